Background: an optimization exercise with open tools, aiming at small area, a short achievable clock period and few clock cycles per item. Do not read the settings as production practice. Function was checked by simulation only, so behaviour that the tests miss may differ from the original. The runs stand in the order in which they began. Some may have run side by side, so a run need not build on the results above it, and the first need not be the original design. The series may have gaps, and a smaller design here may also do less where the tests do not look. Power figures rest on the tool's default switching activity, not on a simulated workload.

**design/flow/config.mk**
```make
export PLATFORM = sky130hd
export DESIGN_NAME = loop_law
export DESIGN_NICKNAME = loop_law
export VERILOG_FILES = /design/flow/design.v
export SDC_FILE = /design/flow/constraint.sdc
export NUM_CORES = 4
export LEC_CHECK = 0
export CAP_MARGIN = 20
export CORE_MARGIN = 2
export CORE_UTILIZATION = 40
export SLEW_MARGIN = 20
```
**design/flow/constraint.sdc**
```tcl
create_clock -name core_clock -period 30.0 [get_ports {clk}]
set_input_delay 6.0000 -clock core_clock [delete_from_list [all_inputs] [get_ports {clk}]]
set_output_delay 6.0000 -clock core_clock [all_outputs]
set_load 0.01 [all_outputs]
```
**design/flow/design.v**
```verilog
module loop_law (
    input  wire        clk,
    input  wire        rst,
    input  wire        start,
    output wire        ready,
    output reg         done,
    input  wire [31:0] r,
    input  wire [31:0] y,
    input  wire [63:0] ff,
    input  wire        scanner,
    input  wire        reverse,
    input  wire        d_on_error,
    input  wire        preset,
    input  wire [6:0]  gain_table,
    input  wire [31:0] e_norm,
    input  wire [15:0] dfilt,
    input  wire [15:0] aw,
    input  wire [31:0] umin,
    input  wire [31:0] umax,
    input  wire [31:0] imin,
    input  wire [31:0] imax,
    input  wire [31:0] slew,
    input  wire [63:0] i_in,
    input  wire [63:0] yf_in,
    input  wire [32:0] e_prev,
    input  wire [31:0] u_prev,
    output wire        tbl_rd,
    output wire [11:0] tbl_addr,
    input  wire [15:0] tbl_en,
    input  wire [31:0] tbl_kp,
    input  wire [31:0] tbl_ki,
    input  wire [31:0] tbl_kd,
    output reg  [31:0] u_out,
    output reg  [63:0] i_out,
    output reg  [63:0] yf_out,
    output reg  [32:0] e_out
);
    localparam S_IDLE = 4'd0;    
    localparam S_DIV1 = 4'd1;    
    localparam S_SCAN = 4'd2;    
    localparam S_DIV2 = 4'd3;    
    localparam S_IKP  = 4'd4;    
    localparam S_IKI  = 4'd5;    
    localparam S_IKD  = 4'd6;    
    localparam S_YF   = 4'd7;    
    localparam S_D    = 4'd8;    
    localparam S_P    = 4'd9;    
    localparam S_KIE  = 4'd10;   
    localparam S_U    = 4'd11;   
    localparam S_I    = 4'd12;   
    reg [3:0] state;
    wire signed [32:0] diff_full = $signed({r[31], r}) - $signed({y[31], y});
    wire        [31:0] diff_wrap = r - y;
    wire signed [32:0] e_raw     = scanner ? $signed({diff_wrap[31], diff_wrap}) : diff_full;
    wire signed [32:0] e_now     = reverse ? -e_raw : e_raw;
    wire        [32:0] ae_now    = e_now[32] ? -e_now : e_now;
    reg signed [32:0] e;
    reg  [15:0] en;
    reg  [31:0] rem1;
    reg  [15:0] div1_bits;    
    reg  [4:0]  cnt;
    wire [32:0] rem1_sh  = {rem1, div1_bits[15]};
    wire        rem1_ge  = rem1_sh >= {1'b0, e_norm};
    wire [32:0] rem1_sub = rem1_sh - {1'b0, e_norm};
    wire        en_sat   = {3'b000, ae_now} >= {e_norm, 4'b0000};
    reg  [4:0]  pt;           
    reg  [15:0] en_lo;
    reg  [31:0] kp_lo, ki_lo, kd_lo;
    reg  [15:0] en_hi;
    reg  [31:0] kp_hi, ki_hi, kd_hi;
    assign tbl_rd   = (state == S_IDLE && start) ||
                      (state == S_DIV1 && cnt == 5'd15) ||
                      (state == S_SCAN && tbl_en <= en && pt != 5'd31);
    assign tbl_addr = {gain_table, (state == S_SCAN) ? pt + 5'd1 : 5'd0};
    reg  [15:0] f;
    reg  [15:0] rem2;
    wire [15:0] den2     = en_hi - en_lo;
    wire [16:0] rem2_sh  = {rem2, 1'b0};
    wire        rem2_ge  = rem2_sh >= {1'b0, den2};
    wire [16:0] rem2_sub = rem2_sh - {1'b0, den2};
    reg [31:0] kp, ki, kd;
    reg  signed [32:0] mul_a;
    reg  signed [63:0] mul_b;
    wire signed [63:0] mul_y = {{31{mul_a[32]}}, mul_a} * mul_b;
    wire signed [63:0] e64     = {{31{e[32]}}, e};
    wire signed [63:0] ep64    = {{31{e_prev[32]}}, e_prev};
    wire signed [63:0] y64     = {{32{y[31]}}, y};
    wire signed [63:0] up64    = {{32{u_prev[31]}}, u_prev};
    wire signed [63:0] imin64  = {{32{imin[31]}}, imin} <<< 16;
    wire signed [63:0] imax64  = {{32{imax[31]}}, imax} <<< 16;
    wire signed [63:0] umin64  = {{32{umin[31]}}, umin} <<< 16;
    wire signed [63:0] umax64  = {{32{umax[31]}}, umax} <<< 16;
    wire signed [63:0] slew64  = {32'd0, slew};
    function [63:0] clamp;
        input signed [63:0] v;
        input signed [63:0] lo;
        input signed [63:0] hi;
        begin
            if (v < lo)
                clamp = lo;
            else if (v > hi)
                clamp = hi;
            else
                clamp = v;
        end
    endfunction
    reg signed [63:0] yf_new, p, d, kie, i0, u_raw, u;
    wire signed [32:0] dkp = $signed({kp_hi[31], kp_hi}) - $signed({kp_lo[31], kp_lo});
    wire signed [32:0] dki = $signed({ki_hi[31], ki_hi}) - $signed({ki_lo[31], ki_lo});
    wire signed [32:0] dkd = $signed({kd_hi[31], kd_hi}) - $signed({kd_lo[31], kd_lo});
    wire signed [63:0] k_rnd = mul_y + 64'sd32768;
    wire signed [63:0] d_filt   = mul_y >>> 16;
    wire signed [63:0] i_pre    = clamp((up64 <<< 16) - $signed(ff) - p - d, imin64, imax64);
    wire signed [63:0] i0_next  = preset ? i_pre : $signed(i_in);
    wire signed [63:0] uraw_nxt = $signed(ff) + p + i0_next + d;
    wire signed [63:0] u1       = clamp(uraw_nxt, umin64, umax64);
    wire signed [63:0] u2       = (slew != 32'd0) ? clamp(u1, (up64 - slew64) <<< 16, (up64 + slew64) <<< 16) : u1;
    wire signed [63:0] i_next   = clamp(i0 + kie + (mul_y >>> 16), imin64, imax64);
    wire        [63:0] u_neg    = -u;
    wire        [63:0] u_rnd_p  = (u + 64'sd32768) >>> 16;
    wire        [63:0] u_rnd_n  = (u_neg + 64'd32768) >> 16;
    wire        [63:0] u_round  = u[63] ? -u_rnd_n : u_rnd_p;
    always @(*) begin
        mul_a = 33'sd0;
        mul_b = 64'sd0;
        case (state)
            S_IKP: begin mul_a = dkp; mul_b = {48'd0, f}; end
            S_IKI: begin mul_a = dki; mul_b = {48'd0, f}; end
            S_IKD: begin mul_a = dkd; mul_b = {48'd0, f}; end
            S_YF:  begin mul_a = {17'd0, dfilt}; mul_b = (y64 <<< 16) - $signed(yf_in); end
            S_D:   begin mul_a = {kd[31], kd}; mul_b = d_on_error ? (e64 - ep64) : ($signed(yf_in) - yf_new); end
            S_P:   begin mul_a = {kp[31], kp}; mul_b = e64; end
            S_KIE: begin mul_a = {ki[31], ki}; mul_b = e64; end
            S_I:   begin mul_a = {17'd0, aw}; mul_b = u - u_raw; end
            default: ;
        endcase
    end
    assign ready = (state == S_IDLE);
    always @(posedge clk) begin
        if (rst) begin
            state <= S_IDLE;
            done  <= 1'b0;
        end else begin
            done <= 1'b0;
            case (state)
                S_IDLE: begin
                    if (start) begin
                        e         <= e_now;
                        rem1      <= {3'b000, ae_now[32:4]};
                        div1_bits <= {ae_now[3:0], 12'd0};
                        cnt       <= 5'd0;
                        pt        <= 5'd0;
                        if (en_sat) begin
                            en    <= 16'hFFFF;
                            state <= S_SCAN;
                        end else begin
                            state <= S_DIV1;
                        end
                    end
                end
                S_DIV1: begin
                    rem1      <= rem1_ge ? rem1_sub[31:0] : rem1_sh[31:0];
                    div1_bits <= {div1_bits[14:0], 1'b0};
                    en        <= {en[14:0], rem1_ge};
                    cnt       <= cnt + 5'd1;
                    if (cnt == 5'd15)
                        state <= S_SCAN;
                end
                S_SCAN: begin
                    if (tbl_en <= en) begin
                        en_lo <= tbl_en;
                        kp_lo <= tbl_kp;
                        ki_lo <= tbl_ki;
                        kd_lo <= tbl_kd;
                        pt    <= pt + 5'd1;
                        if (pt == 5'd31) begin
                            kp    <= tbl_kp;
                            ki    <= tbl_ki;
                            kd    <= tbl_kd;
                            state <= S_YF;
                        end
                    end else begin
                        en_hi <= tbl_en;
                        kp_hi <= tbl_kp;
                        ki_hi <= tbl_ki;
                        kd_hi <= tbl_kd;
                        rem2  <= en - en_lo;
                        cnt   <= 5'd0;
                        state <= S_DIV2;
                    end
                end
                S_DIV2: begin
                    rem2 <= rem2_ge ? rem2_sub[15:0] : rem2_sh[15:0];
                    f    <= {f[14:0], rem2_ge};
                    cnt  <= cnt + 5'd1;
                    if (cnt == 5'd15)
                        state <= S_IKP;
                end
                S_IKP: begin
                    kp    <= kp_lo + k_rnd[47:16];
                    state <= S_IKI;
                end
                S_IKI: begin
                    ki    <= ki_lo + k_rnd[47:16];
                    state <= S_IKD;
                end
                S_IKD: begin
                    kd    <= kd_lo + k_rnd[47:16];
                    state <= S_YF;
                end
                S_YF: begin
                    yf_new <= $signed(yf_in) + (mul_y >>> 16);
                    state  <= S_D;
                end
                S_D: begin
                    d     <= d_on_error ? mul_y : (reverse ? -d_filt : d_filt);
                    state <= S_P;
                end
                S_P: begin
                    p     <= mul_y;
                    state <= S_KIE;
                end
                S_KIE: begin
                    kie   <= mul_y;
                    state <= S_U;
                end
                S_U: begin
                    i0    <= i0_next;
                    u_raw <= uraw_nxt;
                    u     <= u2;
                    state <= S_I;
                end
                S_I: begin
                    u_out  <= u_round[31:0];
                    i_out  <= i_next;
                    yf_out <= yf_new;
                    e_out  <= e;
                    done   <= 1'b1;
                    state  <= S_IDLE;
                end
                default: state <= S_IDLE;
            endcase
        end
    end
endmodule
```
**design/flow/run.sh**
```bash
#!/bin/bash
# synth_recipe.tcl (not shown) runs the flow's synth.tcl, then flattens the netlist and writes it again
# the make line also repeats each setting of config.mk as NAME=value (left out here)
make -C /OpenROAD-flow-scripts/flow DESIGN_CONFIG=/design/flow/config.mk WORK_HOME=/design/flow/orfs CLKGATE_MAP_FILE= SYNTH_SCRIPT=/design/flow/synth_recipe.tcl finish
```
==> results of run 1 <==
[path summary, 6_finish.rpt]
kind            start        end  slack (ns)  cells after the start
min              f[4]       f[5]        0.41                      0
max          yf_in[2]  i_out[56]        1.19                     77
min reg2reg      f[4]       f[5]        0.41                      0
max reg2reg      e[0]  i_out[56]        5.93                     82
[through the flow]
stage / hold WS [ns] / cells
after floorplan: 0.425 / 16800
after global placement: 0.435 / 22400
after detailed placement: 0.435 / 22400
after CTS: 0.409 / 22700
after global routing: 0.423 / 22700
final: 0.407 / 22800
[critical path, delay by kind of cell]
| family | cells | cell delay [ns] |
|---|---|---|
| AOI/OAI and AO/OA | 36 | 9.01 |
| adders and majority gates | 13 | 6.32 |
| and+or+nand+nor | 13 | 4.24 |
| buffers and inverters | 10 | 1.83 |
| xor gates and xnor gates | 4 | 1.42 |
| muxes | 1 | 0.65 |
[cells by family (layout without fill, tap and decap cells)]
kind of cell,count (synthesis),in the layout,share of synthesized area [%]
buffers and inverters,3468,4374,8.66
AO/OA/AOI/OAI,3417,3417,14.4
AND/OR/NAND/NOR,4531,4531,13.9
other,0,64,0
XOR/XNOR,1019,1019,5.99
flip-flops,1093,1093,21.7
multiplexers,113,114,0.772
adder cells (fa/ha/maj),3160,3160,34.5
[area by class of cell]
type / count / area, sq um
antenna: 64 / 160
clock buffer: 181 / 3970
clock inverter: 84 / 800
fill: 36400 / 203000
inverter: 2875 / 10800
multi-input combinational: 12200 / 106000
sequential: 1093 / 32800
tap: 4994 / 6250
timing repair buffer: 1234 / 11500
[synth_stat cells, types with 26 or more instances]
cell type	n	area, sq um
xor2_1	278	2430
nand4_1	183	1140
a211oi_1	73	548
a22oi_1	62	465
a221oi_1	26	228
a31oi_1	114	713
o221ai_1	28	245
edfxtp_1	1088	32700
mux2i_1	87	871
a21o_1	448	3360
a21oi_1	1005	5030
clkbuf_1	554	2080
or3_1	74	463
a221o_1	30	300
nor2b_1	197	1230
nor4_1	61	382
a21boi_0	38	285
a211o_1	30	263
o21bai_1	154	1160
nand2b_1	230	1440
o31ai_1	59	443
and3_1	92	576
o21a_1	103	773
o31a_1	28	245
nand3_1	195	976
buf_1	31	116
o22a_1	31	272
nor3_1	169	846
nand2_1	2024	7600
inv_1	2870	10800
xnor2_1	733	6420
o21ai_0	792	3960
a222oi_1	40	400
o21ai_1	26	130
fa_1	1670	33400
or2_2	55	344
o211ai_1	87	653
mux2_2	26	293
and2_1	309	1930
ha_1	1490	18600
o41ai_1	29	254
nor2_1	834	3130
[layout by cell type (no fill, tap or decap), types with 272 or more instances in the layout]
cell and count:
a21o_1 446, a21oi_1 1001, and2_1 309, buf_4 360, clkdlybuf4s50_1 861, edfxtp_1 1088, fa_1 1670, ha_1 1490
inv_1 2869, nand2_1 2019, nor2_1 819, o21ai_0 780, xnor2_1 711, xor2_1 272
[routing by layer]
| layer | vias up | global-route usage, % |
|---|---|---|
| met5 | - | 0 |
| met4 | 38 | 22.8 |
| met3 | 1572 | 8.53 |
| met2 | 7209 | 49.4 |
| met1 | 64700 | 43.3 |
| li1 | 57600 | - |
[where the power goes]
part | internal [mW] | switching [mW] | leakage, nW
logic | 2.79 | 4.88 | 66.0
registers | 2.03 | 0.0705 | 9.91
clock network | 1.04 | 0.797 | 2.32
[timing repair]
item                                    CTS  global route
hold buffers                              0             0
endpoints found under the setup margin    0            88
resized for setup                         0            14
==> qor.csv, run 1 <==
metric,value,unit
Routed WL,650000,um
Clock Skew,0.113,ns
cells after synthesis,16800,
worst rel slew slack,14.6,%
distinct cell type count after synthesis,99,
first-pass GRT wire length,921000,um
worst setup margin,1.19,ns
fmax,0.0347,GHz
via count,131000,
nature of the critical path endpoint,flop,
critical path class,in -> reg,
final core utilization,45.9,%
Port Buf Inserts,864,
minimum clock period,28.81,ns
VDD IR max,254,uV
clk root buf,clkbuf_16,
TritonCTS clock tree,built,
setup bufs post-CTS,0,
DP HPWL,530000,um
Pwr Total,11.6,mW
CP Max Fanout,33,
initial antenna violation count,96,
DR vias/cell,5.76,
gr ovfl total,0,
"Slew Viols, Final",0,
Ys Warns,1,
Die ar.,382000,sq um
cell at the slowest stage of the critical path,nand3_1,
slew at the pin closest to its max-slew limit,1.27,ns
vias in the first global route,128000,
register area share after synthesis,21.7,%
top_reg_cell synth,edfxtp_1,
required time worst endpoint,30.78,ns
RSZ-0062 raised after global routing,no,
CTS H-Tree Depth,4,
largest net degree at the start of global routing,137,
Setup WS pre-CTS,0.0448,ns
max-cap violations,0,
Pleak,78.2,nW
class of the worst hold path,reg -> reg,
M1 WL,254000,um
Nets,21400,
CTS sink cnt,1093,
Fin Setup TNS,0,ns
Final Hold Fails,0,
placed inst area,167000,sq um
Clock Pin Slew Worst Setup and Hold Paths,0.06,ns
IO Pins,879,
metal2 WL,271000,um
met3 WL,72100,um
Post-synth ARST share,0,%
#FFs+latches synth,1093,
CTS buffer count,150,
router iterations before antenna repair,9,
"Avg Cell Area, Syn",8.97,sq um
largest stage delay on the critical path,0.90,ns
Area Growth Syn to Fin,14.2,%
Die H,618,um
Max Used Layer,met5,
Mapped Nets,20600,
Post-synth EDFFs,1088,
share of cells above drive strength 1,4.86,%
Final period util,96.0,%
critical path arrival,29.59,ns
status,timing/DRC/antenna clean,
crit path launch type,input port,
drt drc,0,
Routed Antenna Nets,0,
row count,225,
Global Route Usage Sum,33.6,%
maximum buffer depth of the clock tree,4,
Core ar.,375000,sq um
DRT iter0 DRCs,15200,
fin area,172000,sq um
Final Setup Violations,0,
"Clk Latency, worst-skew pair",0.94,ns
Power Dens Cells,67.5,nW/um^2
Die X,618,um
wire per inst,28.6,um
Most common cell on crit path,fa_1,
Starting Density,40.2,%
GP Congestion,1.03,
Netlist Area Pre-Place,151000,sq um
Testbench counts, summed over its fixed seeds: cycles 163,646, items 3,200.
==> run 2, diff against run 1 <==
==> design/flow/design.v (replaced) <==
module loop_law (
    input  wire        clk,
    input  wire        rst,
    input  wire        start,
    output wire        ready,
    output reg         done,
    input  wire [31:0] r,
    input  wire [31:0] y,
    input  wire [63:0] ff,
    input  wire        scanner,
    input  wire        reverse,
    input  wire        d_on_error,
    input  wire        preset,
    input  wire [6:0]  gain_table,
    input  wire [31:0] e_norm,
    input  wire [15:0] dfilt,
    input  wire [15:0] aw,
    input  wire [31:0] umin,
    input  wire [31:0] umax,
    input  wire [31:0] imin,
    input  wire [31:0] imax,
    input  wire [31:0] slew,
    input  wire [63:0] i_in,
    input  wire [63:0] yf_in,
    input  wire [32:0] e_prev,
    input  wire [31:0] u_prev,
    output wire        tbl_rd,
    output wire [11:0] tbl_addr,
    input  wire [15:0] tbl_en,
    input  wire [31:0] tbl_kp,
    input  wire [31:0] tbl_ki,
    input  wire [31:0] tbl_kd,
    output reg  [31:0] u_out,
    output wire [63:0] i_out,
    output reg  [63:0] yf_out,
    output wire [32:0] e_out
);
    reg        busy;
    reg [4:0]  cyc;
    wire       acc = start & ~busy;
    assign ready = ~busy;
    wire c1_ = busy && cyc == 5'd1;
    wire c2_ = busy && cyc == 5'd2;
    wire c3_ = busy && cyc == 5'd3;
    wire c4_ = busy && cyc == 5'd4;
    wire c5_ = busy && cyc == 5'd5;
    wire c6_ = busy && cyc == 5'd6;
    wire c7_ = busy && cyc == 5'd7;
    wire c8_ = busy && cyc == 5'd8;
    wire c9_ = busy && cyc == 5'd9;
    wire c10_ = busy && cyc == 5'd10;
    wire b1 = busy && cyc == 5'd11;
    wire b2 = busy && cyc == 5'd12;
    wire b3 = busy && cyc == 5'd13;
    wire b4 = busy && cyc == 5'd14;
    wire b5 = busy && cyc == 5'd15;
    wire b6 = busy && cyc == 5'd16;
    wire b7 = busy && cyc == 5'd17;
    wire [32:0] dpos = {r[31], r} - {y[31], y};
    wire [32:0] dneg = {y[31], y} - {r[31], r};
    wire [32:0] ep = scanner ? {dpos[31], dpos[31:0]} : dpos;
    wire [32:0] en_ = scanner ? {~dpos[31] & dneg[31], dneg[31:0]} : dneg;
    wire [32:0] e_now = reverse ? en_ : ep;
    wire [32:0] ae = ep[32] ? en_ : ep;
    wire        en_sat = {4'b0000, ae} >= {1'b0, e_norm, 4'b0000};
    reg  [32:0] e;
    assign e_out = e;
    wire [63:0] e64 = {{31{e[32]}}, e};
    reg  [31:0] dv_r;
    reg  [31:0] dv_d;
    reg  [33:0] dv_d3;
    reg  [5:0]  dv_b;
    reg  [17:0] q;           
    reg         sat;
    reg  [15:0] lo_en, hi_en;
    function [33:0] dstep;   
        input [31:0] rr;
        input [1:0]  bb;
        input [31:0] d;
        input [33:0] d3;
        reg [33:0] r4;
        reg [34:0] t1, t2, t3;
        begin
            r4 = {rr, bb};
            t1 = {1'b0, r4} - {3'b000, d};
            t2 = {1'b0, r4} - {2'b00, d, 1'b0};
            t3 = {1'b0, r4} - {1'b0, d3};
            if (!t3[34])
                dstep = {2'd3, t3[31:0]};
            else if (!t2[34])
                dstep = {2'd2, t2[31:0]};
            else if (!t1[34])
                dstep = {2'd1, t1[31:0]};
            else
                dstep = {2'd0, r4[31:0]};
        end
    endfunction
    wire [15:0] f_num  = q[15:0] - lo_en;
    wire [15:0] f_den  = hi_en - lo_en;
    wire [17:0] f_den3 = {2'b00, hi_en} + {1'b0, hi_en, 1'b0} - {2'b00, lo_en} - {1'b0, lo_en, 1'b0};
    wire [31:0] dv_rin  = c8_ ? {16'd0, f_num} : dv_r;
    wire [31:0] dv_din  = c8_ ? {16'd0, f_den} : dv_d;
    wire [33:0] dv_d3in = c8_ ? {16'd0, f_den3} : dv_d3;
    wire [5:0]  dv_bits = c1_ ? dv_b : 6'd0;
    wire [33:0] ds1 = dstep(dv_rin, dv_bits[5:4], dv_din, dv_d3in);
    wire [33:0] ds2 = dstep(ds1[31:0], dv_bits[3:2], dv_din, dv_d3in);
    wire [33:0] ds3 = dstep(ds2[31:0], dv_bits[1:0], dv_din, dv_d3in);
    reg  [15:0] s16, s8, s24;
    reg  [3:0]  pb;          
    reg  [4:0]  idx;         
    reg         t31;
    wire [15:0] en_q  = q[15:0];
    wire        ge31  = tbl_en <= en_q;            
    wire        k1    = s16 <= en_q;
    wire        k2    = k1 ? (s24 <= en_q) : (s8 <= en_q);
    wire        kl    = tbl_en <= en_q;            
    wire [4:0]  idx_hi = t31 ? 5'd31 : idx + 5'd1;
    reg  [4:0]  rd_pt;
    reg         rd;
    always @(*) begin
        rd    = 1'b0;
        rd_pt = 5'd0;
        if (!busy) begin
            rd    = start;
            rd_pt = 5'd16;
        end else begin
            case (cyc)
                5'd1:  begin rd = 1'b1; rd_pt = 5'd8;  end
                5'd2:  begin rd = 1'b1; rd_pt = 5'd24; end
                5'd3:  begin rd = 1'b1; rd_pt = 5'd31; end
                5'd4:  begin rd = 1'b1; rd_pt = {k1 | ge31, k2 | ge31, 1'b1, ge31, ge31}; end
                5'd5:  begin rd = 1'b1; rd_pt = {pb[1:0], kl, 2'b10}; end
                5'd6:  begin rd = 1'b1; rd_pt = {pb[2:0], kl, 1'b1}; end
                5'd7:  begin rd = 1'b1; rd_pt = {pb[3:0], kl}; end
                5'd8:  begin rd = 1'b1; rd_pt = idx_hi; end
                5'd10: begin rd = 1'b1; rd_pt = idx; end
                5'd11: begin rd = 1'b1; rd_pt = idx_hi; end
                5'd12: begin rd = 1'b1; rd_pt = idx; end
                5'd13: begin rd = 1'b1; rd_pt = idx_hi; end
                default: ;
            endcase
        end
    end
    assign tbl_rd   = rd;
    assign tbl_addr = {gain_table, rd_pt};
    reg  [31:0] klo;
    reg  [32:0] dk;
    reg  [31:0] ka;          
    reg  [63:0] acc_r;       
    reg  [63:0] xr;          
    reg  [63:0] du;          
    reg  [33:0] lo_b, hi_b;  
    reg  [31:0] iminr, imaxr;
    wire        interp = b1 | b3 | b5;
    wire [32:0] mu_a = interp ? {17'd0, q[15:0]} : {ka[31], ka};
    reg  [63:0] mu_b, mu_c;
    always @(*) begin
        mu_b = acc_r;
        mu_c = 64'd0;
        if (interp) begin
            mu_b = {{31{dk[32]}}, dk};
            mu_c = {{16{klo[31]}}, klo, 16'h8000};
        end else if (b2) begin
            mu_b = xr;
        end else if (b4) begin
            mu_b = e64;
            mu_c = acc_r;
        end else if (b6) begin
            mu_b = e64;
            mu_c = xr;
        end else if (b7) begin
            mu_b = du;
        end
    end
    wire [34:0] ax = {mu_a[32], mu_a, 1'b0};
    wire [63:0] b2x = {mu_b[62:0], 1'b0};
    wire [63:0] rows [0:16];
    wire [63:0] negrow;
    genvar gk;
    generate
        for (gk = 0; gk < 17; gk = gk + 1) begin : g_booth
            wire bp = ax[2*gk+2];
            wire b0 = ax[2*gk+1];
            wire bm = ax[2*gk];
            wire one = b0 ^ bm;
            wire two = (bp & ~b0 & ~bm) | (~bp & b0 & bm);
            wire [63:0] pp = (({64{one}} & mu_b) | ({64{two}} & b2x)) ^ {64{bp}};
            assign rows[gk] = pp << (2*gk);
            assign negrow[2*gk] = bp;
            if (gk < 16) begin : g_z
                assign negrow[2*gk+1] = 1'b0;
            end
        end
    endgenerate
    assign negrow[63:33] = 31'd0;
    wire [63:0] mu_y = rows[0] + rows[1] + rows[2] + rows[3] + rows[4] + rows[5] +
                       rows[6] + rows[7] + rows[8] + rows[9] + rows[10] + rows[11] +
                       rows[12] + rows[13] + rows[14] + rows[15] + rows[16] +
                       negrow + mu_c;
    wire [63:0] mu_sh = {{16{mu_y[63]}}, mu_y[63:16]};    
    wire [63:0] yf_diff = {{16{y[31]}}, y, 16'd0} - yf_in;
    wire [63:0] dd_err  = {{31{e[32]}}, e} - {{31{e_prev[32]}}, e_prev};
    wire [63:0] dd_x    = d_on_error ? dd_err : (64'd0 - mu_sh);
    wire [63:0] d_sh    = {{16{acc_r[63]}}, acc_r[63:16]};
    wire        d_neg   = ~d_on_error & reverse;
    wire [63:0] d_term  = d_on_error ? acc_r : (d_neg ? ~d_sh : d_sh);
    wire [63:0] d_ff    = d_term + ff + {63'd0, d_neg};
    wire [64:0] u0_65   = {{17{u_prev[31]}}, u_prev, 16'd0};
    wire [64:0] imin65  = {{17{iminr[31]}}, iminr, 16'd0};
    wire [64:0] imax65  = {{17{imaxr[31]}}, imaxr, 16'd0};
    wire [64:0] r65     = {acc_r[63], acc_r};
    wire [64:0] t1      = u0_65 - r65;                  
    wire        t1_odd  = t1[64] ^ t1[63];
    wire [64:0] t1_lo   = imin65 - u0_65 + r65;         
    wire [64:0] t1_hi   = imax65 - u0_65 + r65;
    wire        i_below = ~(t1_lo[64] ^ t1_odd);        
    wire        i_above = t1_hi[64] ^ t1_odd;           
    wire [63:0] i0_pre  = i_below ? imin65[63:0] : (i_above ? imax65[63:0] : t1[63:0]);
    wire [63:0] i0_next = preset ? i0_pre : i_in;
    wire [64:0] lo65    = {{15{lo_b[33]}}, lo_b, 16'd0};
    wire [64:0] hi65    = {{15{hi_b[33]}}, hi_b, 16'd0};
    wire [64:0] x65     = {xr[63], xr};
    wire [64:0] t2      = r65 + x65;                    
    wire        t2_odd  = t2[64] ^ t2[63];
    wire [64:0] t2_lo   = lo65 - r65 - x65;
    wire [64:0] t2_hi   = hi65 - r65 - x65;
    wire        u_below = ~(t2_lo[64] ^ t2_odd);
    wire        u_above = t2_hi[64] ^ t2_odd;
    wire [63:0] u_v     = u_below ? lo65[63:0] : (u_above ? hi65[63:0] : t2[63:0]);
    wire [63:0] du_next = u_below ? t2_lo[63:0] : (u_above ? t2_hi[63:0] : 64'd0);
    wire [47:0] u_rnd   = u_v[47:0] + (u_v[63] ? 48'd32767 : 48'd32768);
    wire [33:0] ua   = {{2{umin[31]}}, umin};
    wire [33:0] ub   = {{2{umax[31]}}, umax};
    wire [33:0] up   = {{2{u_prev[31]}}, u_prev};
    wire [33:0] sl   = {2'b00, slew};
    wire [33:0] uc   = up - sl;
    wire [33:0] ud   = up + sl;
    wire [34:0] x_bc = {ub[33], ub} - {up[33], up} + {sl[33], sl};    
    wire [34:0] x_da = {up[33], up} + {sl[33], sl} - {ua[33], ua};    
    wire [34:0] x_ac = {ua[33], ua} - {up[33], up} + {sl[33], sl};    
    wire [34:0] x_bd = {ub[33], ub} - {up[33], up} - {sl[33], sl};    
    wire        slew_on = |slew;
    wire [33:0] lo_next = !slew_on ? ua : x_bc[34] ? uc : x_da[34] ? ud : (x_ac[34] ? uc : ua);
    wire [33:0] hi_next = !slew_on ? ub : x_bc[34] ? uc : x_da[34] ? ud : (x_bd[34] ? ub : ud);
    wire [63:0] imin64 = imin65[63:0];
    wire [63:0] imax64 = imax65[63:0];
    assign i_out = ($signed(acc_r) < $signed(imin64)) ? imin64 :
                   ($signed(acc_r) > $signed(imax64)) ? imax64 : acc_r;
    always @(posedge clk) begin
        if (rst) begin
            busy <= 1'b0;
            done <= 1'b0;
            cyc  <= 5'd0;
        end else begin
            done <= 1'b0;
            if (acc) begin
                busy <= 1'b1;
                cyc  <= 5'd1;
            end else if (busy) begin
                if (c4_ && ge31)
                    cyc <= 5'd11;
                else
                    cyc <= cyc + 5'd1;
                if (b7) begin
                    busy <= 1'b0;
                    done <= 1'b1;
                end
            end
        end
    end
    always @(posedge clk) begin
        if (acc) begin
            e      <= e_now;
            dv_r   <= {5'd0, ae[32:6]};
            dv_b   <= ae[5:0];
            dv_d   <= e_norm;
            dv_d3  <= {2'b00, e_norm} + {1'b0, e_norm, 1'b0};
            q      <= 18'd0;
            sat    <= en_sat;
            acc_r  <= yf_diff;
            ka     <= {16'd0, dfilt};
            lo_b   <= lo_next;
            hi_b   <= hi_next;
            iminr  <= imin;
            imaxr  <= imax;
        end
        if (c1_ || c2_ || c3_ || c9_ || c10_) begin
            dv_r <= ds3[31:0];
            q    <= {q[11:0], ds1[33:32], ds2[33:32], ds3[33:32]};
        end
        if (c3_ && sat)
            q <= 18'h0FFFF;
        if (c8_) begin
            dv_r  <= ds2[31:0];
            dv_d  <= {16'd0, f_den};
            dv_d3 <= {16'd0, f_den3};
            q     <= {14'd0, ds1[33:32], ds2[33:32]};
        end
        if (c1_) begin
            yf_out <= yf_in + mu_sh;
            xr     <= dd_x;
        end
        if (c1_) s16 <= tbl_en;
        if (c2_) s8  <= tbl_en;
        if (c3_) s24 <= tbl_en;
        if (c4_) begin
            t31 <= ge31;
            pb  <= {2'b00, k1, k2};
            case ({k1, k2})
                2'b00: begin lo_en <= 16'd0; hi_en <= s8;    end
                2'b01: begin lo_en <= s8;    hi_en <= s16;   end
                2'b10: begin lo_en <= s16;   hi_en <= s24;   end
                default: begin lo_en <= s24; hi_en <= tbl_en; end
            endcase
            if (ge31) begin
                idx <= 5'd31;
                klo <= tbl_kd;
                q   <= 18'd0;
            end
        end
        if (c5_ || c6_ || c7_) begin
            pb <= {pb[2:0], kl};
            if (kl)
                lo_en <= tbl_en;
            else
                hi_en <= tbl_en;
        end
        if (c7_)
            idx <= {pb[3:0], kl};
        if (c8_) klo <= tbl_kd;
        if (c9_) dk  <= {tbl_kd[31], tbl_kd} - {klo[31], klo};
        if (b1)  klo <= tbl_kp;
        if (b2)  dk  <= {tbl_kp[31], tbl_kp} - {klo[31], klo};
        if (b3)  klo <= tbl_ki;
        if (b4)  dk  <= {tbl_ki[31], tbl_ki} - {klo[31], klo};
        if (interp)
            ka <= mu_y[47:16];
        if (b2)
            acc_r <= mu_y;
        if (b3)
            acc_r <= d_ff;
        if (b4)
            acc_r <= mu_y;
        if (b5)
            xr <= i0_next;
        if (b6) begin
            acc_r <= mu_y;
            du    <= du_next;
            u_out <= u_rnd[47:16];
            ka    <= {16'd0, aw};
        end
        if (b7)
            acc_r <= acc_r + mu_sh;
    end
endmodule
==> qor.csv, run 2 <==
metric,value,unit,change
slew at the pin closest to its max-slew limit,1.34,ns,+0.0647 ns
hold-critical path endpoint,dv_d[29],,
Hold WS,0.458,ns,+0.0509 ns
Core ar.,406000,sq um,+8.1%
Final Hold Fails,0,,unchanged
largest net degree at the start of global routing,144,,+5.1%
top_reg_cell synth,edfxtp_1,,
critical path arrival,19.88,ns,-9.71 ns
distinct cell type count after synthesis,117,,+18%
Post-synth EDFFs,663,,-39%
DP HPWL,702000,um,+33%
most frequent cells in the layout,"a21oi_1 (2,297), inv_1 (1,829), ha_1 (1,813)",,
minimum clock period,19.26,ns,-9.55 ns
vias in the first global route,160000,,+24%
Final Setup Violations,0,,unchanged
Reg2Reg Setup Slack,10.74,ns,+4.81 ns
Post-synth ARST share,0,%,unchanged
RSZ-0062 raised after global routing,no,,
"Avg Cell Area, Syn",7.79,sq um,-13%
Yosys top cell area share,13.9,%,-8.3 points
critical path class,reg -> reg,,
CTS buffer count,115,,-23%
Starting Density,40.2,%,about the same
Routed Antenna Nets,0,,unchanged
GP Congestion,1.05,,+2.5%
reg2reg path depth,67,,-18%
first-pass GRT wire length,1230000,um,+34%
Die X,642,um,+4.0%
wire per inst,33.6,um,+18%
worst hold path depth,2,,+2
router iterations before antenna repair,9,,unchanged
IO Pins,879,,unchanged
worst rel slew slack,10.6,%,-4.0 points
"Clk Latency, worst-skew pair",1.01,ns,+0.07 ns
Area Growth Syn to Fin,11.7,%,
cells after synthesis,20900,,+24%
gr ovfl total,0,,unchanged
fmax,0.0519,GHz,+50%
Mapped Nets,24400,,+18%
Area contributors post-synth,"ha_1 (14%), fa_1 (12%), edfxtp_1 (12%)",,
Final period util,64.2,%,-32 points
top post-synthesis cells by count,"a21oi_1 (2,305), inv_1 (1,833), ha_1 (1,813)",,
setup bufs post-CTS,0,,unchanged
R2R Path End,dv_r[6],,
CP Max Fanout,42,,+27%
class of the worst hold path,reg -> reg,,
clk root buf,clkbuf_16,,
hold_sp,dv_d[29],,
Global Route Usage Sum,41.3,%,+7.8 points
CTS H-Tree Depth,3,,-1
Clock Pin Slew Worst Setup and Hold Paths,0.06,ns,about the same
Clock Skew,0.164,ns,+0.0507 ns
cell with the most instances after synthesis,a21oi_1,,
Critical R2R Launch,hi_en[1],,
#FFs+latches synth,766,,-30%
Fin Setup TNS,0,ns,unchanged
cell at the slowest stage of the critical path,a2111oi_0,,
required time worst endpoint,30.61,ns,-0.17 ns
Most common cell on crit path,a21oi_1,,
initial antenna violation count,88,,-8.3%
"area leader, netlist",ha_1,,
DRT iter0 DRCs,25100,,+66%
TritonCTS clock tree,built,,
DR vias/cell,6.56,,+14%
row count,234,,+4.0%
Post-CTS Hold Buffers,0,,unchanged
register area share after synthesis,13.5,%,-8.3 points
Routed WL,891000,um,+37%
Die H,642,um,+4.0%
Ys Warns,1,,unchanged
crit path launch type,flop,,
status,timing/DRC/antenna clean,,
max-cap violations,0,,unchanged
via count,174000,,+33%
drt drc,0,,unchanged
CTS sink cnt,766,,-30%
Die ar.,413000,sq um,+8.1%
share of cells above drive strength 1,5.31,%,+0.45 points
CTS resizes,0,,unchanged
Netlist Area Pre-Place,163000,sq um,+8.1%
"most common cell after layout, fill and taps aside",a21oi_1,,
Port Buf Inserts,864,,unchanged
Nets,24500,,+14%
nature of the critical path endpoint,flop,,
maximum buffer depth of the clock tree,4,,unchanged
largest stage delay on the critical path,0.93,ns,+0.03 ns
"Slew Viols, Final",0,,unchanged
run 2: worst max-delay path, delay by kind of cell, from the launching register on:
kind | cells | cell delay, ns
adder cells (fa/ha/maj) | 6 | 2.33
multiplexers | 1 | 0.48
AO/OA/AOI/OAI | 39 | 11.14
AND/OR/NAND/NOR | 14 | 2.96
flip-flops | 1 | 0.41
buffers and inverters | 6 | 1.44
XOR/XNOR | 1 | 0.19
run 2: routing by layer:
layer	wire length, um	part of all wire (%)	global-route usage (%)
met5	358	0.040	0.139
met4	71700	8.0	26.7
met3	106000	12	11.8
met2	368000	41	60.6
met1	346000	39	52.9
run 2: area by class of cell:
class	instances	area [sq um]
multi-input combinational	16800	130000
fill	41100	224000
clock inverter	74	731
sequential	766	22000
antenna	41	103
timing repair buffer	1408	12800
inverter	1842	6930
tap	5428	6790
clock buffer	133	3010
run 2: cell families (layout without fill, tap and decap cells):
family                     count (synthesis)  after routing  share of synthesized area [%]
other                                      0             41                              0
muxes                                    339            339                           2.12
AOI/OAI and AO/OA                       7553           7553                           29.3
adders and majority gates               2934           2934                           27.0
xor gates and xnor gates                1267           1267                           6.84
buffers and inverters                   3324           3457                           7.70
DFF                                      766            766                           13.5
and+or+nand+nor                         4728           4728                           13.5
run 2: worst max-delay path by stage:
| stage | from | endpoint | slack [ns] | cells past startpoint |
|---|---|---|---|---|
| 2_1_floorplan | cyc[0] | dv_r[25] | 15.09 | 58 |
| 3_3_place_gp | hi_en[1] | dv_r[6] | 11.12 | 68 |
| 3_5_place_dp | hi_en[1] | dv_r[6] | 10.82 | 68 |
| 4_1_cts | hi_en[1] | dv_r[6] | 10.74 | 68 |
| 5_1_grt | hi_en[1] | dv_r[6] | 10.03 | 67 |
| 6_report | hi_en[1] | dv_r[6] | 10.74 | 67 |
run 2: stage by stage:
| stage | setup slack [ns] | instances | utilization, % | instance area (sq um) |
|---|---|---|---|---|
| CTS | 10.74 | 26500 | 44.8 | 182000 |
| detailed placement | 10.82 | 26300 | 43.9 | 178000 |
| global route | 10.03 | 26500 | 44.9 | 182000 |
| global placement | 11.12 | 26300 | 43.9 | 178000 |
| finish | 10.74 | 26500 | 44.9 | 182000 |
| floorplan | 15.09 | 20900 | - | 163000 |
Testbench counts for the RTL of run 2, summed over its fixed seeds: cycles 50,352, items 3,200.
Power of run 2 is not shown: default switching activity piles up to over one toggle a cycle in this logic, so the estimate is an artifact.
==> run 3, diff against run 2 <==
==> design/flow/design.v (replaced) <==
module loop_law (
    input  wire        clk,
    input  wire        rst,
    input  wire        start,
    output wire        ready,
    output reg         done,
    input  wire [31:0] r,
    input  wire [31:0] y,
    input  wire [63:0] ff,
    input  wire        scanner,
    input  wire        reverse,
    input  wire        d_on_error,
    input  wire        preset,
    input  wire [6:0]  gain_table,
    input  wire [31:0] e_norm,
    input  wire [15:0] dfilt,
    input  wire [15:0] aw,
    input  wire [31:0] umin,
    input  wire [31:0] umax,
    input  wire [31:0] imin,
    input  wire [31:0] imax,
    input  wire [31:0] slew,
    input  wire [63:0] i_in,
    input  wire [63:0] yf_in,
    input  wire [32:0] e_prev,
    input  wire [31:0] u_prev,
    output wire        tbl_rd,
    output wire [11:0] tbl_addr,
    input  wire [15:0] tbl_en,
    input  wire [31:0] tbl_kp,
    input  wire [31:0] tbl_ki,
    input  wire [31:0] tbl_kd,
    output reg  [31:0] u_out,
    output wire [63:0] i_out,
    output reg  [63:0] yf_out,
    output wire [32:0] e_out
);
    reg        busy;
    reg [4:0]  cyc;
    wire       acc = start & ~busy;
    assign ready = ~busy;
    wire c1_ = busy && cyc == 5'd1;
    wire c2_ = busy && cyc == 5'd2;
    wire c3_ = busy && cyc == 5'd3;
    wire c4_ = busy && cyc == 5'd4;
    wire c5_ = busy && cyc == 5'd5;
    wire c6_ = busy && cyc == 5'd6;
    wire c7_ = busy && cyc == 5'd7;
    wire c8_ = busy && cyc == 5'd8;
    wire c9_ = busy && cyc == 5'd9;
    wire c10_ = busy && cyc == 5'd10;
    wire b1 = busy && cyc == 5'd11;
    wire b2 = busy && cyc == 5'd12;
    wire b3 = busy && cyc == 5'd13;
    wire b4 = busy && cyc == 5'd14;
    wire b5 = busy && cyc == 5'd15;
    wire b6 = busy && cyc == 5'd16;
    wire b7 = busy && cyc == 5'd17;
    wire [32:0] dpos, dneg;
    wire        dpos_c, dneg_c;
    bk_add #(33) u_dpos (.a({r[31], r}), .b(~{y[31], y}), .ci(1'b1), .s(dpos), .co(dpos_c));
    bk_add #(33) u_dneg (.a({y[31], y}), .b(~{r[31], r}), .ci(1'b1), .s(dneg), .co(dneg_c));
    wire [32:0] ep = scanner ? {dpos[31], dpos[31:0]} : dpos;
    wire [32:0] en_ = scanner ? {~dpos[31] & dneg[31], dneg[31:0]} : dneg;
    wire [32:0] e_now = reverse ? en_ : ep;
    wire [32:0] ae = ep[32] ? en_ : ep;
    wire [36:0] sat_s;
    wire        en_sat;
    bk_add #(37) u_sat (.a({4'b0000, ae}), .b(~{1'b0, e_norm, 4'b0000}), .ci(1'b1), .s(sat_s), .co(en_sat));
    reg  [32:0] e;
    assign e_out = e;
    wire [63:0] e64 = {{31{e[32]}}, e};
    reg  [31:0] dv_r;        
    reg  [31:0] dv_d;        
    reg  [33:0] dv_d3;       
    reg  [5:0]  dv_b;
    reg  [17:0] q;           
    reg         sat;
    reg  [15:0] lo_en, hi_en;
    wire [33:0] en3;
    wire        en3_c;
    bk_add #(34) u_en3 (.a({2'b00, e_norm}), .b({1'b0, e_norm, 1'b0}), .ci(1'b0), .s(en3), .co(en3_c));
    wire [31:0] dv_rin  = dv_r;
    wire [31:0] dv_din  = dv_d;
    wire [33:0] dv_d3in = dv_d3;
    wire [5:0]  dv_bits = c1_ ? dv_b : 6'd0;
    wire [1:0]  dq1, dq2, dq3;
    wire [31:0] dr1, dr2, dr3;
    dv_step u_ds1 (.r(dv_rin), .bb(dv_bits[5:4]), .d(dv_din), .d3(dv_d3in), .q(dq1), .rn(dr1));
    dv_step u_ds2 (.r(dr1),    .bb(dv_bits[3:2]), .d(dv_din), .d3(dv_d3in), .q(dq2), .rn(dr2));
    dv_step u_ds3 (.r(dr2),    .bb(dv_bits[1:0]), .d(dv_din), .d3(dv_d3in), .q(dq3), .rn(dr3));
    reg  [3:0]  pb;          
    reg  [4:0]  idx;         
    reg         t31;
    reg  [33:0] klo;
    reg  [33:0] dk;
    wire [15:0] s16 = klo[15:0];
    wire [15:0] s8  = klo[31:16];
    wire [15:0] s24 = dk[15:0];
    wire [15:0] en_q  = q[15:0];
    wire [15:0] cmp_s0, cmp_s1, cmp_s2, cmp_s3;
    wire        kl, k1, k2a, k2b;
    assign kl = tbl_en <= en_q;
    bk_add #(16) u_k1  (.a(en_q), .b(~s16),    .ci(1'b1), .s(cmp_s1), .co(k1));
    bk_add #(16) u_k2a (.a(en_q), .b(~s24),    .ci(1'b1), .s(cmp_s2), .co(k2a));
    bk_add #(16) u_k2b (.a(en_q), .b(~s8),     .ci(1'b1), .s(cmp_s3), .co(k2b));
    wire        ge31  = kl;                        
    wire        k2    = k1 ? k2a : k2b;
    wire [15:0] na, da, db, nb, d0;
    wire        na_c, da_c, db_c, nb_c, d0_c;
    bk_add #(16) u_fdb (.a(tbl_en),  .b(~lo_en),  .ci(1'b1), .s(db), .co(db_c));
    bk_add #(16) u_fd0 (.a(hi_en),   .b(~lo_en),  .ci(1'b1), .s(d0), .co(d0_c));
    bk_add #(16) u_fnb (.a(q[15:0]), .b(~lo_en),  .ci(1'b1), .s(nb), .co(nb_c));
    bk_add #(16) u_fda (.a(d0),      .b(~db),     .ci(1'b1), .s(da), .co(da_c));
    bk_add #(16) u_fna (.a(nb),      .b(~db),     .ci(1'b1), .s(na), .co(na_c));
    wire [15:0] f_num = kl ? na : nb;
    wire [15:0] f_den = kl ? da : db;
    wire [17:0] f_den3;
    wire        f_den3_c;
    bk_add #(18) u_fden3 (.a({2'b00, f_den}), .b({1'b0, f_den, 1'b0}), .ci(1'b0), .s(f_den3), .co(f_den3_c));
    wire [4:0]  idx_hi = t31 ? 5'd31 : idx + 5'd1;
    reg  [4:0]  rd_pt;
    reg         rd;
    always @(*) begin
        rd    = 1'b0;
        rd_pt = 5'd0;
        if (!busy) begin
            rd    = start;
            rd_pt = 5'd16;
        end else begin
            case (cyc)
                5'd1:  begin rd = 1'b1; rd_pt = 5'd8;  end
                5'd2:  begin rd = 1'b1; rd_pt = 5'd24; end
                5'd3:  begin rd = 1'b1; rd_pt = 5'd31; end
                5'd4:  begin rd = 1'b1; rd_pt = {k1 | ge31, k2 | ge31, 1'b1, ge31, ge31}; end
                5'd5:  begin rd = 1'b1; rd_pt = {pb[1:0], kl, 2'b10}; end
                5'd6:  begin rd = 1'b1; rd_pt = {pb[2:0], kl, 1'b1}; end
                5'd7:  begin rd = 1'b1; rd_pt = {pb[3:0], kl}; end
                5'd8:  begin rd = 1'b1; rd_pt = idx_hi; end
                5'd10: begin rd = 1'b1; rd_pt = idx; end
                5'd11: begin rd = 1'b1; rd_pt = idx_hi; end
                5'd12: begin rd = 1'b1; rd_pt = idx; end
                5'd13: begin rd = 1'b1; rd_pt = idx_hi; end
                default: ;
            endcase
        end
    end
    assign tbl_rd   = rd;
    assign tbl_addr = {gain_table, rd_pt};
    wire [31:0] k_hi = b4 ? tbl_ki : b2 ? tbl_kp : tbl_kd;
    wire [32:0] dk_next;
    wire        dk_c;
    bk_add #(33) u_dk (.a({k_hi[31], k_hi}), .b(~{klo[31], klo[31:0]}), .ci(1'b1), .s(dk_next), .co(dk_c));
    reg  [31:0] ka;          
    reg  [63:0] acc_r;       
    reg  [63:0] xr;          
    wire        interp = b1 | b3 | b5;
    reg         doe_r, rev_r;
    wire [63:0] d_sh    = {{16{acc_r[63]}}, acc_r[63:16]};
    wire        d_neg   = ~doe_r & rev_r;
    wire [63:0] d_term  = doe_r ? acc_r : (d_neg ? ~d_sh : d_sh);
    wire [31:0] mu_a = interp ? {16'd0, q[15:0]} : ka;
    reg  [63:0] mu_b, mu_c;
    always @(*) begin
        mu_b = acc_r;
        mu_c = 64'd0;
        if (interp) begin
            mu_b = {{31{dk[32]}}, dk[32:0]};
            mu_c = {{16{klo[31]}}, klo[31:0], 16'h8000};
        end else if (b2 || b7) begin
            mu_b = xr;
        end else if (b4) begin
            mu_b = e64;
            mu_c = d_term;
        end else if (b6) begin
            mu_b = e64;
            mu_c = xr;
        end
    end
    wire [63:0] mu_c2  = b4 ? xr : 64'd0;        
    wire        mu_cin = b4 & d_neg;
    wire [33:0] ax = {mu_a[31], mu_a, 1'b0};
    wire [63:0] b2x = {mu_b[62:0], 1'b0};
    wire [63:0] rows [0:15];
    wire [63:0] negrow;
    genvar gk;
    generate
        for (gk = 0; gk < 16; gk = gk + 1) begin : g_booth
            wire bp = ax[2*gk+2];
            wire b0 = ax[2*gk+1];
            wire bm = ax[2*gk];
            wire one = b0 ^ bm;
            wire two = (bp & ~b0 & ~bm) | (~bp & b0 & bm);
            wire [63:0] pp = (({64{one}} & mu_b) | ({64{two}} & b2x)) ^ {64{bp}};
            assign rows[gk] = pp << (2*gk);
            assign negrow[2*gk] = bp;
            assign negrow[2*gk+1] = 1'b0;
        end
    endgenerate
    assign negrow[63:32] = 32'd0;
    wire [63:0] mu_y = rows[0] + rows[1] + rows[2] + rows[3] + rows[4] + rows[5] +
                       rows[6] + rows[7] + rows[8] + rows[9] + rows[10] + rows[11] +
                       rows[12] + rows[13] + rows[14] + rows[15] +
                       negrow + mu_c + mu_c2 + {63'd0, mu_cin};
    wire [63:0] mu_sh = {{16{mu_y[63]}}, mu_y[63:16]};    
    wire [63:0] yf_diff;
    wire        yf_diff_c;
    bk_add #(64) u_yfd (.a({{16{y[31]}}, y, 16'd0}), .b(~yf_in), .ci(1'b1), .s(yf_diff), .co(yf_diff_c));
    wire [63:0] yf_new;
    wire        yf_new_c;
    bk_add #(64) u_yfn (.a(yf_in), .b(d_sh), .ci(1'b0), .s(yf_new), .co(yf_new_c));
    wire [33:0] dd_err;
    wire        dd_err_c;
    bk_add #(34) u_dde (.a({e[32], e}), .b(~{e_prev[32], e_prev}), .ci(1'b1), .s(dd_err), .co(dd_err_c));
    wire [48:0] dd_yf;                                   
    wire        dd_yf_c;
    bk_add #(49) u_ddy (.a(49'd0), .b(~d_sh[48:0]), .ci(1'b1), .s(dd_yf), .co(dd_yf_c));
    wire [63:0] dd_x    = d_on_error ? {{30{dd_err[33]}}, dd_err} : {{15{dd_yf[48]}}, dd_yf};
    wire [63:0] imin64  = {{16{dv_r[31]}}, dv_r, 16'd0};
    wire [63:0] imax64  = {{16{dv_d3[31]}}, dv_d3[31:0], 16'd0};
    wire [63:0] pre;
    wire        pre_c;
    bk_add #(64) u_pre (.a({{16{dv_d[31]}}, dv_d, 16'd0}), .b(~acc_r), .ci(1'b1), .s(pre), .co(pre_c));
    wire        pre_lo, pre_hi;
    clamp_cmp #(32) u_cpre (.v(pre), .lo(dv_r), .hi(dv_d3[31:0]), .below(pre_lo), .above(pre_hi));
    wire [63:0] i0_pre  = pre_lo ? imin64 : (pre_hi ? imax64 : pre);
    wire [63:0] i0_next = preset ? i0_pre : i_in;
    wire [63:0] lo64    = {{14{klo[33]}}, klo, 16'd0};
    wire [63:0] hi64    = {{14{dk[33]}}, dk, 16'd0};
    wire [63:0] u_raw;
    wire        u_raw_c;
    bk_add #(64) u_ur (.a(acc_r), .b(xr), .ci(1'b0), .s(u_raw), .co(u_raw_c));
    wire        u_below, u_above;
    clamp_cmp #(34) u_cu (.v(u_raw), .lo(klo), .hi(dk), .below(u_below), .above(u_above));
    wire [63:0] du_d;
    wire        du_c;
    bk_add #(64) u_du (.a(u_below ? lo64 : hi64), .b(~u_raw), .ci(1'b1), .s(du_d), .co(du_c));
    wire [63:0] du_next = du_d & {64{u_below | u_above}};
    wire [47:0] u_rnd;
    wire        u_rnd_c;
    bk_add #(48) u_rd (.a(u_raw[47:0]), .b(u_raw[63] ? 48'd32767 : 48'd32768), .ci(1'b0), .s(u_rnd), .co(u_rnd_c));
    wire [31:0] u_fin   = u_below ? klo[31:0] : u_above ? dk[31:0] : u_rnd[47:16];
    wire [33:0] ua   = {{2{umin[31]}}, umin};
    wire [33:0] ub   = {{2{umax[31]}}, umax};
    wire [33:0] up   = {{2{u_prev[31]}}, u_prev};
    wire [33:0] uc, ud;
    wire        uc_c, ud_c;
    bk_add #(34) u_uc (.a(up), .b(~{2'b00, slew}), .ci(1'b1), .s(uc), .co(uc_c));
    bk_add #(34) u_ud (.a(up), .b({2'b00, slew}),  .ci(1'b0), .s(ud), .co(ud_c));
    wire        slew_on = |slew;
    wire        b_lt_c, d_lt_a, a_lt_c, b_lt_d;
    slt #(34) u_bc (.a(ub), .b(uc), .lt(b_lt_c));
    slt #(34) u_da (.a(ud), .b(ua), .lt(d_lt_a));
    slt #(34) u_ac (.a(ua), .b(uc), .lt(a_lt_c));
    slt #(34) u_bd (.a(ub), .b(ud), .lt(b_lt_d));
    wire [33:0] lo_next = !slew_on ? ua : b_lt_c ? uc : d_lt_a ? ud : (a_lt_c ? uc : ua);
    wire [33:0] hi_next = !slew_on ? ub : b_lt_c ? uc : d_lt_a ? ud : (b_lt_d ? ub : ud);
    wire [63:0] i_sum;
    wire        i_sum_c;
    bk_add #(64) u_is (.a(acc_r), .b(xr), .ci(1'b0), .s(i_sum), .co(i_sum_c));
    wire        i_lo, i_hi;
    clamp_cmp #(32) u_ci (.v(i_sum), .lo(dv_r), .hi(dv_d3[31:0]), .below(i_lo), .above(i_hi));
    assign i_out = i_lo ? imin64 : (i_hi ? imax64 : i_sum);
    always @(posedge clk) begin
        if (rst) begin
            busy <= 1'b0;
            done <= 1'b0;
            cyc  <= 5'd0;
        end else begin
            done <= 1'b0;
            if (acc) begin
                busy <= 1'b1;
                cyc  <= 5'd1;
            end else if (busy) begin
                if (c4_ && ge31)
                    cyc <= 5'd11;
                else
                    cyc <= cyc + 5'd1;
                if (b7) begin
                    busy <= 1'b0;
                    done <= 1'b1;
                end
            end
        end
    end
    always @(posedge clk) begin
        if (acc) begin
            e      <= e_now;
            dv_r   <= {5'd0, ae[32:6]};
            dv_b   <= ae[5:0];
            dv_d   <= e_norm;
            dv_d3  <= en3;
            q      <= 18'd0;
            sat    <= en_sat;
            acc_r  <= yf_diff;
            ka     <= {16'd0, dfilt};
            doe_r  <= d_on_error;
            rev_r  <= reverse;
        end
        if (c1_ || c2_ || c3_ || c9_ || c10_) begin
            dv_r <= dr3;
            q    <= {q[11:0], dq1, dq2, dq3};
        end
        if (c3_ && sat)
            q <= 18'h0FFFF;
        if (c7_) begin
            dv_r  <= {16'd0, f_num};
            dv_d  <= {16'd0, f_den};
            dv_d3 <= {16'd0, f_den3};
        end
        if (c8_) begin
            dv_r  <= dr2;
            q     <= {14'd0, dq1, dq2};
        end
        if (c1_)
            acc_r <= mu_y;
        if (c2_) begin
            yf_out <= yf_new;
            xr     <= dd_x;
        end
        if (c1_) klo[15:0]  <= tbl_en;
        if (c2_) klo[31:16] <= tbl_en;
        if (c3_) dk[15:0]   <= tbl_en;
        if (c4_) begin
            t31 <= ge31;
            pb  <= {2'b00, k1, k2};
            case ({k1, k2})
                2'b00: begin lo_en <= 16'd0; hi_en <= s8;    end
                2'b01: begin lo_en <= s8;    hi_en <= s16;   end
                2'b10: begin lo_en <= s16;   hi_en <= s24;   end
                default: begin lo_en <= s24; hi_en <= tbl_en; end
            endcase
            if (ge31) begin
                idx <= 5'd31;
                klo <= {2'b00, tbl_kd};
                q   <= 18'd0;
            end
        end
        if (c5_ || c6_ || c7_) begin
            pb <= {pb[2:0], kl};
            if (kl)
                lo_en <= tbl_en;
            else
                hi_en <= tbl_en;
        end
        if (c7_)
            idx <= {pb[3:0], kl};
        if (c8_) klo <= {2'b00, tbl_kd};
        if (b1)  klo <= {2'b00, tbl_kp};
        if (b3)  klo <= {2'b00, tbl_ki};
        if (c9_ || b2 || b4)
            dk <= {1'b0, dk_next};
        if (b5) begin
            klo <= lo_next;
            dk  <= hi_next;
        end
        if (b1) begin
            dv_r  <= imin;
            dv_d  <= u_prev;
            dv_d3 <= {2'b00, imax};
        end
        if (interp)
            ka <= mu_y[47:16];
        if (b2 || b4 || b6)
            acc_r <= mu_y;
        if (b2)
            xr <= ff;
        if (b5)
            xr <= i0_next;
        if (b6) begin
            xr    <= du_next;
            u_out <= u_fin;
            ka    <= {16'd0, aw};
        end
        if (b7)
            xr <= mu_sh;
    end
endmodule
module clamp_cmp #(parameter W = 32) (
    input  wire [63:0]  v,
    input  wire [W-1:0] lo,
    input  wire [W-1:0] hi,
    output wire         below,
    output wire         above
);
    wire [63-16-W+1:0] top = v[63:16+W-1];
    wire        fits = (&top) | ~(|top);
    wire [W-1:0] vh = v[16+W-1:16];
    wire        lt_lo, lt_hi, eq_hi;
    slt #(W) u_l (.a(vh), .b(lo), .lt(lt_lo));
    slt #(W) u_h (.a(hi), .b(vh), .lt(lt_hi));
    assign eq_hi = vh == hi;
    assign below = fits ? lt_lo : v[63];
    assign above = fits ? (lt_hi | (eq_hi & (|v[15:0]))) : ~v[63];
endmodule
module slt #(parameter W = 32) (
    input  wire [W-1:0] a,
    input  wire [W-1:0] b,
    output wire         lt
);
    wire [W-1:0] s;
    wire         c;
    bk_add #(W) u_a (.a({~a[W-1], a[W-2:0]}), .b(~{~b[W-1], b[W-2:0]}), .ci(1'b1), .s(s), .co(c));
    assign lt = ~c;
endmodule
module dv_step (
    input  wire [31:0] r,
    input  wire [1:0]  bb,
    input  wire [31:0] d,
    input  wire [33:0] d3,
    output wire [1:0]  q,
    output wire [31:0] rn
);
    wire [33:0] r4 = {r, bb};
    wire [33:0] t1, t2, t3;
    wire        c1, c2, c3;
    bk_add #(34) u_1 (.a(r4), .b(~{2'b00, d}),       .ci(1'b1), .s(t1), .co(c1));
    bk_add #(34) u_2 (.a(r4), .b(~{1'b0, d, 1'b0}),  .ci(1'b1), .s(t2), .co(c2));
    bk_add #(34) u_3 (.a(r4), .b(~d3),               .ci(1'b1), .s(t3), .co(c3));
    assign q  = c3 ? 2'd3 : c2 ? 2'd2 : c1 ? 2'd1 : 2'd0;
    assign rn = c3 ? t3[31:0] : c2 ? t2[31:0] : c1 ? t1[31:0] : r4[31:0];
endmodule
module bk_add #(parameter W = 64) (
    input  wire [W-1:0] a,
    input  wire [W-1:0] b,
    input  wire         ci,
    output wire [W-1:0] s,
    output wire         co
);
    localparam L = (W > 64) ? 7 : (W > 32) ? 6 : (W > 16) ? 5 : (W > 8) ? 4 : (W > 4) ? 3 : 2;
    wire [2*L*W-1:0] g;
    wire [2*L*W-1:0] p;
    wire [W-1:0] g0 = a & b;
    wire [W-1:0] p0 = a ^ b;
    assign g[W-1:0] = {g0[W-1:1], g0[0] | (p0[0] & ci)};
    assign p[W-1:0] = p0;
    genvar lv, i;
    generate
        for (lv = 0; lv < L; lv = lv + 1) begin : up
            for (i = 0; i < W; i = i + 1) begin : bt
                if ((i % (2 << lv)) == (2 << lv) - 1) begin : op
                    assign g[(lv+1)*W+i] = g[lv*W+i] | (p[lv*W+i] & g[lv*W+i-(1<<lv)]);
                    assign p[(lv+1)*W+i] = p[lv*W+i] & p[lv*W+i-(1<<lv)];
                end else begin : pass
                    assign g[(lv+1)*W+i] = g[lv*W+i];
                    assign p[(lv+1)*W+i] = p[lv*W+i];
                end
            end
        end
        for (lv = 0; lv < L - 1; lv = lv + 1) begin : dn
            for (i = 0; i < W; i = i + 1) begin : bt
                if (i >= 3 * (1 << (L - 2 - lv)) - 1 &&
                    ((i - (3 * (1 << (L - 2 - lv)) - 1)) % (2 << (L - 2 - lv))) == 0) begin : op
                    assign g[(L+lv+1)*W+i] = g[(L+lv)*W+i] | (p[(L+lv)*W+i] & g[(L+lv)*W+i-(1<<(L-2-lv))]);
                    assign p[(L+lv+1)*W+i] = p[(L+lv)*W+i] & p[(L+lv)*W+i-(1<<(L-2-lv))];
                end else begin : pass
                    assign g[(L+lv+1)*W+i] = g[(L+lv)*W+i];
                    assign p[(L+lv+1)*W+i] = p[(L+lv)*W+i];
                end
            end
        end
    endgenerate
    wire [W-1:0] c = g[(2*L-1)*W +: W];
    assign s  = p0 ^ {c[W-2:0], ci};
    assign co = c[W-1];
endmodule
==> qor.csv, run 3 <==
metric,value,unit,change
status,timing/DRC/antenna clean,,
Area Growth Syn to Fin,13.8,%,
setup bufs post-CTS,0,,unchanged
minimum clock period,16.46,ns,-2.80 ns
top_reg_cell synth,edfxtp_1,,
Core ar.,330000,sq um,-19%
top post-synthesis cells by count,"inv_1 (1,610), a21oi_1 (1,560), ha_1 (1,512)",,
DP HPWL,681000,um,-2.9%
CP Max Fanout,30,,-29%
TritonCTS clock tree,built,,
nature of the critical path endpoint,primary output,,
RSZ-0062 raised after global routing,no,,
CTS sink cnt,528,,-31%
Mapped Nets,19900,,-19%
cells after synthesis,16500,,-21%
Post-synth ARST share,0,%,unchanged
cell with the most instances after synthesis,inv_1,,
row count,211,,-9.8%
Clock Skew,0.146,ns,-0.0176 ns
Final Hold Fails,0,,unchanged
CTS resizes,0,,unchanged
Routed WL,835000,um,-6.3%
critical path arrival,10.46,ns,-9.42 ns
max-cap violations,0,,unchanged
Yosys top cell area share,18.3,%,+4.4 points
share of cells above drive strength 1,5.98,%,+0.67 points
met1 GRT Util,59.5,%,+6.6 points
distinct cell type count after synthesis,104,,-11%
gr ovfl total,0,,unchanged
register area share after synthesis,11.2,%,-2.3 points
worst rel slew slack,6.45,%,-4.1 points
placed inst area,147000,sq um,-17%
CTS H-Tree Depth,3,,unchanged
Starting Density,40.2,%,about the same
critical path class,in -> out,,
DR vias/cell,6.70,,+2.1%
required time worst endpoint,24.00,ns,-6.61 ns
Post-CTS Hold Buffers,0,,unchanged
slew at the pin closest to its max-slew limit,1.39,ns,+0.0580 ns
crit path launch type,input port,,
Ys Warns,1,,unchanged
Netlist Area Pre-Place,133000,sq um,-19%
Routed Antenna Nets,0,,unchanged
"Slew Viols, Final",0,,unchanged
Die X,580,um,-9.7%
Die H,580,um,-9.7%
maximum buffer depth of the clock tree,4,,unchanged
fmax,0.0607,GHz,+17%
IO Pins,879,,unchanged
via count,143000,,-18%
Final Setup Violations,0,,unchanged
Die ar.,336000,sq um,-19%
class of the worst hold path,reg -> reg,,
Global Route Usage Sum,47.8,%,+6.5 points
drt drc,0,,unchanged
clk root buf,clkbuf_16,,
DRT iter0 DRCs,23700,,-5.7%
Clock Pin Slew Worst Setup and Hold Paths,0.06,ns,about the same
wire per inst,39.0,um,+16%
Port Buf Inserts,864,,unchanged
GP Congestion,1.14,,+8.2%
fin area,151000,sq um,-17%
Largest regs,"acc_r x64, xr x64, yf_out x64",,
Final period util,54.9,%,-9.3 points
first-pass GRT wire length,1110000,um,-9.7%
met3 Usage GRT,21.5,%,+9.7 points
Area contributors post-synth,"fa_1 (18%), ha_1 (14%), edfxtp_1 (9.6%)",,
initial antenna violation count,138,,+57%
"area leader, netlist",fa_1,,
Hold WS,0.493,ns,+0.0353 ns
#FFs+latches synth,528,,-31%
Fin Setup TNS,0,ns,unchanged
largest net degree at the start of global routing,135,,-6.3%
fillers,33300,,-19%
vias in the first global route,129000,,-19%
global route hottest layer,met2,,
"most common cell after layout, fill and taps aside",inv_1,,
CTS buffer count,86,,-25%
Post-synth EDFFs,423,,-36%
Nets,20200,,-17%
"Clk Latency, worst-skew pair",0.91,ns,-0.10 ns
"Avg Cell Area, Syn",8.04,sq um,+3.1%
GR met2 Demand/Resource,62.6,%,+1.9 points
most frequent cells in the layout,"inv_1 (1,607), ha_1 (1,511), a21oi_1 (1,508)",,
router iterations before antenna repair,13,,+4
[run 3: worst max-delay path, cell delays in order]
cell and delay (ns):
clkdlybuf4s50_1 0.85, ha_1 0.35, nor2b_1 0.14, o21a_1 0.16, o21a_1 0.16, o21a_1 0.16
o21a_1 0.16, o21a_1 0.16, o21bai_1 0.15, a31oi_2 0.10, buf_4 0.25, nor2_1 0.19
o21ai_0 0.11, a31oi_1 0.77, clkdlybuf4s50_1 0.71
[run 3: metrics by stage]
step,instances,util (%),worst slack [ns]
6_report,21400,45.7,13.54
5_1_grt,21300,45.6,13.47
4_1_cts,21200,45.6,13.73
3_5_place_dp,21100,44.7,13.75
3_3_place_gp,21100,44.7,13.68
2_1_floorplan,16500,-,15.56
[run 3: logic make-up (layout without fill, tap and decap cells)]
kind of cell,after synthesis,after routing,share of synthesized area (%)
adder cells (fa/ha/maj),2913,2913,34.0
AO/OA/AOI/OAI,5260,5260,25.1
multiplexers,284,284,2.19
other,0,139,0
flip-flops,528,528,11.2
AND/OR/NAND/NOR,3595,3595,12.2
XOR/XNOR,1102,1102,7.30
buffers and inverters,2810,3210,8.03
[run 3: layout make-up]
cell class | count | area [sq um] | area share (%)
diodes | 139 | 348 | 0.231
clock buffers | 97 | 2210 | 1.47
clock inverters | 57 | 693 | 0.460
inverters | 1619 | 6080 | 4.03
multi-input cells | 13200 | 108000 | 71.7
flip-flops and latches | 528 | 14900 | 9.85
well taps | 4366 | 5460 | 3.62
repair buffers | 1437 | 13000 | 8.64
[run 3: worst paths after layout]
kind                                 from  cells after the start  slack (ns)          end
worst min-delay path             hi_en[9]                      2        0.49     hi_en[9]
worst min register to register   hi_en[9]                      2        0.49     hi_en[9]
worst max-delay path            tbl_en[1]                     15       13.54  tbl_addr[0]
worst max register to register     cyc[1]                     40       14.65       xr[60]
[run 3: metal layers]
layer / vias to the layer above / wire, um
met5: - / 726
met4: 74 / 83900
met3: 2452 / 129000
met2: 11400 / 312000
met1: 70100 / 309000
li1: 59300 / -
Testbench counts for the RTL of run 3, summed over its fixed seeds: cycles 50,352, items 3,200.
Power of run 3 is left out for the same reason.
==> run 4, diff against run 3 <==
--- a/design/flow/design.v
+++ b/design/flow/design.v
@@ -155,5 +155,5 @@
     reg  [63:0] acc_r;       
     reg  [63:0] xr;          
-    wire        interp = b1 | b3 | b5;
+    wire        interp = (b1 | b3 | b5) & ~t31;
     reg         doe_r, rev_r;
     wire [63:0] d_sh    = {{16{acc_r[63]}}, acc_r[63:16]};
@@ -274,5 +274,7 @@
             end else if (busy) begin
                 if (c4_ && ge31)
-                    cyc <= 5'd11;
+                    cyc <= 5'd12;
+                else if (b2 && t31)
+                    cyc <= 5'd14;
                 else
                     cyc <= cyc + 5'd1;
@@ -333,6 +335,5 @@
             if (ge31) begin
                 idx <= 5'd31;
-                klo <= {2'b00, tbl_kd};
-                q   <= 18'd0;
+                ka  <= tbl_kd;
             end
         end
@@ -355,5 +356,5 @@
             dk  <= hi_next;
         end
-        if (b1) begin
+        if (b2) begin
             dv_r  <= imin;
             dv_d  <= u_prev;
@@ -362,4 +363,8 @@
         if (interp)
             ka <= mu_y[47:16];
+        if (b2 && t31)
+            ka <= tbl_kp;
+        if (b4 && t31)
+            ka <= tbl_ki;
         if (b2 || b4 || b6)
             acc_r <= mu_y;
--- a/design/flow/config.mk
+++ b/design/flow/config.mk
@@ -6,4 +6,5 @@
 export NUM_CORES = 4
 export LEC_CHECK = 0
+export ABC_AREA = 1
 export CAP_MARGIN = 20
 export CORE_MARGIN = 2
==> qor.csv, run 4 <==
metric,value,unit,change
"most common cell after layout, fill and taps aside",nand2_1,,
Netlist Area Pre-Place,123000,sq um,-7.4%
Max Used Layer,met5,,
RSZ-0062 raised after global routing,no,,
top_reg_cell synth,edfxtp_1,,
Core ar.,306000,sq um,-7.4%
Post-CTS Hold Buffers,0,,unchanged
slew at the pin closest to its max-slew limit,1.35,ns,-0.0457 ns
Port Buf Inserts,864,,unchanged
CTS sink cnt,528,,unchanged
IO Pins,879,,unchanged
Routed WL,737000,um,-12%
router iterations before antenna repair,8,,-5
Most common cell on crit path,nand2_1,,
top post-synthesis cells by count,"nand2_1 (2,401), inv_1 (2,282), ha_1 (1,512)",,
required time worst endpoint,24.00,ns,about the same
Die X,558,um,-3.8%
via count,130000,,-9.4%
fmax,0.0609,GHz,+0.20%
status,timing/DRC/antenna clean,,
CTS buffer count,83,,-3.5%
CP Max Fanout,63,,+110%
"area leader, netlist",fa_1,,
worst rel slew slack,9.46,%,+3.0 points
Final period util,54.8,%,-0.11 points
max-cap violations,0,,unchanged
Setup WS pre-CTS,14.01,ns,+0.258 ns
CTS H-Tree Depth,3,,unchanged
vias in the first global route,120000,,-7.6%
largest net degree at the start of global routing,138,,+2.2%
#FFs+latches synth,528,,unchanged
drt drc,0,,unchanged
first-pass GRT wire length,994000,um,-11%
setup bufs post-CTS,0,,unchanged
"Clk Latency, worst-skew pair",0.89,ns,-0.02 ns
Final Hold Fails,0,,unchanged
worst setup margin,13.57,ns,+0.0336 ns
cell at the slowest stage of the critical path,inv_1,,
TritonCTS clock tree,built,,
class of the worst hold path,reg -> reg,,
Clock Skew,0.0915,ns,-0.0546 ns
Area contributors post-synth,"fa_1 (20%), ha_1 (15%), edfxtp_1 (11%)",,
cell with the most instances after synthesis,nand2_1,,
DR vias/cell,6.31,,-5.9%
metal2 WL,288000,um,-7.8%
met3 WL,112000,um,-13%
Post-synth ARST share,0,%,unchanged
CTS resizes,0,,unchanged
nature of the critical path endpoint,primary output,,
Starting Density,40.2,%,about the same
Global Route Usage Sum,46.2,%,-1.6 points
M1 WL,268000,um,-13%
worst hold path depth,2,,unchanged
critical path class,reg -> out,,
Yosys top cell area share,19.8,%,+1.5 points
Clock Pin Slew Worst Setup and Hold Paths,0.06,ns,about the same
Post-synth EDFFs,443,,+4.7%
Mapped Nets,19200,,-3.3%
clk root buf,clkbuf_16,,
reg2reg path depth,33,,-18%
initial antenna violation count,169,,+22%
Nets,19700,,-2.6%
maximum buffer depth of the clock tree,4,,unchanged
minimum clock period,16.43,ns,-0.0336 ns
Area Growth Syn to Fin,14.0,%,
critical path arrival,10.43,ns,-0.03 ns
GP Congestion,1.12,,-1.3%
cells after synthesis,15800,,-4.0%
Final Setup Violations,0,,unchanged
Fin Setup TNS,0,ns,unchanged
DP HPWL,601000,um,-12%
most frequent cells in the layout,"nand2_1 (2,373), inv_1 (2,271), ha_1 (1,512)",,
Ys Warns,1,,unchanged
row count,203,,-3.8%
final core utilization,45.8,%,+0.063 points
DRT iter0 DRCs,19300,,-19%
Die ar.,311000,sq um,-7.4%
gr ovfl total,0,,unchanged
"Slew Viols, Final",0,,unchanged
wire per inst,35.8,um,-8.3%
share of cells above drive strength 1,4.70,%,-1.3 points
distinct cell type count after synthesis,73,,-30%
Largest regs,"acc_r x64, xr x64, yf_out x64",,
crit path launch type,flop,,
Die H,558,um,-3.8%
largest stage delay on the critical path,1.01,ns,+0.16 ns
Routed Antenna Nets,0,,unchanged
Reg2Reg Setup Slack,16.02,ns,+1.37 ns
"Avg Cell Area, Syn",7.75,sq um,-3.6%
register area share after synthesis,12.2,%,+1.1 points
[run 4: worst paths after layout]
| kind | endpoint | startpoint |
|---|---|---|
| worst min-delay path | lo_en[12] | lo_en[12] |
| worst max register to register | acc_r[38] | busy |
| worst min register to register | lo_en[12] | lo_en[12] |
| worst max-delay path | i_out[30] | acc_r[0] |
[run 4: final cells by class]
class	count	area [sq um]
Antenna cell	143	358
Clock buffer	100	2320
Clock inverter	46	543
Fill cell	31200	166000
Inverter	2330	8760
Multi-Input combinational cell	12100	96200
Sequential cell	528	15000
Tap cell	4100	5130
Timing Repair Buffer	1243	11500
[run 4: layer usage]
metal,vias up,track usage [%]
li1,54500,-
met1,63000,56.0
met2,9957,63.2
met3,2305,21.1
met4,100,35.0
met5,-,0
[run 4: worst max-delay path, delay by kind of cell, from the launching register on]
| family | cells | cell delay [ns] |
|---|---|---|
| compound gates | 10 | 3.75 |
| fa+ha+maj | 3 | 0.89 |
| buf+inv | 6 | 2.62 |
| flops | 1 | 0.41 |
| simple gates | 14 | 1.89 |
[run 4: stage by stage]
| stage | hold WS [ns] | instances | area (sq um) |
|---|---|---|---|
| global placement | 0.473 | 20300 | 137000 |
| floorplan | 0.441 | 15800 | 123000 |
| finish | 0.490 | 20600 | 140000 |
| global route | 0.504 | 20500 | 140000 |
| CTS | 0.487 | 20500 | 139000 |
| detailed placement | 0.476 | 20300 | 137000 |
[run 4: kinds of logic (layout without fill, tap and decap cells)]
logic type / Yosys count / in the layout / synth area share [%]
mux: 29 / 29 / 0.238
xor+xnor: 1357 / 1357 / 9.68
other cells: 0 / 143 / 0
flops: 528 / 528 / 12.2
compound gates: 4210 / 4210 / 20.2
fa+ha+maj: 2723 / 2723 / 35.2
buf+inv: 3198 / 3719 / 9.91
simple gates: 3790 / 3790 / 12.6
Testbench counts for the RTL of run 4, summed over its fixed seeds: cycles 47,936, items 3,200.
Power of run 4 is left out for the same reason.
==> run 5, diff against run 4 <==
--- a/design/flow/design.v
+++ b/design/flow/design.v
@@ -37,24 +37,24 @@
 );
     reg        busy;
-    reg [4:0]  cyc;
+    reg [17:1] st;           
     wire       acc = start & ~busy;
     assign ready = ~busy;
-    wire c1_ = busy && cyc == 5'd1;
-    wire c2_ = busy && cyc == 5'd2;
-    wire c3_ = busy && cyc == 5'd3;
-    wire c4_ = busy && cyc == 5'd4;
-    wire c5_ = busy && cyc == 5'd5;
-    wire c6_ = busy && cyc == 5'd6;
-    wire c7_ = busy && cyc == 5'd7;
-    wire c8_ = busy && cyc == 5'd8;
-    wire c9_ = busy && cyc == 5'd9;
-    wire c10_ = busy && cyc == 5'd10;
-    wire b1 = busy && cyc == 5'd11;
-    wire b2 = busy && cyc == 5'd12;
-    wire b3 = busy && cyc == 5'd13;
-    wire b4 = busy && cyc == 5'd14;
-    wire b5 = busy && cyc == 5'd15;
-    wire b6 = busy && cyc == 5'd16;
-    wire b7 = busy && cyc == 5'd17;
+    wire c1_ = st[1];
+    wire c2_ = st[2];
+    wire c3_ = st[3];
+    wire c4_ = st[4];
+    wire c5_ = st[5];
+    wire c6_ = st[6];
+    wire c7_ = st[7];
+    wire c8_ = st[8];
+    wire c9_ = st[9];
+    wire c10_ = st[10];
+    wire b1 = st[11];
+    wire b2 = st[12];
+    wire b3 = st[13];
+    wire b4 = st[14];
+    wire b5 = st[15];
+    wire b6 = st[16];
+    wire b7 = st[17];
     wire [32:0] dpos, dneg;
     wire        dpos_c, dneg_c;
@@ -101,9 +101,11 @@
     wire [15:0] cmp_s0, cmp_s1, cmp_s2, cmp_s3;
     wire        kl, k1, k2a, k2b;
-    assign kl = tbl_en <= en_q;
+    wire        kl_a = tbl_en <= en_q;
+    bk_add #(16) u_kl  (.a(en_q), .b(~tbl_en), .ci(1'b1), .s(cmp_s0), .co(kl));
     bk_add #(16) u_k1  (.a(en_q), .b(~s16),    .ci(1'b1), .s(cmp_s1), .co(k1));
     bk_add #(16) u_k2a (.a(en_q), .b(~s24),    .ci(1'b1), .s(cmp_s2), .co(k2a));
     bk_add #(16) u_k2b (.a(en_q), .b(~s8),     .ci(1'b1), .s(cmp_s3), .co(k2b));
     wire        ge31  = kl;                        
+    wire        ge31_a = kl_a;
     wire        k2    = k1 ? k2a : k2b;
     wire [15:0] na, da, db, nb, d0;
@@ -129,19 +131,15 @@
             rd_pt = 5'd16;
         end else begin
-            case (cyc)
-                5'd1:  begin rd = 1'b1; rd_pt = 5'd8;  end
-                5'd2:  begin rd = 1'b1; rd_pt = 5'd24; end
-                5'd3:  begin rd = 1'b1; rd_pt = 5'd31; end
-                5'd4:  begin rd = 1'b1; rd_pt = {k1 | ge31, k2 | ge31, 1'b1, ge31, ge31}; end
-                5'd5:  begin rd = 1'b1; rd_pt = {pb[1:0], kl, 2'b10}; end
-                5'd6:  begin rd = 1'b1; rd_pt = {pb[2:0], kl, 1'b1}; end
-                5'd7:  begin rd = 1'b1; rd_pt = {pb[3:0], kl}; end
-                5'd8:  begin rd = 1'b1; rd_pt = idx_hi; end
-                5'd10: begin rd = 1'b1; rd_pt = idx; end
-                5'd11: begin rd = 1'b1; rd_pt = idx_hi; end
-                5'd12: begin rd = 1'b1; rd_pt = idx; end
-                5'd13: begin rd = 1'b1; rd_pt = idx_hi; end
-                default: ;
-            endcase
+            rd = 1'b1;
+            if (c1_)       rd_pt = 5'd8;
+            else if (c2_)  rd_pt = 5'd24;
+            else if (c3_)  rd_pt = 5'd31;
+            else if (c4_)  rd_pt = {k1 | ge31_a, k2 | ge31_a, 1'b1, ge31_a, ge31_a};
+            else if (c5_)  rd_pt = {pb[1:0], kl_a, 2'b10};
+            else if (c6_)  rd_pt = {pb[2:0], kl_a, 1'b1};
+            else if (c7_)  rd_pt = {pb[3:0], kl_a};
+            else if (c10_ | b2) rd_pt = idx;
+            else if (c8_ | b1 | b3) rd_pt = idx_hi;
+            else rd = 1'b0;
         end
     end
@@ -160,5 +158,5 @@
     wire        d_neg   = ~doe_r & rev_r;
     wire [63:0] d_term  = doe_r ? acc_r : (d_neg ? ~d_sh : d_sh);
-    wire [31:0] mu_a = interp ? {16'd0, q[15:0]} : ka;
+    wire [31:0] mu_a = interp ? {16'd0, q[15:0]} : b6 ? {16'd0, lo_en} : ka;
     reg  [63:0] mu_b, mu_c;
     always @(*) begin
@@ -168,15 +166,15 @@
             mu_b = {{31{dk[32]}}, dk[32:0]};
             mu_c = {{16{klo[31]}}, klo[31:0], 16'h8000};
-        end else if (b2 || b7) begin
+        end else if (b2 || b6) begin
             mu_b = xr;
         end else if (b4) begin
             mu_b = e64;
             mu_c = d_term;
-        end else if (b6) begin
+        end else if (b7) begin
             mu_b = e64;
-            mu_c = xr;
+            mu_c = acc_r;
         end
     end
-    wire [63:0] mu_c2  = b4 ? xr : 64'd0;        
+    wire [63:0] mu_c2  = (b4 | b7) ? xr : 64'd0;    
     wire        mu_cin = b4 & d_neg;
     wire [33:0] ax = {mu_a[31], mu_a, 1'b0};
@@ -219,18 +217,21 @@
     wire [63:0] imin64  = {{16{dv_r[31]}}, dv_r, 16'd0};
     wire [63:0] imax64  = {{16{dv_d3[31]}}, dv_d3[31:0], 16'd0};
-    wire [63:0] pre;
-    wire        pre_c;
-    bk_add #(64) u_pre (.a({{16{dv_d[31]}}, dv_d, 16'd0}), .b(~acc_r), .ci(1'b1), .s(pre), .co(pre_c));
+    wire [63:0] u0_64   = {{16{dv_d[31]}}, dv_d, 16'd0};
+    wire [63:0] pre, ra, rb;
+    wire        pre_c, ra_c, rb_c;
+    bk_add #(64) u_pre (.a(u0_64), .b(~acc_r), .ci(1'b1), .s(pre), .co(pre_c));
+    bk_add #(64) u_ra  (.a(acc_r), .b(imin64), .ci(1'b0), .s(ra), .co(ra_c));
+    bk_add #(64) u_rb  (.a(acc_r), .b(imax64), .ci(1'b0), .s(rb), .co(rb_c));
     wire        pre_lo, pre_hi;
     clamp_cmp #(32) u_cpre (.v(pre), .lo(dv_r), .hi(dv_d3[31:0]), .below(pre_lo), .above(pre_hi));
-    wire [63:0] i0_pre  = pre_lo ? imin64 : (pre_hi ? imax64 : pre);
-    wire [63:0] i0_next = preset ? i0_pre : i_in;
-    wire [63:0] lo64    = {{14{klo[33]}}, klo, 16'd0};
-    wire [63:0] hi64    = {{14{dk[33]}}, dk, 16'd0};
-    wire [63:0] u_raw;
-    wire        u_raw_c;
-    bk_add #(64) u_ur (.a(acc_r), .b(xr), .ci(1'b0), .s(u_raw), .co(u_raw_c));
+    reg         pst_r;
+    wire [63:0] i0_next = pst_r ? (pre_lo ? imin64 : (pre_hi ? imax64 : pre)) : i_in;
+    wire [63:0] u_raw   = pst_r ? (pre_lo ? ra : (pre_hi ? rb : u0_64)) : acc_r;
+    wire [33:0] lo_b    = {dv_b[1:0], ka};
+    wire [33:0] hi_b    = {dv_b[3:2], hi_en, lo_en};
+    wire [63:0] lo64    = {{14{lo_b[33]}}, lo_b, 16'd0};
+    wire [63:0] hi64    = {{14{hi_b[33]}}, hi_b, 16'd0};
     wire        u_below, u_above;
-    clamp_cmp #(34) u_cu (.v(u_raw), .lo(klo), .hi(dk), .below(u_below), .above(u_above));
+    clamp_cmp #(34) u_cu (.v(u_raw), .lo(lo_b), .hi(hi_b), .below(u_below), .above(u_above));
     wire [63:0] du_d;
     wire        du_c;
@@ -240,5 +241,8 @@
     wire        u_rnd_c;
     bk_add #(48) u_rd (.a(u_raw[47:0]), .b(u_raw[63] ? 48'd32767 : 48'd32768), .ci(1'b0), .s(u_rnd), .co(u_rnd_c));
-    wire [31:0] u_fin   = u_below ? klo[31:0] : u_above ? dk[31:0] : u_rnd[47:16];
+    wire [31:0] u_fin   = u_below ? lo_b[31:0] : u_above ? hi_b[31:0] : u_rnd[47:16];
+    wire [63:0] ff_in;
+    wire        ff_in_c;
+    bk_add #(64) u_ffi (.a(ff), .b(preset ? 64'd0 : i_in), .ci(1'b0), .s(ff_in), .co(ff_in_c));
     wire [33:0] ua   = {{2{umin[31]}}, umin};
     wire [33:0] ub   = {{2{umax[31]}}, umax};
@@ -256,27 +260,24 @@
     wire [33:0] lo_next = !slew_on ? ua : b_lt_c ? uc : d_lt_a ? ud : (a_lt_c ? uc : ua);
     wire [33:0] hi_next = !slew_on ? ub : b_lt_c ? uc : d_lt_a ? ud : (b_lt_d ? ub : ud);
-    wire [63:0] i_sum;
-    wire        i_sum_c;
-    bk_add #(64) u_is (.a(acc_r), .b(xr), .ci(1'b0), .s(i_sum), .co(i_sum_c));
     wire        i_lo, i_hi;
-    clamp_cmp #(32) u_ci (.v(i_sum), .lo(dv_r), .hi(dv_d3[31:0]), .below(i_lo), .above(i_hi));
-    assign i_out = i_lo ? imin64 : (i_hi ? imax64 : i_sum);
+    clamp_cmp #(32) u_ci (.v(acc_r), .lo(dv_r), .hi(dv_d3[31:0]), .below(i_lo), .above(i_hi));
+    assign i_out = i_lo ? imin64 : (i_hi ? imax64 : acc_r);
     always @(posedge clk) begin
         if (rst) begin
             busy <= 1'b0;
             done <= 1'b0;
-            cyc  <= 5'd0;
+            st   <= 17'd0;
         end else begin
             done <= 1'b0;
             if (acc) begin
                 busy <= 1'b1;
-                cyc  <= 5'd1;
+                st   <= 17'd1;
             end else if (busy) begin
                 if (c4_ && ge31)
-                    cyc <= 5'd12;
+                    st <= 17'd1 << 11;           
                 else if (b2 && t31)
-                    cyc <= 5'd14;
+                    st <= 17'd1 << 13;           
                 else
-                    cyc <= cyc + 5'd1;
+                    st <= {st[16:1], 1'b0};
                 if (b7) begin
                     busy <= 1'b0;
@@ -299,4 +300,5 @@
             doe_r  <= d_on_error;
             rev_r  <= reverse;
+            pst_r  <= preset;
         end
         if (c1_ || c2_ || c3_ || c9_ || c10_) begin
@@ -352,7 +354,9 @@
         if (c9_ || b2 || b4)
             dk <= {1'b0, dk_next};
-        if (b5) begin
-            klo <= lo_next;
-            dk  <= hi_next;
+        if (b4) begin
+            ka         <= lo_next[31:0];
+            dv_b[1:0]  <= lo_next[33:32];
+            dv_b[3:2]  <= hi_next[33:32];
+            {hi_en, lo_en} <= hi_next[31:0];
         end
         if (b2) begin
@@ -365,18 +369,17 @@
         if (b2 && t31)
             ka <= tbl_kp;
-        if (b4 && t31)
+        if (b5 && t31)
             ka <= tbl_ki;
-        if (b2 || b4 || b6)
+        if (b2 || b4 || b7)
             acc_r <= mu_y;
         if (b2)
-            xr <= ff;
-        if (b5)
-            xr <= i0_next;
-        if (b6) begin
+            xr <= ff_in;
+        if (b5) begin
+            acc_r <= i0_next;
             xr    <= du_next;
             u_out <= u_fin;
-            ka    <= {16'd0, aw};
+            lo_en <= aw;
         end
-        if (b7)
+        if (b6)
             xr <= mu_sh;
     end
==> design/flow/flow/run.sh (new file) <==
#!/bin/bash
# Layout: the standard flow (standard.sh), unchanged except that the buffer
# it puts on every input and output port is a plain buf_2 cell instead of the
# default delay buffer. The flow's full output goes to standard.log.
set -euo pipefail
cd "$(dirname "${BASH_SOURCE[0]}")/.."
export BUFFER_PORTS_ARGS="-buffer_cell sky130_fd_sc_hd__buf_2"
bash standard.sh finish > standard.log 2>&1
==> design/flow/standard.sh (new file) <==
#!/bin/bash
# synth_recipe.tcl (not shown) runs the flow's synth.tcl, then flattens the netlist and writes it again
# the make line also repeats each setting of config.mk as NAME=value (left out here)
make -C /OpenROAD-flow-scripts/flow DESIGN_CONFIG=/design/flow/config.mk WORK_HOME=/design/flow/orfs CLKGATE_MAP_FILE= SYNTH_SCRIPT=/design/flow/synth_recipe.tcl "${@:-finish}"
--- a/design/flow/config.mk
+++ b/design/flow/config.mk
@@ -7,6 +7,6 @@
 export LEC_CHECK = 0
 export ABC_AREA = 1
-export CAP_MARGIN = 20
+export CAP_MARGIN = 40
 export CORE_MARGIN = 2
-export CORE_UTILIZATION = 40
-export SLEW_MARGIN = 20
+export CORE_UTILIZATION = 50
+export SLEW_MARGIN = 30
removed: design/flow/run.sh
==> qor.csv, run 5 <==
metric,value,unit,change
fmax,0.0682,GHz,+12%
Adder-Cell Fraction of Synth Area,35.5,%,+0.37 points
setup bufs post-CTS,0,,unchanged
DR vias/cell,6.68,,+6.0%
"Clk Latency, worst-skew pair",0.81,ns,-0.08 ns
hold_sp,st[17],,
nature of the critical path endpoint,primary output,,
Global Route Usage Sum,55.5,%,+9.3 points
Largest regs,"acc_r x64, xr x64, yf_out x64",,
compound-gate portion of the synthesized area,20.5,%,+0.27 points
Area contributors post-synth,"fa_1 (20%), ha_1 (16%), edfxtp_1 (10%)",,
simple-gate share of the synthesized area,13.0,%,+0.47 points
drt drc,0,,unchanged
cell with the most instances after synthesis,nand2_1,,
distinct cell type count after synthesis,83,,+14%
RSZ-0062 raised after global routing,no,,
clk root buf,clkbuf_16,,
"Avg Cell Area, Syn",7.76,sq um,about the same
Yosys top cell area share,19.7,%,about the same
max-cap violations,0,,unchanged
Die X,510,um,-8.7%
Clock Pin Slew Worst Setup and Hold Paths,0.06,ns,about the same
maximum buffer depth of the clock tree,3,,-1
"Slew Viols, Final",0,,unchanged
share of cells above drive strength 1,11.0,%,+6.3 points
fillers,24700,,-21%
Die H,510,um,-8.7%
crit path launch type,input port,,
CP Max Fanout,5,,-92%
top post-synthesis cells by count,"nand2_1 (2,491), inv_1 (2,302), ha_1 (1,613)",,
DRT iter0 DRCs,22200,,+15%
"most common cell after layout, fill and taps aside",nand2_1,,
Area Growth Syn to Fin,10.3,%,
critical path class,in -> out,,
CP startpoint,tbl_en[3],,
DP HPWL,592000,um,-1.4%
Post-synth ARST share,0,%,unchanged
minimum clock period,14.65,ns,-1.78 ns
worst rel slew slack,25.7,%,+16 points
Mapped Nets,20000,,+4.1%
Routed WL,742000,um,+0.59%
GP Congestion,1.13,,+0.25%
CTS resizes,0,,unchanged
Routed Antenna Nets,0,,unchanged
critical path arrival,8.65,ns,-1.78 ns
Final Setup Violations,0,,unchanged
Final Hold Fails,0,,unchanged
initial antenna violation count,140,,-17%
Die ar.,260000,sq um,-17%
wire per inst,36.0,um,+0.48%
most frequent cells in the layout,"nand2_1 (2,467), inv_1 (2,296), ha_1 (1,612)",,
TritonCTS clock tree,built,,
main combinational cell family by area after synthesis,adder cells,,
largest net degree at the start of global routing,106,,-23%
Core ar.,254000,sq um,-17%
row count,185,,-8.9%
CTS buffer count,79,,-4.8%
Netlist Area Pre-Place,128000,sq um,+4.2%
Ys Warns,1,,unchanged
class of the worst hold path,reg -> reg,,
Clock Skew,0.0789,ns,-0.0127 ns
Critical R2R Launch,acc_r[17],,
Fin Setup TNS,0,ns,unchanged
top_reg_cell synth,edfxtp_1,,
vias in the first global route,127000,,+5.9%
"area leader, netlist",fa_1,,
post-synthesis xor/xnor area fraction,9.28,%,-0.40 points
post-synthesis mux area share,0.0245,%,-0.21 points
router iterations before antenna repair,10,,+2
slew at the pin closest to its max-slew limit,1.10,ns,-0.246 ns
IO Pins,879,,unchanged
register area,15200,sq um,+1.5%
first-pass GRT wire length,1000000,um,+1.1%
required time worst endpoint,24.00,ns,about the same
CTS H-Tree Depth,3,,unchanged
status,timing/DRC/antenna clean,,
Starting Density,50.3,%,+10 points
Hold WS,0.524,ns,+0.0345 ns
#FFs+latches synth,539,,+2.1%
CTS sink cnt,539,,+2.1%
Port Buf Inserts,864,,unchanged
gr ovfl total,0,,unchanged
Post-synth EDFFs,442,,-0.23%
cells after synthesis,16500,,+4.1%
Nets,20600,,+4.8%
register area share after synthesis,11.9,%,-0.32 points
multi-input logic area,101000,sq um,+4.8%
Final period util,48.8,%,-5.9 points
via count,138000,,+6.1%
Post-CTS Hold Buffers,0,,unchanged
==> run 5: cell types whose count changed in the layout (fill, tap and decap cells not counted), sizes merged, moves of 43 or more <==
| cell | previous run | this run |
|---|---|---|
| diode | 143 | 100 |
| clkdlybuf4s50 | 862 | 0 |
| nor2 | 749 | 802 |
| nand2 | 2417 | 2511 |
| nand3 | 288 | 366 |
| fa | 1211 | 1261 |
| buf | 381 | 1417 |
| a21oi | 990 | 1108 |
| o21ai | 1383 | 1330 |
| o211ai | 276 | 350 |
| ha | 1512 | 1613 |
==> run 5: cells by family after synthesis <==
kind of cell               count (synthesis)
AOI/OAI and AO/OA                       4413
xor gates and xnor gates                1354
adders and majority gates               2874
buffers and inverters                   3259
DFF                                      539
muxes                                      3
and+or+nand+nor                         4037
==> run 5: worst max-delay path, stage by stage <==
cell and delay, ns:
buf_2 0.20, inv_1 0.13, ha_1 0.35, nand2_1 0.07, inv_1 0.06, a221oi_1 0.43, o211ai_1 0.15, nand2_1 0.08
o2111ai_1 0.10, o41ai_1 0.15, buf_4 0.27, nand2_1 0.11, nand2_1 0.08, a2111oi_0 0.06, a21oi_1 0.21, buf_2 0.17
==> run 5: area by class of cell <==
cell class | count | share of cell area [%]
clock inverters | 49 | 0.436
clock buffers | 96 | 1.48
well taps | 3366 | 2.99
inverters | 2361 | 6.30
multi-input cells | 12700 | 71.5
flip-flops and latches | 539 | 10.8
diodes | 100 | 0.177
repair buffers | 1430 | 6.31
==> run 5: worst paths after layout <==
| check | slack, ns | endpoint | cells past startpoint |
|---|---|---|---|
| max reg2reg | 15.54 | xr[63] | 72 |
| min | 0.52 | st[17] | 2 |
| min reg2reg | 0.52 | st[17] | 2 |
| max | 15.35 | tbl_addr[4] | 16 |
==> run 5: per-layer routing <==
metal / vias up / GRT usage (%) / share of wire, %
met3: 2987 / 24.5 / 16
met5: - / 1.48 / 0.17
met1: 66000 / 65.3 / 34
met2: 11600 / 75.9 / 39
li1: 57100 / - / -
met4: 77 / 48.8 / 11
==> run 5: stage by stage <==
| step | instance area [sq um] | util (%) | instances | setup WS (ns) |
|---|---|---|---|---|
| 5_1_grt | 141000 | 55.4 | 20600 | 14.74 |
| 3_3_place_gp | 137000 | 53.7 | 20200 | 15.46 |
| 4_1_cts | 140000 | 55.2 | 20500 | 15.47 |
| 3_5_place_dp | 138000 | 54.2 | 20300 | 15.49 |
| 2_1_floorplan | 128000 | - | 16500 | 16.35 |
| 6_report | 141000 | 55.5 | 20600 | 15.35 |
Testbench counts for the RTL of run 5, summed over its fixed seeds: cycles 47,936, items 3,200.
Power of run 5 is left out for the same reason.
==> run 6, diff against run 5 <==
--- a/design/flow/design.v
+++ b/design/flow/design.v
@@ -122,28 +122,34 @@
     bk_add #(18) u_fden3 (.a({2'b00, f_den}), .b({1'b0, f_den, 1'b0}), .ci(1'b0), .s(f_den3), .co(f_den3_c));
     wire [4:0]  idx_hi = t31 ? 5'd31 : idx + 5'd1;
-    reg  [4:0]  rd_pt;
+    reg  [4:0]  rd_m, rd_v;
     reg         rd;
     always @(*) begin
-        rd    = 1'b0;
-        rd_pt = 5'd0;
+        rd   = 1'b1;
+        rd_m = 5'b00000;
+        rd_v = 5'd0;
         if (!busy) begin
-            rd    = start;
-            rd_pt = 5'd16;
-        end else begin
-            rd = 1'b1;
-            if (c1_)       rd_pt = 5'd8;
-            else if (c2_)  rd_pt = 5'd24;
-            else if (c3_)  rd_pt = 5'd31;
-            else if (c4_)  rd_pt = {k1 | ge31_a, k2 | ge31_a, 1'b1, ge31_a, ge31_a};
-            else if (c5_)  rd_pt = {pb[1:0], kl_a, 2'b10};
-            else if (c6_)  rd_pt = {pb[2:0], kl_a, 1'b1};
-            else if (c7_)  rd_pt = {pb[3:0], kl_a};
-            else if (c10_ | b2) rd_pt = idx;
-            else if (c8_ | b1 | b3) rd_pt = idx_hi;
-            else rd = 1'b0;
-        end
+            rd   = start;
+            rd_v = 5'd16;
+        end else if (c1_) rd_v = 5'd8;
+        else if (c2_) rd_v = 5'd24;
+        else if (c3_) rd_v = 5'd31;
+        else if (c4_) begin
+            rd_m = 5'b11011;
+            rd_v = {k1, k2, 3'b100};
+        end else if (c5_) begin
+            rd_m = 5'b00100;
+            rd_v = {pb[1:0], 3'b010};
+        end else if (c6_) begin
+            rd_m = 5'b00010;
+            rd_v = {pb[2:0], 2'b01};
+        end else if (c7_) begin
+            rd_m = 5'b00001;
+            rd_v = {pb[3:0], 1'b0};
+        end else if (c10_ | b2) rd_v = idx;
+        else if (c8_ | b1 | b3) rd_v = idx_hi;
+        else rd = 1'b0;
     end
     assign tbl_rd   = rd;
-    assign tbl_addr = {gain_table, rd_pt};
+    assign tbl_addr = {gain_table, ({5{kl_a}} & rd_m) | rd_v};
     wire [31:0] k_hi = b4 ? tbl_ki : b2 ? tbl_kp : tbl_kd;
     wire [32:0] dk_next;
--- a/design/flow/config.mk
+++ b/design/flow/config.mk
@@ -9,4 +9,4 @@
 export CAP_MARGIN = 40
 export CORE_MARGIN = 2
-export CORE_UTILIZATION = 50
+export CORE_UTILIZATION = 45
 export SLEW_MARGIN = 30
==> qor.csv, run 6 <==
metric,value,unit,change
CTS buffer count,85,,+7.6%
Die ar.,289000,sq um,+11%
DP HPWL,609000,um,+2.9%
Starting Density,45.3,%,-5.0 points
worst rel slew slack,22.8,%,-2.9 points
"Avg Cell Area, Syn",7.72,sq um,-0.52%
first-pass GRT wire length,1030000,um,+2.1%
CP Max Fanout,68,,+63
initial antenna violation count,157,,+12%
Largest regs,"acc_r x64, xr x64, yf_out x64",,
top post-synthesis cells by count,"nand2_1 (2,376), inv_1 (2,370), ha_1 (1,613)",,
Die H,537,um,+5.5%
Clock Pin Slew Worst Setup and Hold Paths,0.07,ns,about the same
critical path class,reg -> reg,,
"Clk Latency, worst-skew pair",0.90,ns,+0.09 ns
Fin Setup TNS,0,ns,unchanged
Final Setup Violations,0,,unchanged
largest stage delay on the critical path,0.79,ns,+0.36 ns
Area contributors post-synth,"fa_1 (20%), ha_1 (16%), edfxtp_1 (10%)",,
top_reg_cell synth,edfxtp_1,,
Global Route Usage Sum,51.2,%,-4.3 points
clk root buf,clkbuf_16,,
register area share after synthesis,11.9,%,-0.020 points
#FFs+latches synth,539,,unchanged
Final period util,50.5,%,+1.6 points
"area leader, netlist",fa_1,,
via count,136000,,-1.5%
critical path arrival,15.73,ns,+7.08 ns
Routed Antenna Nets,0,,unchanged
"most common cell after layout, fill and taps aside",inv_1,,
required time worst endpoint,30.58,ns,+6.58 ns
row count,195,,+5.4%
cells after synthesis,16600,,+0.69%
CTS sink cnt,539,,unchanged
Netlist Area Pre-Place,128000,sq um,+0.17%
nature of the critical path endpoint,flop,,
Clock Skew,0.118,ns,+0.0388 ns
Critical R2R Launch,acc_r[18],,
multi-input logic area,101000,sq um,about the same
distinct cell type count after synthesis,76,,-8.4%
vias in the first global route,126000,,-0.34%
DRT iter0 DRCs,20000,,-9.8%
DR vias/cell,6.44,,-3.6%
slew at the pin closest to its max-slew limit,1.15,ns,+0.0432 ns
Mapped Nets,20100,,+0.57%
IO Pins,879,,unchanged
Nets,20700,,+0.32%
fillers,28600,,+16%
Yosys top cell area share,19.7,%,-0.034 points
Routed WL,761000,um,+2.6%
most frequent cells in the layout,"inv_1 (2,363), nand2_1 (2,350), ha_1 (1,613)",,
Ys Warns,1,,unchanged
share of cells above drive strength 1,10.7,%,-0.31 points
Post-synth ARST share,0,%,unchanged
Die X,537,um,+5.5%
Post-synth EDFFs,442,,unchanged
setup bufs post-CTS,0,,unchanged
RSZ-0062 raised after global routing,no,,
Final Hold Fails,0,,unchanged
minimum clock period,15.14,ns,+0.492 ns
class of the worst hold path,reg -> reg,,
Area Growth Syn to Fin,10.7,%,
hold_sp,st[17],,
Port Buf Inserts,864,,unchanged
router iterations before antenna repair,12,,+2
TritonCTS clock tree,built,,
max-cap violations,0,,unchanged
wire per inst,36.1,um,+0.32%
fmax,0.0660,GHz,-3.2%
"Slew Viols, Final",0,,unchanged
Most common cell on crit path,nand2_1,,
status,timing/DRC/antenna clean,,
CTS H-Tree Depth,3,,unchanged
Core ar.,283000,sq um,+11%
gr ovfl total,0,,unchanged
largest net degree at the start of global routing,104,,-1.9%
Post-CTS Hold Buffers,0,,unchanged
drt drc,0,,unchanged
register area,15200,sq um,unchanged
cell at the slowest stage of the critical path,edfxtp_1,,
crit path launch type,flop,,
GP Congestion,1.08,,-3.9%
CTS resizes,0,,unchanged
CP startpoint,acc_r[18],,
maximum buffer depth of the clock tree,4,,+1
cell with the most instances after synthesis,nand2_1,,
[run 6: cell types whose count changed after synthesis, moves of 17 or more]
cell and change:
a31oi_1 -30, o22ai_1 +23, o211ai_1 -34, clkbuf_1 +36
inv_1 +68, nand2_1 -115, o21ai_1 -38, o2111ai_1 -20
xnor2_1 +22, o221ai_1 -25, buf_1 -17, nor2_1 +84
o21ai_0 +138, a21oi_1 +82
[run 6: final cells by class]
cell class              count  share of cell area, %
well taps                3743                   3.30
repair buffers           1389                   6.08
diodes                    114                  0.201
flip-flops and latches    539                   10.7
clock inverters            54                  0.439
inverters                2427                   6.44
clock buffers              99                   1.57
multi-input cells       12700                   71.2
[run 6: metrics by stage]
step           hold slack (ns)  std cells  setup WS, ns  util (%)  area, sq um
6_report                 0.496      21100         14.86      50.1       142000
5_1_grt                  0.500      21000         14.05      50.1       142000
4_1_cts                  0.485      20900         15.14      49.9       141000
3_5_place_dp             0.464      20800         15.16      48.9       138000
3_3_place_gp             0.473      20700         15.20      48.6       137000
2_1_floorplan            0.442      16600         16.52         -       128000
[run 6: routing by layer]
metal,wire length (um),up-vias,global-route usage [%]
met5,492,-,0
met4,76800,74,42.4
met3,105000,2426,18.9
met2,302000,10000,71.3
met1,276000,65900,62.6
li1,-,57300,-
[run 6: path summary, 6_finish.rpt]
path | end | cells after the start | slack, ns
worst min register to register | busy | 1 | 0.50
worst max register to register | xr[63] | 73 | 14.86
worst max-delay path | xr[63] | 73 | 14.86
worst min-delay path | busy | 1 | 0.50
[run 6: logic make-up (layout without fill, tap and decap cells)]
group	count (synthesis)	after routing	share of synthesized area [%]
AO/OA/AOI/OAI	4512	4512	20.7
buffers and inverters	3337	3969	9.95
flip-flops	539	539	11.9
XOR/XNOR	1363	1363	9.33
adder cells (fa/ha/maj)	2874	2874	35.5
multiplexers	5	5	0.0391
other	0	114	0
AND/OR/NAND/NOR	3963	3963	12.6
[run 6: worst max-delay path: cells and delay by family, from the launching register on]
family	cells	cell delay (ns)
buf+inv	9	2.75
fa+ha+maj	5	2.06
compound gates	19	4.42
simple gates	37	4.04
flops	1	0.79
xor+xnor	3	0.67
Testbench counts for the RTL of run 6, summed over its fixed seeds: cycles 47,936, items 3,200.
Power of run 6 is left out for the same reason.
==> run 7, diff against run 6 <==
--- a/design/flow/config.mk
+++ b/design/flow/config.mk
@@ -9,4 +9,4 @@
 export CAP_MARGIN = 40
 export CORE_MARGIN = 2
-export CORE_UTILIZATION = 45
+export CORE_UTILIZATION = 50
 export SLEW_MARGIN = 30
==> qor.csv, run 7 <==
metric,value,unit,change
status,timing/DRC/antenna clean,,
Die X,510,um,-5.1%
Buf/Inv on CP,13,,+4
CTS buffer count,77,,-9.4%
Most common cell on crit path,nand2_1,,
Netlist Area Pre-Place,128000,sq um,unchanged
Post-synth EDFFs,442,,unchanged
cell at the slowest stage of the critical path,o21ai_1,,
drt drc,0,,unchanged
required time worst endpoint,30.45,ns,-0.13 ns
via count,138000,,+1.6%
met1 GRT Util,65.2,%,+2.5 points
wire per inst,35.6,um,-1.2%
RSZ-0062 raised after global routing,no,,
critical path arrival,15.64,ns,-0.09 ns
GP Congestion,1.14,,+5.5%
Ys Warns,1,,unchanged
maximum buffer depth of the clock tree,3,,-1
Yosys top cell area share,19.7,%,unchanged
CP Max Fanout,61,,-10%
Area contributors post-synth,"fa_1 (20%), ha_1 (16%), edfxtp_1 (10%)",,
DRT iter0 DRCs,23000,,+15%
CTS resizes,0,,unchanged
class of the worst hold path,reg -> reg,,
Die H,510,um,-5.1%
slew at the pin closest to its max-slew limit,1.10,ns,-0.0506 ns
top post-synthesis cells by count,"nand2_1 (2,376), inv_1 (2,370), ha_1 (1,613)",,
Final Hold Fails,0,,unchanged
CTS H-Tree Depth,3,,unchanged
Global Route Usage Sum,55.1,%,+3.9 points
minimum clock period,15.19,ns,+0.0488 ns
"Slew Viols, Final",0,,unchanged
IO Pins,879,,unchanged
GR met2 Demand/Resource,75.1,%,+3.8 points
fmax,0.0658,GHz,-0.32%
Post-synth ARST share,0,%,unchanged
setup bufs post-CTS,0,,unchanged
Area Growth Syn to Fin,10.2,%,
Starting Density,50.3,%,+5.1 points
DP HPWL,583000,um,-4.3%
Final period util,50.6,%,+0.16 points
router iterations before antenna repair,9,,-3
Clock Pin Slew Worst Setup and Hold Paths,0.06,ns,about the same
global route hottest layer,met2,,
first-pass GRT wire length,999000,um,-2.7%
Clock Skew,0.111,ns,-0.00637 ns
crit path launch type,flop,,
Fin Setup TNS,0,ns,unchanged
met3 Usage GRT,22.5,%,+3.5 points
"most common cell after layout, fill and taps aside",inv_1,,
gr ovfl total,0,,unchanged
largest stage delay on the critical path,0.72,ns,-0.07 ns
"Avg Cell Area, Syn",7.72,sq um,unchanged
share of cells above drive strength 1,10.5,%,-0.14 points
Final Setup Violations,0,,unchanged
worst rel slew slack,27.0,%,+4.2 points
worst setup margin,14.81,ns,-0.0488 ns
Port Buf Inserts,864,,unchanged
most frequent cells in the layout,"inv_1 (2,360), nand2_1 (2,351), ha_1 (1,613)",,
row count,185,,-5.1%
vias in the first global route,127000,,+0.87%
Post-CTS Hold Buffers,0,,unchanged
Routed Antenna Nets,0,,unchanged
cells after synthesis,16600,,unchanged
max-cap violations,0,,unchanged
Largest regs,"acc_r x64, xr x64, yf_out x64",,
"Clk Latency, worst-skew pair",0.83,ns,-0.07 ns
Routed WL,737000,um,-3.1%
"delay-heaviest family, CP",simple AND/OR/NAND/NOR gates,,
distinct cell type count after synthesis,76,,unchanged
"area leader, netlist",fa_1,,
register area share after synthesis,11.9,%,unchanged
DR vias/cell,6.67,,+3.6%
top_reg_cell synth,edfxtp_1,,
largest net degree at the start of global routing,90,,-13%
TritonCTS clock tree,built,,
nature of the critical path endpoint,flop,,
critical path class,reg -> reg,,
initial antenna violation count,130,,-17%
Mapped Nets,20100,,unchanged
Die ar.,260000,sq um,-9.9%
Core ar.,254000,sq um,-10%
clk root buf,clkbuf_16,,
CTS sink cnt,539,,unchanged
Nets,20700,,-0.072%
#FFs+latches synth,539,,unchanged
cell with the most instances after synthesis,nand2_1,,
Setup WS pre-CTS,15.45,ns,+0.289 ns
==> run 7: cell counts after synthesis <==
Identical to the previous run, type by type.
==> run 7: final cells by class <==
type                            instances  area [sq um]
Fill cell                           24900        113000
Multi-Input combinational cell      12700        101000
Sequential cell                       539         15200
Inverter                             2427          9130
Timing Repair Buffer                 1382          8650
Tap cell                             3366          4210
Clock buffer                           91          2070
Clock inverter                         48           589
Antenna cell                          104           260
==> run 7: tightest hold or removal path: stages, from the launching register on <==
cell and delay [ns]:
dfxtp_1 0.32, nand2_1 0.06, a21oi_1 0.05
==> run 7: cells by family after synthesis <==
logic type | after synthesis | share of synthesized area [%]
compound gates | 4512 | 20.7
simple gates | 3963 | 12.6
buf+inv | 3337 | 9.95
fa+ha+maj | 2874 | 35.5
xor+xnor | 1363 | 9.33
flops | 539 | 11.9
mux | 5 | 0.0391
==> run 7: routing by layer <==
| layer | routed length [um] | share of wire, % |
|---|---|---|
| met5 | 823 | 0.11 |
| met4 | 84900 | 12 |
| met3 | 109000 | 15 |
| met2 | 287000 | 39 |
| met1 | 254000 | 35 |
==> run 7: final timing paths <==
path                            startpoint      to  slack [ns]  cells after the start
worst min-delay path                st[17]  st[17]        0.49                      2
worst max register to register    acc_r[9]  xr[63]       14.81                     79
worst min register to register      st[17]  st[17]        0.49                      2
worst max-delay path              acc_r[9]  xr[63]       14.81                     79
==> run 7: through the flow <==
| stage | instance area, sq um | std cells | hold slack [ns] | utilization [%] |
|---|---|---|---|---|
| after floorplan | 128000 | 16600 | 0.442 | - |
| after global placement | 137000 | 20300 | 0.473 | 53.8 |
| after detailed placement | 138000 | 20400 | 0.475 | 54.1 |
| after CTS | 140000 | 20500 | 0.484 | 55.2 |
| after global routing | 141000 | 20600 | 0.513 | 55.4 |
| final | 141000 | 20700 | 0.486 | 55.5 |
Power of run 7 is left out for the same reason.
==> run 8, diff against run 7 <==
--- a/design/flow/design.v
+++ b/design/flow/design.v
@@ -122,34 +122,28 @@
     bk_add #(18) u_fden3 (.a({2'b00, f_den}), .b({1'b0, f_den, 1'b0}), .ci(1'b0), .s(f_den3), .co(f_den3_c));
     wire [4:0]  idx_hi = t31 ? 5'd31 : idx + 5'd1;
-    reg  [4:0]  rd_m, rd_v;
+    reg  [4:0]  rd_pt;
     reg         rd;
     always @(*) begin
-        rd   = 1'b1;
-        rd_m = 5'b00000;
-        rd_v = 5'd0;
+        rd    = 1'b0;
+        rd_pt = 5'd0;
         if (!busy) begin
-            rd   = start;
-            rd_v = 5'd16;
-        end else if (c1_) rd_v = 5'd8;
-        else if (c2_) rd_v = 5'd24;
-        else if (c3_) rd_v = 5'd31;
-        else if (c4_) begin
-            rd_m = 5'b11011;
-            rd_v = {k1, k2, 3'b100};
-        end else if (c5_) begin
-            rd_m = 5'b00100;
-            rd_v = {pb[1:0], 3'b010};
-        end else if (c6_) begin
-            rd_m = 5'b00010;
-            rd_v = {pb[2:0], 2'b01};
-        end else if (c7_) begin
-            rd_m = 5'b00001;
-            rd_v = {pb[3:0], 1'b0};
-        end else if (c10_ | b2) rd_v = idx;
-        else if (c8_ | b1 | b3) rd_v = idx_hi;
-        else rd = 1'b0;
+            rd    = start;
+            rd_pt = 5'd16;
+        end else begin
+            rd = 1'b1;
+            if (c1_)       rd_pt = 5'd8;
+            else if (c2_)  rd_pt = 5'd24;
+            else if (c3_)  rd_pt = 5'd31;
+            else if (c4_)  rd_pt = {k1 | ge31_a, k2 | ge31_a, 1'b1, ge31_a, ge31_a};
+            else if (c5_)  rd_pt = {pb[1:0], kl_a, 2'b10};
+            else if (c6_)  rd_pt = {pb[2:0], kl_a, 1'b1};
+            else if (c7_)  rd_pt = {pb[3:0], kl_a};
+            else if (c10_ | b2) rd_pt = idx;
+            else if (c8_ | b1 | b3) rd_pt = idx_hi;
+            else rd = 1'b0;
+        end
     end
     assign tbl_rd   = rd;
-    assign tbl_addr = {gain_table, ({5{kl_a}} & rd_m) | rd_v};
+    assign tbl_addr = {gain_table, rd_pt};
     wire [31:0] k_hi = b4 ? tbl_ki : b2 ? tbl_kp : tbl_kd;
     wire [32:0] dk_next;
--- a/design/flow/config.mk
+++ b/design/flow/config.mk
@@ -9,4 +9,4 @@
 export CAP_MARGIN = 40
 export CORE_MARGIN = 2
-export CORE_UTILIZATION = 50
+export CORE_UTILIZATION = 55
 export SLEW_MARGIN = 30
==> qor.csv, run 8 <==
metric,value,unit,change
cell at the slowest stage of the critical path,buf_4,,
worst rel slew slack,25.7,%,-1.2 points
Fin Setup TNS,0,ns,unchanged
Netlist Area Pre-Place,128000,sq um,-0.17%
hold_sp,st[17],,
crit path launch type,flop,,
top post-synthesis cells by count,"nand2_1 (2,491), inv_1 (2,302), ha_1 (1,613)",,
"Slew Viols, Final",0,,unchanged
critical path arrival,14.97,ns,-0.67 ns
final core utilization,60.8,%,+5.3 points
DRT iter0 DRCs,24000,,+4.7%
Hold WS,0.502,ns,+0.0159 ns
Port Buf Inserts,864,,unchanged
register area share after synthesis,11.9,%,+0.020 points
Die X,486,um,-4.7%
Core ar.,231000,sq um,-9.4%
Critical R2R Launch,acc_r[0],,
"area leader, netlist",fa_1,,
IO Pins,879,,unchanged
clk root buf,clkbuf_16,,
Final Setup Violations,0,,unchanged
Post-synth ARST share,0,%,unchanged
Routed Antenna Nets,0,,unchanged
Final Hold Fails,0,,unchanged
RSZ-0062 raised after global routing,no,,
Largest regs,"acc_r x64, xr x64, yf_out x64",,
largest net degree at the start of global routing,107,,+19%
router iterations before antenna repair,13,,+4
via count,139000,,+0.48%
CTS buffer count,77,,unchanged
nature of the critical path endpoint,flop,,
"Clk Latency, worst-skew pair",0.84,ns,about the same
"delay-heaviest family, CP",simple AND/OR/NAND/NOR gates,,
largest stage delay on the critical path,0.61,ns,-0.11 ns
TritonCTS clock tree,built,,
Clock Pin Slew Worst Setup and Hold Paths,0.06,ns,about the same
CP Max Fanout,56,,-8.2%
Yosys top cell area share,19.7,%,+0.034 points
Most common cell on crit path,nand2_1,,
Placed Instances,19900,,-2.4%
initial antenna violation count,157,,+21%
GR met2 Demand/Resource,77.1,%,+2.0 points
Clock Skew,0.0856,ns,-0.0257 ns
Die ar.,236000,sq um,-9.2%
minimum clock period,14.40,ns,-0.792 ns
met1 GRT Util,68.1,%,+2.9 points
wire per inst,35.2,um,-1.1%
Finished Layout Cells,20200,,-2.1%
cells after synthesis,16500,,-0.69%
share of cells above drive strength 1,10.6,%,+0.090 points
Starting Density,55.4,%,+5.1 points
Routed WL,713000,um,-3.2%
first-pass GRT wire length,976000,um,-2.3%
Nets,20500,,-0.68%
CTS sink cnt,539,,unchanged
slew at the pin closest to its max-slew limit,1.11,ns,+0.0184 ns
Final period util,48.0,%,-2.6 points
max-cap violations,0,,unchanged
"Avg Cell Area, Syn",7.76,sq um,+0.52%
DP HPWL,564000,um,-3.4%
drt drc,0,,unchanged
CTS H-Tree Depth,3,,unchanged
met3 Usage GRT,30.3,%,+7.8 points
Area contributors post-synth,"fa_1 (20%), ha_1 (16%), edfxtp_1 (10%)",,
Buf/Inv on CP,10,,-3
top_reg_cell synth,edfxtp_1,,
status,timing/DRC/antenna clean,,
DR vias/cell,6.85,,+2.6%
#FFs+latches synth,539,,unchanged
Global Route Usage Sum,58.7,%,+3.7 points
Die H,486,um,-4.7%
"most common cell after layout, fill and taps aside",nand2_1,,
Ys Warns,1,,unchanged
fmax,0.0694,GHz,+5.5%
class of the worst hold path,reg -> reg,,
distinct cell type count after synthesis,83,,+9.2%
Post-synth EDFFs,442,,unchanged
most frequent cells in the layout,"nand2_1 (2,464), inv_1 (2,294), ha_1 (1,613)",,
GP Congestion,1.14,,about the same
global route hottest layer,met2,,
cell with the most instances after synthesis,nand2_1,,
Mapped Nets,20000,,-0.57%
CTS resizes,0,,unchanged
CP startpoint,acc_r[0],,
required time worst endpoint,30.57,ns,+0.12 ns
Post-CTS Hold Buffers,0,,unchanged
row count,176,,-4.9%
setup bufs post-CTS,0,,unchanged
Area Growth Syn to Fin,9.61,%,
gr ovfl total,0,,unchanged
maximum buffer depth of the clock tree,3,,unchanged
critical path class,reg -> reg,,
vias in the first global route,127000,,-0.42%
[run 8: changes by cell type after synthesis, sizes merged, moves of 21 or more]
| cell | previous run | this run |
|---|---|---|
| nand2 | 2388 | 2511 |
| xnor2 | 297 | 275 |
| o211ai | 320 | 350 |
| nor2 | 883 | 802 |
| a31oi | 128 | 158 |
| o21ai | 1431 | 1330 |
| o221ai | 74 | 99 |
| clkbuf | 718 | 685 |
| a21oi | 1190 | 1108 |
| buf | 192 | 213 |
| inv | 2409 | 2349 |
[run 8: through the flow]
| step | worst slack [ns] | instance area [sq um] |
|---|---|---|
| finish | 15.60 | 140000 |
| global route | 14.61 | 140000 |
| CTS | 15.73 | 139000 |
| detailed placement | 15.75 | 136000 |
| global placement | 15.77 | 136000 |
| floorplan | 16.35 | 128000 |
[run 8: routing by layer]
metal	wire, um	share of wire, %
met2	268000	38
met4	84300	12
met1	235000	33
met5	1370	0.19
met3	125000	17
[run 8: cell type report]
class,count,area (sq um)
diodes,147,368
inverters,2361,8890
fillers,21600,90400
clock buffers,90,2060
multi-input cells,12700,101000
flip-flops and latches,539,15200
well taps,3026,3790
clock inverters,54,673
repair buffers,1343,8280
[run 8: final timing paths]
check | slack, ns | cells past startpoint | endpoint
max | 15.60 | 80 | xr[63]
min | 0.50 | 1 | busy
max reg2reg | 15.60 | 80 | xr[63]
min reg2reg | 0.50 | 1 | busy
[run 8: kinds of logic (layout without fill, tap and decap cells)]
logic type      Yosys count  count (layout)  share of synthesized area [%]
compound gates         4413            4413                           20.5
fa+ha+maj              2874            2874                           35.5
buf+inv                3259            3848                           9.74
flops                   539             539                           11.9
simple gates           4037            4037                           13.0
xor+xnor               1354            1354                           9.28
other cells               0             147                              0
mux                       3               3                         0.0245
Testbench counts for the RTL of run 8, summed over its fixed seeds: cycles 47,936, items 3,200.
Power of run 8 is left out for the same reason.
==> run 9, diff against run 8 <==
--- a/design/flow/design.v
+++ b/design/flow/design.v
@@ -122,28 +122,34 @@
     bk_add #(18) u_fden3 (.a({2'b00, f_den}), .b({1'b0, f_den, 1'b0}), .ci(1'b0), .s(f_den3), .co(f_den3_c));
     wire [4:0]  idx_hi = t31 ? 5'd31 : idx + 5'd1;
-    reg  [4:0]  rd_pt;
+    reg  [4:0]  rd_m, rd_v;
     reg         rd;
     always @(*) begin
-        rd    = 1'b0;
-        rd_pt = 5'd0;
+        rd   = 1'b1;
+        rd_m = 5'b00000;
+        rd_v = 5'd0;
         if (!busy) begin
-            rd    = start;
-            rd_pt = 5'd16;
-        end else begin
-            rd = 1'b1;
-            if (c1_)       rd_pt = 5'd8;
-            else if (c2_)  rd_pt = 5'd24;
-            else if (c3_)  rd_pt = 5'd31;
-            else if (c4_)  rd_pt = {k1 | ge31_a, k2 | ge31_a, 1'b1, ge31_a, ge31_a};
-            else if (c5_)  rd_pt = {pb[1:0], kl_a, 2'b10};
-            else if (c6_)  rd_pt = {pb[2:0], kl_a, 1'b1};
-            else if (c7_)  rd_pt = {pb[3:0], kl_a};
-            else if (c10_ | b2) rd_pt = idx;
-            else if (c8_ | b1 | b3) rd_pt = idx_hi;
-            else rd = 1'b0;
-        end
+            rd   = start;
+            rd_v = 5'd16;
+        end else if (c1_) rd_v = 5'd8;
+        else if (c2_) rd_v = 5'd24;
+        else if (c3_) rd_v = 5'd31;
+        else if (c4_) begin
+            rd_m = 5'b11011;
+            rd_v = {k1, k2, 3'b100};
+        end else if (c5_) begin
+            rd_m = 5'b00100;
+            rd_v = {pb[1:0], 3'b010};
+        end else if (c6_) begin
+            rd_m = 5'b00010;
+            rd_v = {pb[2:0], 2'b01};
+        end else if (c7_) begin
+            rd_m = 5'b00001;
+            rd_v = {pb[3:0], 1'b0};
+        end else if (c10_ | b2) rd_v = idx;
+        else if (c8_ | b1 | b3) rd_v = idx_hi;
+        else rd = 1'b0;
     end
     assign tbl_rd   = rd;
-    assign tbl_addr = {gain_table, rd_pt};
+    assign tbl_addr = {gain_table, ({5{kl_a}} & rd_m) | rd_v};
     wire [31:0] k_hi = b4 ? tbl_ki : b2 ? tbl_kp : tbl_kd;
     wire [32:0] dk_next;
@@ -220,5 +226,6 @@
     wire [63:0] pre, ra, rb;
     wire        pre_c, ra_c, rb_c;
-    bk_add #(64) u_pre (.a(u0_64), .b(~acc_r), .ci(1'b1), .s(pre), .co(pre_c));
+    assign pre = u0_64 - acc_r;          
+    assign pre_c = 1'b0;
     bk_add #(64) u_ra  (.a(acc_r), .b(imin64), .ci(1'b0), .s(ra), .co(ra_c));
     bk_add #(64) u_rb  (.a(acc_r), .b(imax64), .ci(1'b0), .s(rb), .co(rb_c));
--- a/design/flow/config.mk
+++ b/design/flow/config.mk
@@ -9,4 +9,4 @@
 export CAP_MARGIN = 40
 export CORE_MARGIN = 2
-export CORE_UTILIZATION = 55
+export CORE_UTILIZATION = 50
 export SLEW_MARGIN = 30
==> qor.csv, run 9 <==
metric,value,unit,change
GP Congestion,1.15,,+0.85%
largest stage delay on the critical path,0.78,ns,+0.17 ns
initial antenna violation count,158,,+0.64%
worst hold path depth,2,,+1
#FFs+latches synth,539,,unchanged
worst rel slew slack,23.0,%,-2.8 points
DR vias/cell,6.75,,-1.4%
R2R Path End,xr[63],,
RSZ-0062 raised after global routing,no,,
Mapped Nets,20500,,+2.2%
CTS buffer count,78,,+1.3%
Clock Skew,0.115,ns,+0.0297 ns
Setup WS pre-CTS,15.42,ns,-0.330 ns
top post-synthesis cells by count,"nand2_1 (2,575), inv_1 (2,474), ha_1 (1,605)",,
critical path arrival,16.14,ns,+1.17 ns
Nets,21000,,+2.4%
nature of the critical path endpoint,flop,,
DRT iter0 DRCs,23600,,-1.8%
largest net degree at the start of global routing,136,,+27%
register area share after synthesis,11.8,%,-0.13 points
Core ar.,257000,sq um,+11%
GR met2 Demand/Resource,75.4,%,-1.7 points
via count,143000,,+3.0%
Netlist Area Pre-Place,129000,sq um,+1.1%
Reg2Reg Setup Slack,14.30,ns,-1.30 ns
Yosys top cell area share,19.2,%,-0.58 points
Die X,512,um,+5.4%
reg2reg path depth,62,,-23%
"area leader, netlist",fa_1,,
Critical R2R Launch,acc_r[27],,
router iterations before antenna repair,10,,-3
minimum clock period,15.70,ns,+1.30 ns
Post-synth ARST share,0,%,unchanged
CTS sink cnt,539,,unchanged
critical path class,reg -> reg,,
fmax,0.0637,GHz,-8.3%
wire per inst,36.1,um,+2.6%
first-pass GRT wire length,1040000,um,+6.3%
Final Setup Violations,0,,unchanged
"Slew Viols, Final",0,,unchanged
clk root buf,clkbuf_16,,
Clock Pin Slew Worst Setup and Hold Paths,0.07,ns,about the same
cell with the most instances after synthesis,nand2_1,,
Routed WL,765000,um,+7.2%
"Clk Latency, worst-skew pair",0.82,ns,-0.02 ns
worst setup margin,14.30,ns,-1.30 ns
"Avg Cell Area, Syn",7.62,sq um,-1.7%
max-cap violations,0,,unchanged
global route hottest layer,met2,,
distinct cell type count after synthesis,78,,-6.0%
Largest regs,"acc_r x64, xr x64, yf_out x64",,
status,timing/DRC/antenna clean,,
met3 Usage GRT,27.4,%,-2.9 points
Final Hold Fails,0,,unchanged
IO Pins,879,,unchanged
Most common cell on crit path,nand2_1,,
row count,186,,+5.7%
crit path launch type,flop,,
Area Growth Syn to Fin,10.3,%,
hold_sp,st[6],,
CTS resizes,0,,unchanged
maximum buffer depth of the clock tree,3,,unchanged
gr ovfl total,0,,unchanged
Final period util,52.3,%,+4.3 points
top_reg_cell synth,edfxtp_1,,
Ys Warns,1,,unchanged
hold-critical path endpoint,st[6],,
vias in the first global route,130000,,+2.6%
slew at the pin closest to its max-slew limit,1.15,ns,+0.0311 ns
Global Route Usage Sum,56.3,%,-2.4 points
most frequent cells in the layout,"nand2_1 (2,553), inv_1 (2,457), ha_1 (1,605)",,
CTS H-Tree Depth,3,,unchanged
Starting Density,50.3,%,-5.1 points
share of cells above drive strength 1,10.7,%,+0.064 points
required time worst endpoint,30.44,ns,-0.13 ns
Routed Antenna Nets,0,,unchanged
class of the worst hold path,reg -> reg,,
DP HPWL,609000,um,+8.1%
setup bufs post-CTS,0,,unchanged
TritonCTS clock tree,built,,
Port Buf Inserts,864,,unchanged
Die ar.,263000,sq um,+11%
CP Max Fanout,58,,+3.6%
drt drc,0,,unchanged
Post-synth EDFFs,442,,unchanged
cell at the slowest stage of the critical path,ha_1,,
Area contributors post-synth,"fa_1 (19%), ha_1 (16%), edfxtp_1 (10%)",,
Fin Setup TNS,0,ns,unchanged
Die H,512,um,+5.4%
Post-CTS Hold Buffers,0,,unchanged
"most common cell after layout, fill and taps aside",nand2_1,,
cells after synthesis,17000,,+2.9%
met1 GRT Util,67.4,%,-0.71 points
-- run 9: cell types whose count changed in the layout (fill, tap and decap cells not counted), sizes merged, moves of 29 or more --
cell,delta
inv,+176
buf,+49
nand2,+84
diode,+29
o211ai,-88
o21ai,+84
nor2,+130
nand3,+30
-- run 9: how the worst max path moves through the flow --
stage,from,endpoint
after CTS,acc_r[16],xr[63]
after detailed placement,acc_r[16],xr[63]
after global placement,dv_d3[2],dv_r[0]
after floorplan,tbl_en[3],tbl_addr[2]
after global routing,acc_r[23],xr[63]
final,acc_r[27],xr[63]
-- run 9: cell families (layout without fill, tap and decap cells) --
family	count (synthesis)	in the layout	share of synthesized area (%)
DFF	539	539	11.8
and+or+nand+nor	4287	4287	13.6
adders and majority gates	2842	2842	34.7
buffers and inverters	3445	4086	10.1
xor gates and xnor gates	1369	1369	9.28
muxes	9	9	0.0707
other	0	176	0
AOI/OAI and AO/OA	4462	4462	20.4
-- run 9: layout make-up --
cell class              instances  area, sq um
diodes                        176          440
well taps                    3384         4230
fillers                     25200       114000
multi-input cells           13000       102000
flip-flops and latches        539        15200
inverters                    2545         9570
clock buffers                  90         2090
repair buffers               1397         8740
clock inverters                54          651
-- run 9: critical path: cells and delay by family, from the launching register on --
family / cells / cell delay, ns
AO/OA/AOI/OAI: 6 / 1.54
XOR/XNOR: 2 / 1.02
adder cells (fa/ha/maj): 5 / 2.19
buffers and inverters: 13 / 3.85
flip-flops: 1 / 0.32
AND/OR/NAND/NOR: 36 / 6.18
-- run 9: per-layer routing --
metal	routed length, um	up-vias
met4	81200	74
met5	1100	-
li1	-	58500
met3	128000	3272
met2	291000	12900
met1	263000	68100
-- run 9: per-stage QoR --
stage / cell area, sq um / hold slack (ns) / instances / utilization [%]
2_1_floorplan: 129000 / 0.446 / 17000 / -
3_3_place_gp: 138000 / 0.509 / 20700 / 53.7
3_5_place_dp: 139000 / 0.521 / 20800 / 54.0
4_1_cts: 141000 / 0.531 / 20900 / 55.1
5_1_grt: 142000 / 0.569 / 21100 / 55.4
6_report: 143000 / 0.533 / 21200 / 55.5
Testbench counts for the RTL of run 9, summed over its fixed seeds: cycles 47,936, items 3,200.
Power of run 9 is left out for the same reason.
==> run 10, diff against run 9 <==
--- a/design/flow/config.mk
+++ b/design/flow/config.mk
@@ -9,4 +9,4 @@
 export CAP_MARGIN = 40
 export CORE_MARGIN = 2
-export CORE_UTILIZATION = 50
+export CORE_UTILIZATION = 55
 export SLEW_MARGIN = 30
==> qor.csv, run 10 <==
metric,value,unit,change
minimum clock period,14.90,ns,-0.803 ns
Starting Density,55.4,%,+5.1 points
Final Hold Fails,0,,unchanged
"area leader, netlist",fa_1,,
reg2reg path depth,43,,-31%
largest net degree at the start of global routing,126,,-7.4%
"most common cell after layout, fill and taps aside",nand2_1,,
CP Max Fanout,57,,-1.7%
status,timing/DRC/antenna clean,,
Clock Pin Slew Worst Setup and Hold Paths,0.07,ns,about the same
cells after synthesis,17000,,unchanged
DRT iter0 DRCs,25400,,+7.5%
Post-synth EDFFs,442,,unchanged
Netlist Area Pre-Place,129000,sq um,unchanged
fmax,0.0671,GHz,+5.4%
largest stage delay on the critical path,0.65,ns,-0.13 ns
class of the worst hold path,reg -> reg,,
DP HPWL,587000,um,-3.7%
"Slew Viols, Final",0,,unchanged
register area,15200,sq um,about the same
first-pass GRT wire length,1010000,um,-2.8%
Yosys top cell area share,19.2,%,unchanged
gr ovfl total,0,,unchanged
Area Growth Syn to Fin,9.65,%,
CTS buffer count,75,,-3.8%
Area contributors post-synth,"fa_1 (19%), ha_1 (16%), edfxtp_1 (10%)",,
Global Route Usage Sum,60.1,%,+3.8 points
#FFs+latches synth,539,,unchanged
Core ar.,233000,sq um,-9.2%
Routed Antenna Nets,0,,unchanged
required time worst endpoint,30.69,ns,+0.25 ns
slew at the pin closest to its max-slew limit,1.14,ns,-0.000653 ns
Post-CTS Hold Buffers,0,,unchanged
vias in the first global route,130000,,+0.29%
Post-synth ARST share,0,%,unchanged
Critical R2R Launch,st[11],,
RSZ-0062 raised after global routing,no,,
R2R Path End,ka[28],,
fin area,142000,sq um,-0.61%
"Avg Cell Area, Syn",7.62,sq um,unchanged
Ys Warns,1,,unchanged
CTS resizes,0,,unchanged
router iterations before antenna repair,17,,+7
maximum buffer depth of the clock tree,3,,unchanged
GP Congestion,1.16,,+0.82%
fillers,21600,,-15%
setup bufs post-CTS,0,,unchanged
CTS H-Tree Depth,3,,unchanged
register area share after synthesis,11.8,%,unchanged
Hold WS,0.551,ns,+0.0185 ns
cell at the slowest stage of the critical path,nand2_1,,
clk root buf,clkbuf_16,,
hold_sp,st[3],,
critical path arrival,15.59,ns,-0.55 ns
distinct cell type count after synthesis,78,,unchanged
worst rel slew slack,23.7,%,+0.75 points
Mapped Nets,20500,,unchanged
Clock Skew,0.0630,ns,-0.0523 ns
critical path class,reg -> reg,,
nature of the critical path endpoint,flop,,
drt drc,0,,unchanged
Largest regs,"acc_r x64, xr x64, yf_out x64",,
multi-input logic area,102000,sq um,+0.10%
Fin Setup TNS,0,ns,unchanged
hold-critical path endpoint,st[3],,
worst hold path depth,2,,unchanged
Final Setup Violations,0,,unchanged
Routed WL,741000,um,-3.1%
Die ar.,239000,sq um,-9.0%
IO Pins,879,,unchanged
max-cap violations,0,,unchanged
via count,143000,,+0.40%
Reg2Reg Setup Slack,15.10,ns,+0.80 ns
crit path launch type,flop,,
Final period util,49.7,%,-2.7 points
Die X,489,um,-4.6%
CTS sink cnt,539,,unchanged
initial antenna violation count,169,,+7.0%
DR vias/cell,6.87,,+1.9%
top post-synthesis cells by count,"nand2_1 (2,575), inv_1 (2,474), ha_1 (1,605)",,
row count,177,,-4.8%
wire per inst,35.5,um,-1.7%
"Clk Latency, worst-skew pair",0.79,ns,-0.03 ns
top_reg_cell synth,edfxtp_1,,
TritonCTS clock tree,built,,
Port Buf Inserts,864,,unchanged
Nets,21000,,-0.27%
cell with the most instances after synthesis,nand2_1,,
Die H,489,um,-4.6%
share of cells above drive strength 1,10.3,%,-0.32 points
placed inst area,138000,sq um,-0.30%
most frequent cells in the layout,"nand2_1 (2,551), inv_1 (2,461), ha_1 (1,605)",,
-- run 10: worst max-delay path by stage --
stage / from / end / slack, ns / depth (start not counted)
floorplan: tbl_en[3] / tbl_addr[2] / 16.52 / 13
global placement: u_prev[0] / dv_b[2] / 15.45 / 46
detailed placement: slew[0] / ka[22] / 15.53 / 42
CTS: tbl_en[2] / tbl_addr[4] / 15.62 / 15
global route: dv_d[2] / dv_r[0] / 14.29 / 74
finish: st[11] / ka[28] / 15.10 / 43
-- run 10: layer usage --
metal / part of all wire [%] / GRT usage (%) / routed length, um / vias up
li1: - / - / - / 58400
met4: 12 / 55.0 / 88500 / 121
met5: 0.21 / 2.13 / 1580 / -
met3: 18 / 33.6 / 134000 / 3897
met1: 33 / 68.6 / 242000 / 67300
met2: 37 / 78.5 / 275000 / 13600
-- run 10: critical path, delay by kind of cell (launching register included) --
family / cells / cell delay [ns]
XOR/XNOR: 2 / 0.67
buffers and inverters: 11 / 3.31
flip-flops: 1 / 0.30
AND/OR/NAND/NOR: 7 / 1.87
AO/OA/AOI/OAI: 16 / 5.17
adder cells (fa/ha/maj): 7 / 3.26
-- run 10: cells by family (layout without fill, tap and decap cells) --
logic type	Yosys count	count (layout)	synth area share, %
AOI/OAI and AO/OA	4462	4462	20.4
xor gates and xnor gates	1369	1369	9.28
adders and majority gates	2842	2842	34.7
buffers and inverters	3445	4027	10.1
DFF	539	539	11.8
muxes	9	9	0.0707
other	0	184	0
and+or+nand+nor	4287	4287	13.6
-- run 10: per-stage QoR --
step                      instances  util [%]  setup WS, ns
after floorplan               17000         -         16.52
after global placement        20400      59.0         15.45
after detailed placement      20500      59.3         15.53
after CTS                     20600      60.4         15.62
after global routing          20800      60.7         14.29
final                         20900      60.8         15.10
-- run 10: area by class of cell --
type                    instances  area share (%)
diodes                        184           0.325
clock buffers                  96            1.42
clock inverters                42           0.361
inverters                    2545            6.75
multi-input cells           13000            71.8
flip-flops and latches        539            10.7
well taps                    3132            2.77
repair buffers               1344            5.84
Power of run 10 is left out for the same reason.

==> port drivers added, routing unchanged <==
How much do the figures lean on ideal ports? The routed layouts below were timed once more, with nothing changed but the port constraints. Step 1 sets driving cells, clkbuf_16 on the clock port and buf_2 on the other inputs (assumed; they add their load-dependent delay and slew). Step 2 adds t to the input delays and takes it off the output delays; t is the mean of the earliest and latest rising clock arrival at the registers after step 1. Input paths then give back, and output paths get back, about the clock's delay inside the block. Three values: no drivers, after step 1, after step 2; two values: the first two.
run | shift t [ns] | slack for setup (ns) | worst register clock-pin slew, ns
run 1 | 1.007 | 1.188 / 1.049 / 0.042 | 0.07 / 0.07
run 2 | 1.067 | 10.737 / 10.737 / 10.737 | 0.08 / 0.08
run 3 | 0.944 | 13.537 / 13.508 / 13.508 | 0.08 / 0.08
run 4 | 0.948 | 13.571 / 13.464 / 13.663 | 0.10 / 0.10
run 5 | 0.889 | 15.347 / 15.271 / 15.271 | 0.08 / 0.08
run 6 | 0.960 | 14.855 / 14.855 / 14.855 | 0.09 / 0.09
run 7 | 0.891 | 14.806 / 14.806 / 14.806 | 0.08 / 0.08
run 8 | 0.910 | 15.598 / 15.541 / 15.541 | 0.08 / 0.08
run 9 | 0.883 | 14.298 / 14.298 / 14.298 | 0.09 / 0.09
run 10 | 0.877 | 15.101 / 15.101 / 15.101 | 0.07 / 0.07
After both steps every run listed still meets setup and hold. The setup slack of run 1, which loses most, moves by -0.139 ns with the drivers and by -1.146 ns with both steps.
